Source: an optimization exercise on an open RTL-to-GDS flow (aim: small area, a short achievable clock period and few clock cycles). Production flows keep margins and buffers that such runs may drop. The RTL was checked by simulation tests, not by an equivalence proof against the original design. The runs stand in the order in which they began. Some may have run side by side, so a run need not build on the results above it, and the first need not be the original design. The series may have gaps, and a smaller design here may also do less where the tests do not look. Power and IR drop assume default switching activity.

===== design/flow/run.sh =====
#!/bin/bash
# synth_recipe.tcl (not shown) runs the flow's synth.tcl, then flattens the netlist and writes it again
# the make line also repeats each setting of config.mk as NAME=value (left out here)
make -C /OpenROAD-flow-scripts/flow DESIGN_CONFIG=/design/flow/config.mk WORK_HOME=/design/flow/orfs CLKGATE_MAP_FILE= SYNTH_SCRIPT=/design/flow/synth_recipe.tcl finish

===== design/flow/config.mk =====
export PLATFORM = sky130hd
export DESIGN_NAME = pewter_dec
export DESIGN_NICKNAME = pewter_dec
export VERILOG_FILES = /design/flow/design.v
export SDC_FILE = /design/flow/constraint.sdc
export NUM_CORES = 4
export LEC_CHECK = 0
export CAP_MARGIN = 20
export CORE_MARGIN = 2
export CORE_UTILIZATION = 30
export SLEW_MARGIN = 20

===== design/flow/constraint.sdc =====
create_clock -name core_clock -period 12.0 [get_ports {clk}]
set_input_delay 2.4000 -clock core_clock [delete_from_list [all_inputs] [get_ports {clk}]]
set_output_delay 2.4000 -clock core_clock [all_outputs]
set_load 0.01 [all_outputs]

===== design/flow/design.v =====
module pewter_dec (
    input  wire        clk,
    input  wire        rst,           
    input  wire        start,         
    input  wire [18:0] raw_len,       
    input  wire [31:0] in_data,       
    input  wire        in_valid,
    output wire        in_ready,
    output reg         tok_valid,
    input  wire        tok_ready,
    output reg  [1:0]  tok_kind,      
    output reg  [7:0]  tok_lit,
    output reg  [16:0] tok_len,       
    output reg  [18:0] tok_dist,      
    output reg  [1:0]  tok_err        
);
    localparam NLL  = 289;
    localparam NDS  = 36;
    localparam NTAB = NLL + NDS;
    localparam K_LIT = 2'd0, K_MATCH = 2'd1, K_END = 2'd2, K_ERR = 2'd3;
    localparam E_TABLE = 2'd1, E_SYMBOL = 2'd2, E_LENGTH = 2'd3;
    localparam S_IDLE  = 4'd0,
               S_TNIB  = 4'd1,    
               S_TRUN  = 4'd2,    
               S_CHECK = 4'd3,    
               S_SORT  = 4'd4,    
               S_LSYM  = 4'd5,    
               S_LHIT  = 4'd6,    
               S_LEXT  = 4'd7,    
               S_DSYM  = 4'd8,    
               S_DHIT  = 4'd9,    
               S_DEXT  = 4'd10,   
               S_MCHK  = 4'd11,   
               S_PAD   = 4'd12,   
               S_EMIT  = 4'd13;   
    reg [3:0]  state;
    reg        last_tok;           
    reg [63:0] bitbuf;
    reg [6:0]  bitcnt;
    reg [4:0]  take;               
    assign in_ready = (state != S_IDLE) && (state != S_EMIT || !last_tok) &&
                      (bitcnt <= 7'd32);
    wire       in_fire = in_valid && in_ready;
    reg [3:0]  lens   [0:NTAB-1];
    reg [8:0]  ll_sym [0:NLL-1];
    reg [5:0]  ds_sym [0:NDS-1];
    reg [8:0]  ll_cnt [1:14];
    reg [5:0]  ds_cnt [1:14];
    reg [8:0]  ll_off [1:14];
    reg [5:0]  ds_off [1:14];
    reg [21:0] ll_k;               
    reg [18:0] ds_k;
    reg [8:0]  ll_used;
    reg [5:0]  ds_used;
    reg [8:0]  pos;                
    reg [4:0]  run_left;
    reg [15:0] code;
    reg [15:0] first;
    reg [8:0]  index;
    reg [3:0]  dlen;
    reg [8:0]  hit;                
    reg [4:0]  bucket;
    reg [4:0]  nextra;
    reg [16:0] mlen;
    reg [18:0] mdist;
    reg [18:0] rawlen_r;
    reg [18:0] outcnt;             
    integer i;
    wire [3:0] nib      = bitbuf[3:0];
    wire [3:0] cur_len  = lens[pos];
    wire [8:0] pos_ds_w = pos - NLL[8:0];
    wire [5:0] pos_ds   = pos_ds_w[5:0];
    wire [15:0] code_b  = code | {15'd0, bitbuf[0]};
    wire [8:0] cnt_now  = (state == S_DSYM) ? {3'd0, ds_cnt[dlen]} : ll_cnt[dlen];
    wire       code_hit = (code_b - first) < {7'd0, cnt_now};
    wire [8:0] ll_s     = ll_sym[hit];
    wire [5:0] ds_s     = ds_sym[hit[5:0]];
    wire [4:0] ll_b     = ll_s[4:0] - 5'd1;      
    reg [8:0] ll_base [1:14];
    reg [5:0] ds_base [1:14];
    always @(*) begin
        ll_base[1] = 9'd0;
        ds_base[1] = 6'd0;
        for (i = 2; i <= 14; i = i + 1) begin
            ll_base[i] = ll_base[i-1] + ll_cnt[i-1];
            ds_base[i] = ds_base[i-1] + ds_cnt[i-1];
        end
    end
    wire ll_ok = (ll_k == 22'd16384 || (ll_used == 9'd1 && ll_cnt[1] == 9'd1)) &&
                 (lens[256] != 4'd0);
    wire ds_ok = (ds_k == 19'd16384 || (ds_used == 6'd1 && ds_cnt[1] == 6'd1) ||
                  ds_used == 6'd0);
    function [17:0] bucket_val;
        input [5:0]  b;
        input [15:0] e;
        reg   [4:0]  k;
        begin
            if (b < 6'd4)
                bucket_val = {12'd0, b};
            else begin
                k = b[5:1];
                bucket_val = (18'd1 << k) + ({17'd0, b[0]} << (k - 5'd1)) + {2'd0, e};
            end
        end
    endfunction
    wire [15:0] extra_mask = (16'd1 << nextra) - 16'd1;
    wire [15:0] extra_bits = bitbuf[15:0] & extra_mask;
    wire [2:0]  pad_n      = bitcnt[2:0];
    wire [7:0]  pad_mask   = (8'd1 << pad_n) - 8'd1;
    wire [63:0] buf_used = bitbuf >> take;
    wire [6:0]  cnt_used = bitcnt - {2'd0, take};
    always @(posedge clk) begin
        if (rst || (state == S_IDLE && start)) begin
            bitbuf <= 64'd0;
            bitcnt <= 7'd0;
        end else if (in_fire) begin
            bitbuf <= buf_used | ({32'd0, in_data} << cnt_used);
            bitcnt <= cnt_used + 7'd32;
        end else begin
            bitbuf <= buf_used;
            bitcnt <= cnt_used;
        end
    end
    task emit;
        input [1:0] kind;
        input [1:0] err;
        input       last;
        begin
            tok_kind  <= kind;
            tok_err   <= err;
            tok_valid <= 1'b1;
            last_tok  <= last;
            state     <= S_EMIT;
        end
    endtask
    always @(*) begin
        take = 5'd0;
        case (state)
            S_TNIB: if (pos != NTAB[8:0]) begin
                        if (nib != 4'd15 && bitcnt >= 7'd4) take = 5'd4;
                        else if (nib == 4'd15 && bitcnt >= 7'd8) take = 5'd8;
                    end
            S_LSYM, S_DSYM: if (bitcnt != 7'd0) take = 5'd1;
            S_LEXT, S_DEXT: if (bitcnt >= {2'd0, nextra}) take = nextra;
            default: take = 5'd0;
        endcase
    end
    always @(posedge clk) begin
        if (rst) begin
            state     <= S_IDLE;
            tok_valid <= 1'b0;
            last_tok  <= 1'b0;
        end else begin
            case (state)
            S_IDLE: if (start) begin
                rawlen_r <= raw_len;
                outcnt   <= 19'd0;
                pos      <= 9'd0;
                ll_k     <= 22'd0;
                ds_k     <= 19'd0;
                ll_used  <= 9'd0;
                ds_used  <= 6'd0;
                for (i = 1; i <= 14; i = i + 1) begin
                    ll_cnt[i] <= 9'd0;
                    ds_cnt[i] <= 6'd0;
                end
                state <= S_TNIB;
            end
            S_TNIB: begin
                if (pos == NTAB[8:0]) begin
                    state <= S_CHECK;
                end else if (take == 5'd4) begin
                    lens[pos] <= nib;
                    pos <= pos + 9'd1;
                    if (nib != 4'd0) begin
                        if (pos < NLL[8:0]) begin
                            ll_cnt[nib] <= ll_cnt[nib] + 9'd1;
                            ll_k        <= ll_k + (22'd1 << (5'd14 - {1'b0, nib}));
                            ll_used     <= ll_used + 9'd1;
                        end else begin
                            ds_cnt[nib] <= ds_cnt[nib] + 6'd1;
                            ds_k        <= ds_k + (19'd1 << (5'd14 - {1'b0, nib}));
                            ds_used     <= ds_used + 6'd1;
                        end
                    end
                end else if (take == 5'd8) begin
                    if ({1'b0, pos} + {6'd0, bitbuf[7:4]} + 10'd2 > NTAB[9:0])
                        emit(K_ERR, E_TABLE, 1'b1);
                    else begin
                        run_left <= {1'b0, bitbuf[7:4]} + 5'd2;
                        state    <= S_TRUN;
                    end
                end
            end
            S_TRUN: begin
                lens[pos] <= 4'd0;
                pos       <= pos + 9'd1;
                run_left  <= run_left - 5'd1;
                if (run_left == 5'd1)
                    state <= S_TNIB;
            end
            S_CHECK: begin
                if (!ll_ok || !ds_ok)
                    emit(K_ERR, E_TABLE, 1'b1);
                else begin
                    for (i = 1; i <= 14; i = i + 1) begin
                        ll_off[i] <= ll_base[i];
                        ds_off[i] <= ds_base[i];
                    end
                    pos   <= 9'd0;
                    state <= S_SORT;
                end
            end
            S_SORT: begin
                if (cur_len != 4'd0) begin
                    if (pos < NLL[8:0]) begin
                        ll_sym[ll_off[cur_len]] <= pos;
                        ll_off[cur_len] <= ll_off[cur_len] + 9'd1;
                    end else begin
                        ds_sym[ds_off[cur_len]] <= pos_ds;
                        ds_off[cur_len] <= ds_off[cur_len] + 6'd1;
                    end
                end
                pos <= pos + 9'd1;
                if (pos == NTAB[8:0] - 9'd1) begin
                    code  <= 16'd0;
                    first <= 16'd0;
                    index <= 9'd0;
                    dlen  <= 4'd1;
                    state <= S_LSYM;
                end
            end
            S_LSYM, S_DSYM: if (take == 5'd1) begin
                if (code_hit) begin
                    hit   <= index + (code_b[8:0] - first[8:0]);
                    state <= (state == S_LSYM) ? S_LHIT : S_DHIT;
                end else if (dlen == 4'd14) begin
                    emit(K_ERR, E_SYMBOL, 1'b1);
                end else begin
                    index <= index + cnt_now;
                    first <= (first + {7'd0, cnt_now}) << 1;
                    code  <= code_b << 1;
                    dlen  <= dlen + 4'd1;
                end
            end
            S_LHIT: begin
                code  <= 16'd0;
                first <= 16'd0;
                index <= 9'd0;
                dlen  <= 4'd1;
                if (ll_s < 9'd256) begin
                    if (outcnt == rawlen_r)
                        emit(K_ERR, E_LENGTH, 1'b1);
                    else begin
                        tok_lit <= ll_s[7:0];
                        outcnt  <= outcnt + 19'd1;
                        emit(K_LIT, 2'd0, 1'b0);
                    end
                end else if (ll_s == 9'd256) begin
                    if (outcnt != rawlen_r)
                        emit(K_ERR, E_LENGTH, 1'b1);
                    else
                        state <= S_PAD;
                end else begin
                    bucket <= ll_b;
                    if (ll_b < 5'd4) begin
                        mlen  <= {12'd0, ll_b} + 17'd4;
                        state <= S_DSYM;
                    end else begin
                        nextra <= {1'b0, ll_b[4:1]} - 5'd1;
                        state  <= S_LEXT;
                    end
                end
            end
            S_LEXT: if (bitcnt >= {2'd0, nextra}) begin
                mlen  <= bucket_val({1'b0, bucket}, extra_bits) + 17'd4;
                state <= S_DSYM;
            end
            S_DHIT: begin
                if (ds_s < 6'd4) begin
                    mdist <= {13'd0, ds_s} + 19'd1;
                    state <= S_MCHK;
                end else begin
                    nextra <= ds_s[5:1] - 5'd1;
                    state  <= S_DEXT;
                end
            end
            S_DEXT: if (bitcnt >= {2'd0, nextra}) begin
                mdist <= {1'b0, bucket_val(ds_s, extra_bits)} + 19'd1;
                state <= S_MCHK;
            end
            S_MCHK: begin
                code  <= 16'd0;
                first <= 16'd0;
                index <= 9'd0;
                dlen  <= 4'd1;
                if (mdist > outcnt)
                    emit(K_ERR, E_SYMBOL, 1'b1);
                else if ({1'b0, outcnt} + {3'd0, mlen} > {1'b0, rawlen_r})
                    emit(K_ERR, E_LENGTH, 1'b1);
                else begin
                    tok_len  <= mlen;
                    tok_dist <= mdist;
                    outcnt   <= outcnt + {2'd0, mlen};
                    emit(K_MATCH, 2'd0, 1'b0);
                end
            end
            S_PAD: begin
                if ((bitbuf[7:0] & pad_mask) != 8'd0)
                    emit(K_ERR, E_SYMBOL, 1'b1);
                else
                    emit(K_END, 2'd0, 1'b1);
            end
            S_EMIT: if (tok_ready) begin
                tok_valid <= 1'b0;
                state     <= last_tok ? S_IDLE : S_LSYM;
            end
            default: state <= S_IDLE;
            endcase
        end
    end
endmodule

==> impl_summary.log, run 1 <==
[metrics] number of instances in the placed design: approximately 22000
[metrics] DIE WIDTH: approximately 860 um
[metrics] number of CTS-inserted buffers: about 530
[metrics] largest net degree at the start of global routing: between 200 and 250
[metrics] level count of the clock H-tree: 6
[metrics] library cell with the largest summed area after synthesis: sky130_fd_sc_hd__edfxtp_1
[metrics] data arrival time of the worst path: between 10 and 15 ns
[metrics] Relative slew margins: 0.189
[metrics] share of cells above drive strength 1: 0.183
[metrics] number of distinct library cells after synthesis: 120
[metrics] run status: finished clean
[metrics] aggregate global routing overflow: 0
[metrics] number of synthesized flops with an enable pin: between 4000 and 5000
[metrics] quantity of hold-fixing buffers added after cts: 0
[metrics] area after detailed placement: about 230000 um2
[metrics] area of the die: 739000 um2
[metrics] met2 Track Usage GR: 0.248
[metrics] transition time at the pin with the least slew margin: between 1 and 1.5 ns
[metrics] layer with the highest usage: met2
[metrics] worst min path class: flip-flop to flip-flop
[metrics] proportion of synthesized flip-flops having asynchronous set or reset: 0
[metrics] period utilisation layout: 0.780
[metrics] endpoint kind of the worst setup timing path: flip-flop
[metrics] hold path depth: 2
[metrics] clock root cell: sky130_fd_sc_hd__clkbuf_16
[metrics] setup bufs post-CTS: 0
[metrics] HPWL reported at the end of detailed placement: between 300000 and 400000 um
[metrics] Starting Density: 0.301
[metrics] GR met1 Demand/Resource: 0.221
[metrics] global-route usage over all layers: 0.156
[metrics] worst hold margin: between 0.4 and 0.5 ns
[metrics] CP max stage delay: 0.60 ns
[metrics] wire length of the first global-routing pass: between 800000 and 900000 um
[metrics] largest fanout on the critical path: 5
[metrics] WP data required: about 13 ns
[metrics] number of global-route vias before repair: around 120k
[metrics] number of buffers inserted by port buffering: between 100 and 150
[metrics] FF+latch count, synth: slightly below 5000
[metrics] clock sink count: 4935
[metrics] Design Area, Final: 249000 um2
[metrics] type of element launching the critical path: flip-flop
[metrics] Initial DRT Pass Iterations: 7
[metrics] most frequent standard cell in the layout excluding fill and tap cells: sky130_fd_sc_hd__edfxtp_1
[metrics] final routed wire length divided by cell count: about 26 um
[metrics] commonest non-fill, non-tap cells in the layout: sky130_fd_sc_hd__edfxtp_1, sky130_fd_sc_hd__nor2_1, sky130_fd_sc_hd__mux4_2
[metrics] pre-CTS setup slack: around 2.8 ns
[metrics] total vias in the final route: roughly 120k
[metrics] proportion of synthesized chip area in sequential cells: 0.670
[metrics] TritonCTS clock tree: built
[metrics] Max Cap Violations: 0
[metrics] unrepaired setup endpoints after global routing: no
[metrics] number of antenna violations at the first check in global routing: 30
[metrics] core region area: about 730000 um2
[metrics] worst-skew pair later-pin latency: 1.10 ns
[metrics] Final Worst Setup Slack: between 2 and 3 ns
[metrics] top-level I/O count: roughly 110
[metrics] PostCTS Resize Cnt: 0
[metrics] CP dominant cell by count: sky130_fd_sc_hd__ha_1
[metrics] maximum clock skew at final layout: approximately 0.14 ns
[metrics] area overhead of the layout relative to synthesis: 13.5%
[metrics] mean post-synth cell area: 16.7 um2
[metrics] global-route track usage on met3: 0.0266
[metrics] main area contributors after synthesis: sky130_fd_sc_hd__edfxtp_1, sky130_fd_sc_hd__mux4_2, sky130_fd_sc_hd__ha_1
[metrics] length in cells of the worst reg-to-reg path: 35
[metrics] overall routed net length: roughly 600000 um
[metrics] number of nets in the layout: about 14000
[metrics] Final setup violation count: 0
[metrics] drt drc: 0
[metrics] highest achievable clock rate: about 110 MHz
[metrics] number of design-rule violations left by the first detailed-router iteration: roughly 15000
[metrics] vertical die dimension: 860 um
[metrics] routability congestion estimate: just over 0.9
[metrics] critical path start-end classification: flip-flop to flip-flop
[metrics] Detail Route Antenna Nets: 0
[metrics] via density per instance: 5.20
[metrics] clock-pin slew on the worst setup and hold paths: 0.06 ns
[metrics] number of cell rows: 314
[metrics] final cell count without fillers: roughly 23000
[metrics] CP max-delay cell: sky130_fd_sc_hd__fa_1
[metrics] yosys synthesis warning count: 5
[metrics] Post-Synthesis Cells: 13100
[metrics] area of the mapped netlist: ~220000 um2
[metrics] post-route minimum period: 9.36 ns
[metrics] Fin. Hold Viols: 0
[metrics] count of pins over their slew limit: 0
[metrics] Most used DFF post-synth: sky130_fd_sc_hd__edfxtp_1
[metrics] Clock Tree Buf Depth: 4
[metrics] top cell type's share of synthesized area: 0.661
[state kept, by name, indices dropped and copies added (netlist names), 15 cells and up, named ones only]
| signal | cells |
|---|---|
| rawlen_r | 19 |
| ds_k | 19 |
| tok_len | 17 |
| ds_off | 90 |
| bitbuf | 64 |
| ll_cnt | 144 |
| code | 15 |
| tok_dist | 19 |
| ll_k | 22 |
| ll_sym | 2601 |
| ds_cnt | 96 |
| mdist | 19 |
| ll_off | 135 |
| ds_sym | 216 |
| first | 15 |
| mlen | 17 |
| outcnt | 19 |
| lens | 1300 |
[cells in the mapped netlist, drive strengths merged (93+ instances only)]
master  count
nand3     212
clkbuf    422
nand2     744
mux2i     489
buf       311
and2       93
inv       426
ha        410
a21o      120
o21ai     262
dfxtp      99
mux4     1316
a21oi     381
nor3      139
xor2      110
a22oi     126
edfxtp   4836
xnor2     265
nor2     1330
[cell families after synthesis]
kind of cell             share of synthesized area
buffers and inverters                       0.0227
AND/OR/NAND/NOR                             0.0585
AO/OA/AOI/OAI                               0.0420
flip-flops                                   0.670
adder cells (fa/ha/maj)                     0.0301
XOR/XNOR                                    0.0158
other                                    0.0000171
multiplexers                                 0.161
[per-layer routing]
layer	up-vias	routed length, um
li1	52000	-
met1	63500	254000
met2	5249	277000
met3	902	47800
met4	6	18100
met5	-	48
[per-stage QoR]
step | setup TNS, ns | util
4_1_cts | 0 | 0.341
2_1_floorplan | -813.01 | -
3_3_place_gp | 0 | 0.318
6_report | 0 | 0.341
5_1_grt | 0 | 0.341
3_5_place_dp | 0 | 0.318
[area by class of cell]
cell class | instances | area [um2]
clock buffer | 655 | 14100
tap | 9638 | 12100
inverter | 427 | 1600
sequential | 4935 | 147000
clock inverter | 291 | 2770
antenna | 10 | 25.0
multi-input combinational | 7078 | 68200
timing repair buffer | 376 | 3390
fill | 69000 | 481000
[critical path: cells and delay by family (launching register included)]
| kind | cells | cell delay (ns) |
|---|---|---|
| fa+ha+maj | 13 | 4.93 |
| xor+xnor | 9 | 1.87 |
| compound gates | 8 | 1.40 |
| flops | 1 | 0.46 |
| buf+inv | 5 | 0.35 |
[final timing paths]
kind / startpoint / end / slack, ns
min reg2reg: tok_valid / tok_valid / 0.47
max reg2reg: ll_cnt[1][0] / ll_off[14][8] / 2.64
min: tok_valid / tok_valid / 0.47
max: ll_cnt[1][0] / ll_off[14][8] / 2.64
Testbench counts, summed over its fixed seeds: cycles 356,608.
Power of run 1 is not shown: default switching activity piles up to over one toggle a cycle in this logic, so the estimate is an artifact.
==> inputs of run 2 (changes only) <==
==> design/flow/design.v (replaced) <==
module pewter_dec (
    input  wire        clk,
    input  wire        rst,           
    input  wire        start,         
    input  wire [18:0] raw_len,       
    input  wire [31:0] in_data,       
    input  wire        in_valid,
    output wire        in_ready,
    output reg         tok_valid,
    input  wire        tok_ready,
    output reg  [1:0]  tok_kind,      
    output reg  [7:0]  tok_lit,
    output reg  [16:0] tok_len,       
    output reg  [18:0] tok_dist,      
    output reg  [1:0]  tok_err        
);
    localparam NLL  = 289;
    localparam NLT  = 256;            
    localparam NHI  = 33;             
    localparam NDS  = 36;
    localparam NTAB = NLL + NDS;
    localparam K_LIT = 2'd0, K_MATCH = 2'd1, K_END = 2'd2, K_ERR = 2'd3;
    localparam E_TABLE = 2'd1, E_SYMBOL = 2'd2, E_LENGTH = 2'd3;
    localparam P_IDLE = 3'd0,
               P_TAB  = 3'd1,    
               P_SET  = 3'd2,    
               P_DEC  = 3'd3,    
               P_FIN  = 3'd4;    
    localparam I_LIT = 2'd0, I_MATCH = 2'd1, I_END = 2'd2, I_ERR = 2'd3;
    integer i;
    genvar  g;
    reg [2:0]  ph;
    reg        tok_last;          
    reg [63:0] bb;
    reg [6:0]  bcnt;
    reg        rdy;
    reg [2:0]  bpos;              
    reg [31:0] iw;
    reg        iw_v;
    wire       idle = (ph == P_IDLE);
    assign in_ready = idle || !iw_v || rdy;
    wire in_fire = in_valid && in_ready;
    wire mg      = !idle && iw_v && rdy;     
    wire av16 = (bcnt[6:4] != 3'd0);
    reg        sk_v;
    reg [1:0]  sk_kind, sk_err;
    reg        sk_last;
    reg [7:0]  sk_lit;
    reg [16:0] sk_len;
    reg [18:0] sk_dist;
    reg [24:0] toh;               
    reg [7:0] lt_arr [0:NLT-1];
    reg [5:0] hi_arr [0:NHI-1];   
    reg [5:0] ds_arr [0:NDS-1];
    reg [8:0] pre_lt [1:14];
    reg [5:0] pre_hi [1:14];
    reg [5:0] pre_ds [1:14];
    reg       end_used;
    reg [8:0] pos;
    wire [23:0] tw   = bb[23:0];
    wire [3:0]  n1   = tw[3:0];
    wire        r1   = (n1 == 4'd15);
    wire [3:0]  n2   = r1 ? tw[11:8] : tw[7:4];
    wire [3:0]  c2   = r1 ? tw[15:12] : tw[11:8];
    wire        r2   = (n2 == 4'd15);
    wire [1:0]  o3   = {1'b0, r1} + {1'b0, r2};
    wire [3:0]  n3   = (o3 == 2'd0) ? tw[11:8]  : (o3 == 2'd1) ? tw[15:12] : tw[19:16];
    wire [3:0]  c3   = (o3 == 2'd0) ? tw[15:12] : (o3 == 2'd1) ? tw[19:16] : tw[23:20];
    wire        r3   = (n3 == 4'd15);
    wire [4:0]  adv1 = r1 ? {1'b0, tw[7:4]} + 5'd2 : 5'd1;
    wire [4:0]  adv2 = r2 ? {1'b0, c2} + 5'd2 : 5'd1;
    wire [4:0]  adv3 = r3 ? {1'b0, c3} + 5'd2 : 5'd1;
    wire        ins1 = !r1 && (n1 != 4'd0);
    wire        ins2 = !r2 && (n2 != 4'd0);
    wire        ins3 = !r3 && (n3 != 4'd0);
    wire        near = pos > 9'd291;
    wire        far3 = (pos <= 9'd274) && (bcnt >= 7'd24);
    wire [9:0]  p1   = {1'b0, pos} + {5'd0, adv1};
    wire [9:0]  p2   = p1 + {5'd0, adv2};
    wire [9:0]  p3   = p2 + {5'd0, adv3};
    wire        t_err = near && (p1 > NTAB[9:0]);
    wire        do2  = !near && !(ins1 && ins2);
    wire        do3  = do2 && far3 && !((ins1 || ins2) && ins3);
    wire        t_go = (ph == P_TAB) && av16;
    wire [8:0]  pos_nx = do3 ? p3[8:0] : do2 ? p2[8:0] : p1[8:0];
    wire [8:0]  ins_pos = ins1 ? pos : ins2 ? p1[8:0] : p2[8:0];
    wire        t1_ins = ins1 || (do2 && ins2) || (do3 && ins3);
    wire [2:0]  k1 = r1 ? 3'd2 : 3'd1;
    wire [2:0]  k2 = k1 + (r2 ? 3'd2 : 3'd1);
    wire [2:0]  k3 = k2 + (r3 ? 3'd2 : 3'd1);
    reg  [6:1]  koh1, koh2, koh3;
    always @(*)
        for (i = 1; i <= 6; i = i + 1) begin
            koh1[i] = (k1 == i);
            koh2[i] = (k2 == i);
            koh3[i] = (k3 == i);
        end
    wire [6:1]  t_koh = do3 ? koh3 : do2 ? koh2 : koh1;
    reg        t2_v;
    reg [1:0]  t2_a;              
    reg [3:0]  t2_len;
    reg [8:0]  t2_sym;
    reg [8:0] t2_ip;              
    wire [8:0] ip_lt = t2_ip;
    wire [5:0] ip_hi = t2_ip[5:0];
    wire [5:0] ip_ds = t2_ip[5:0];
    wire [3:0] t1_len = ins1 ? n1 : ins2 ? n2 : n3;
    wire [1:0] t1_a   = (ins_pos < 9'd256) ? 2'd0 : (ins_pos < NLL[8:0]) ? 2'd1 : 2'd2;
    reg  [8:0] ipl;
    reg  [5:0] iph, ipd;
    always @(*) begin
        ipl = 9'd0;
        iph = 6'd0;
        ipd = 6'd0;
        for (i = 1; i <= 14; i = i + 1)
            if (t1_len == i) begin
                ipl = pre_lt[i];
                iph = pre_hi[i];
                ipd = pre_ds[i];
            end
        if (t2_v && t2_len <= t1_len) begin
            if (t2_a == 2'd0) ipl = ipl + 9'd1;
            if (t2_a == 2'd1) iph = iph + 6'd1;
            if (t2_a == 2'd2) ipd = ipd + 6'd1;
        end
    end
    wire [8:0] t1_ip = (t1_a == 2'd0) ? ipl : (t1_a == 2'd1) ? {3'd0, iph} : {3'd0, ipd};
    wire ins_lt = t2_v && (t2_a == 2'd0);
    wire ins_hi = t2_v && (t2_a == 2'd1);
    wire ins_ds = t2_v && (t2_a == 2'd2);
    wire [5:0] t2_hsym = (t2_sym[5:0] == 6'd0) ? 6'd32 : {1'b0, t2_sym[4:0] - 5'd1};
    wire [5:0] t2_dsym = t2_sym[5:0] - 6'd33;                     
    generate
        for (g = 0; g < NLT; g = g + 1) begin : g_lt
            wire ge  = (g >= ip_lt);
            wire gep = (g == 0) ? 1'b1 : ((g - 1) >= ip_lt);
            always @(posedge clk)
                if (ins_lt && ge)
                    lt_arr[g] <= (g == 0 || !gep) ? t2_sym[7:0] : lt_arr[g == 0 ? 0 : g - 1];
        end
        for (g = 0; g < NHI; g = g + 1) begin : g_hi
            wire ge  = (g >= ip_hi);
            wire gep = (g == 0) ? 1'b1 : ((g - 1) >= ip_hi);
            always @(posedge clk)
                if (ins_hi && ge)
                    hi_arr[g] <= (g == 0 || !gep) ? t2_hsym : hi_arr[g == 0 ? 0 : g - 1];
        end
        for (g = 0; g < NDS; g = g + 1) begin : g_ds
            wire ge  = (g >= ip_ds);
            wire gep = (g == 0) ? 1'b1 : ((g - 1) >= ip_ds);
            always @(posedge clk)
                if (ins_ds && ge)
                    ds_arr[g] <= (g == 0 || !gep) ? t2_dsym : ds_arr[g == 0 ? 0 : g - 1];
        end
    endgenerate
    reg [3:0]  stp;
    reg [21:0] cp_ll;             
    reg [18:0] cp_ds;
    reg [8:0]  pp_lt;
    reg [5:0]  pp_hi, pp_ds;
    reg        single_ll, single_ds, empty_ds;
    wire        qh     = (stp == 4'd1);
    wire [8:0]  qa_lt  = qh ? pre_lt[1] : pre_lt[3];
    wire [5:0]  qa_hi  = qh ? pre_hi[1] : pre_hi[3];
    wire [5:0]  qa_ds  = qh ? pre_ds[1] : pre_ds[3];
    wire [8:0]  qb_lt  = qh ? pre_lt[2] : pre_lt[4];
    wire [5:0]  qb_hi  = qh ? pre_hi[2] : pre_hi[4];
    wire [5:0]  qb_ds  = qh ? pre_ds[2] : pre_ds[4];
    wire [8:0]  qc_lt  = qh ? 9'd0 : pre_lt[2];
    wire [5:0]  qc_hi  = qh ? 6'd0 : pre_hi[2];
    wire [5:0]  qc_ds  = qh ? 6'd0 : pre_ds[2];
    wire [8:0]  q_lc1  = qa_lt - qc_lt;
    wire [5:0]  q_hc1  = qa_hi - qc_hi;
    wire [5:0]  q_dc1  = qa_ds - qc_ds;
    wire [8:0]  q_lc2  = qb_lt - qa_lt;
    wire [5:0]  q_hc2  = qb_hi - qa_hi;
    wire [5:0]  q_dc2  = qb_ds - qa_ds;
    wire [9:0]  q_n1   = {1'b0, q_lc1} + {4'd0, q_hc1};
    wire [11:0] q_m2   = {1'b0, q_n1, 1'b0} + {3'd0, q_lc2};
    reg  [8:0]  st_lc1;
    reg  [5:0]  st_dc1;
    reg  [9:0]  st_n1;           
    reg  [11:0] st_m2;           
    reg  [11:0] st_n2;           
    reg  [7:0]  st_dm;           
    always @(posedge clk) begin
        st_lc1 <= q_lc1;
        st_dc1 <= q_dc1;
        st_n1  <= q_n1;
        st_m2  <= q_m2;
        st_n2  <= q_m2 + {6'd0, q_hc2};
        st_dm  <= {1'b0, q_dc1, 1'b0} + {2'd0, q_dc2};
    end
    wire [21:0] st_f1  = {cp_ll[20:0], 1'b0};                         
    wire [21:0] st_ll1 = st_f1 + {13'd0, st_lc1};
    wire [21:0] st_c1  = st_f1 + {12'd0, st_n1};
    wire [21:0] st_ll2 = {cp_ll[19:0], 2'b00} + {10'd0, st_m2};
    wire [21:0] st_c2  = {cp_ll[19:0], 2'b00} + {10'd0, st_n2};
    wire [18:0] st_d1  = {cp_ds[17:0], 1'b0} + {13'd0, st_dc1};
    wire [18:0] st_d2  = {cp_ds[16:0], 2'b00} + {11'd0, st_dm};
    wire [8:0]  st_olt1 = pp_lt - st_f1[8:0];
    wire [5:0]  st_ohi1 = pp_hi - st_ll1[5:0];
    wire [5:0]  st_ods1 = pp_ds - {cp_ds[4:0], 1'b0};
    wire [8:0]  st_olt2 = pre_lt[1] - {st_c1[7:0], 1'b0};
    wire [5:0]  st_ohi2 = pre_hi[1] - st_ll2[5:0];
    wire [5:0]  st_ods2 = pre_ds[1] - {st_d1[4:0], 1'b0};
    wire        st_on   = (ph == P_SET) && (stp >= 4'd2) && (stp <= 4'd8);
    wire ll_ok = ((cp_ll == 22'd16384) || single_ll) && end_used;
    wire ds_ok = (cp_ds == 19'd16384) || single_ds || empty_ds;
    wire [14:0] lim_ll [1:14];
    wire [14:0] llim   [1:14];
    wire [14:0] lim_ds [1:14];
    generate
        for (g = 1; g <= 14; g = g + 1) begin : g_lim
            reg [g:0] ll_r, lt_r, ds_r;
            always @(posedge clk)
                if (st_on && stp == (g + 1) / 2 + 1) begin
                    ll_r <= (g % 2) ? st_c1[g:0]  : st_c2[g:0];
                    lt_r <= (g % 2) ? st_ll1[g:0] : st_ll2[g:0];
                    ds_r <= (g % 2) ? st_d1[g:0]  : st_d2[g:0];
                end
            assign lim_ll[g] = {{(14-g){1'b0}}, ll_r};
            assign llim[g]   = {{(14-g){1'b0}}, lt_r};
            assign lim_ds[g] = {{(14-g){1'b0}}, ds_r};
        end
    endgenerate
    reg        dmode;             
    wire [14:0] gl_ll, gl_ds;     
    wire [14:1] sl_ll, sl_ds;     
    wire [14:1] hl;               
    wire [7:0]  ix_lt [1:14];
    wire [5:0]  ix_hi [1:14];
    wire [5:0]  ix_ds [1:14];
    assign gl_ll[0] = 1'b1;
    assign gl_ds[0] = 1'b1;
    generate
        for (g = 1; g <= 14; g = g + 1) begin : g_cmp
            wire [g-1:0] top;
            genvar j;
            for (j = 0; j < g; j = j + 1) begin : g_rev
                assign top[g-1-j] = bb[j];
            end
            wire [8:0] top9;
            if (g >= 9) begin : g_t9
                assign top9 = top[8:0];
            end else begin : g_t9s
                assign top9 = {{(9-g){1'b0}}, top};
            end
            assign gl_ll[g] = {{(15-g){1'b0}}, top} >= lim_ll[g];
            assign gl_ds[g] = {{(15-g){1'b0}}, top} >= lim_ds[g];
            assign hl[g]    = {{(15-g){1'b0}}, top} >= llim[g];
            assign sl_ll[g] = gl_ll[g-1] && !gl_ll[g];
            assign sl_ds[g] = gl_ds[g-1] && !gl_ds[g];
            assign ix_lt[g] = pre_lt[g][7:0] + top9[7:0];
            assign ix_hi[g] = pre_hi[g] + top9[5:0];
            assign ix_ds[g] = pre_ds[g] + top9[5:0];
        end
    endgenerate
    wire [14:1] sel_l = dmode ? sl_ds : sl_ll;
    reg  [35:0] hoh_hi, hoh_ds;
    wire        nohit = dmode ? gl_ds[14] : gl_ll[14];
    reg [7:0] ax_lt;
    reg [5:0] ax_hi, ax_ds;
    reg       ax_h;
    always @(*) begin
        ax_lt = 8'd0;
        ax_hi = 6'd0;
        ax_ds = 6'd0;
        ax_h  = 1'b0;
        for (i = 1; i <= 14; i = i + 1) begin
            if (sl_ll[i]) begin
                ax_lt = ax_lt | ix_lt[i];
                ax_hi = ax_hi | ix_hi[i];
                ax_h  = ax_h | hl[i];
            end
            if (sl_ds[i]) ax_ds = ax_ds | ix_ds[i];
        end
        for (i = 0; i < 36; i = i + 1) begin
            hoh_hi[i] = (ax_hi == i);
            hoh_ds[i] = (ax_ds == i);
        end
    end
    reg        b_v;
    reg        b_mode;
    reg        b_nohit;
    reg        b_h;
    reg [7:0]  b_lx;
    reg [35:0] b_hoh;             
    wire [7:0] lt_grp [0:3];
    generate
        for (g = 0; g < 4; g = g + 1) begin : g_ltg
            assign lt_grp[g] = lt_arr[{g[1:0], b_lx[5:0]}];
        end
    endgenerate
    reg [5:0] sym_hi, sym_ds;
    always @(*) begin
        sym_hi = 6'd0;
        sym_ds = 6'd0;
        for (i = 0; i < NHI; i = i + 1)
            if (b_hoh[i]) sym_hi = sym_hi | hi_arr[i];
        for (i = 0; i < NDS; i = i + 1)
            if (b_hoh[i]) sym_ds = sym_ds | ds_arr[i];
    end
    wire [4:0] lb     = sym_hi[4:0];             
    wire       b_lb   = b_h && !sym_hi[5];
    reg [16:0] eoh_ll, eoh_ds;
    always @(*) begin
        eoh_ll = 17'd0;
        eoh_ds = 17'd0;
        for (i = 0; i < 16; i = i + 1)
            if (sym_hi[4:1] == i) eoh_ll[(i < 2) ? 0 : i - 1] = 1'b1;
        for (i = 0; i < 18; i = i + 1)
            if (sym_ds[5:1] == i) eoh_ds[(i < 2) ? 0 : i - 1] = 1'b1;
    end
    wire       redir  = b_v && !b_nohit && (b_mode ? (sym_ds[5:2] != 4'd0) : b_lb);
    wire       dsnow  = b_v && !b_nohit && !b_mode && b_lb && (sym_hi[4:2] == 3'd0);
    wire [2:0] pad_n    = 3'd0 - bpos;
    wire [7:0] pad_mask = (8'd1 << pad_n) - 8'd1;
    wire       pad_bad  = (bb[7:0] & pad_mask) != 8'd0;
    reg [4:0]  pm_b;
    reg [13:0] pm_x;
    reg        c1_v;
    reg [1:0]  c1_k;
    reg [31:0] c1_ltg;            
    reg [1:0]  c1_lsel;
    reg        c1_pad;
    reg [4:0]  c1_bl;
    reg [13:0] c1_xl;
    reg [5:0]  c1_bd;
    reg [15:0] c1_xd;
    reg        c2_v;
    reg [1:0]  c2_k;
    reg [7:0]  c2_lit;
    reg        c2_pad;
    reg [16:0] c2_m;
    reg [18:0] c2_d;
    reg [18:0] outcnt;
    reg [18:0] rem;               
    function [17:0] bucket_val;
        input [5:0]  b;
        input [15:0] x;
        reg   [4:0]  k;
        reg   [15:0] mask;
        begin
            if (b < 6'd4)
                bucket_val = {12'd0, b};
            else begin
                k = b[5:1];
                mask = (16'd1 << (k - 5'd1)) - 16'd1;
                bucket_val = ({16'd0, 1'b1, b[0]} << (k - 5'd1)) | {2'd0, x & mask};
            end
        end
    endfunction
    wire [17:0] c1_lx = bucket_val({1'b0, c1_bl}, {2'd0, c1_xl});
    wire [17:0] c1_dx = bucket_val(c1_bd, c1_xd);
    wire go = (ph == P_DEC) && av16 && !sk_v;
    always @(*) begin
        toh = 25'd0;
        if (t_go && !t_err) begin
            for (i = 1; i <= 6; i = i + 1)
                toh[4*i] = t_koh[i];
        end else if (go) begin
            if (dsnow)
                toh[14:1] = sl_ds;
            else if (redir)
                toh[16:0] = b_mode ? eoh_ds : eoh_ll;
            else
                toh[14:1] = sel_l;
        end
        if (toh[24:1] == 24'd0) toh[0] = 1'b1;
    end
    wire [63:0] lowm = ~(64'hffff_ffff_ffff_ffff << bcnt);
    wire [63:0] mrg  = (bb & lowm) | ({32'd0, iw} << bcnt);
    wire [6:0]  bcf  = bcnt + (mg ? 7'd32 : 7'd0);
    reg  [63:0] bb_nx;
    reg  [6:0]  bcnt_nx;
    reg  [2:0]  bpos_nx;
    reg         rdy_nx;
    reg  [6:0]  cnd;
    always @(*) begin
        bb_nx   = 64'd0;
        bcnt_nx = 7'd0;
        bpos_nx = 3'd0;
        rdy_nx  = 1'b0;
        for (i = 0; i <= 24; i = i + 1) begin
            cnd = bcf - i[6:0];
            if (toh[i]) begin
                bb_nx   = bb_nx | (mrg >> i);
                bcnt_nx = bcnt_nx | cnd;
                bpos_nx = bpos_nx | (bpos + i[2:0]);
                rdy_nx  = rdy_nx | (cnd <= 7'd32);
            end
        end
    end
    always @(posedge clk) begin
        if (idle) begin
            bb   <= {32'd0, in_data};
            bcnt <= in_valid ? 7'd32 : 7'd0;
            bpos <= 3'd0;
        end else begin
            bb   <= bb_nx;
            bcnt <= bcnt_nx;
            bpos <= bpos_nx;
        end
        if (in_fire && !idle) iw <= in_data;
    end
    reg       pv;                 
    reg [1:0] nk, ne;
    reg       n_lit, n_match;     
    always @(*) begin
        pv      = 1'b0;
        nk      = K_ERR;
        ne      = E_TABLE;
        n_lit   = 1'b0;
        n_match = 1'b0;
        case (ph)
        P_TAB: if (t_go && t_err) pv = 1'b1;
        P_SET: if (stp == 4'd9 && !(ll_ok && ds_ok)) pv = 1'b1;
        P_DEC: if (go && c2_v) begin
            pv = 1'b1;
            case (c2_k)
            I_ERR: ne = E_SYMBOL;
            I_LIT:
                if (rem == 19'd0) ne = E_LENGTH;
                else begin
                    nk    = K_LIT;
                    n_lit = 1'b1;
                end
            I_END:
                if (rem != 19'd0) ne = E_LENGTH;
                else if (c2_pad) ne = E_SYMBOL;
                else nk = K_END;
            default:
                if (c2_d > outcnt) ne = E_SYMBOL;
                else if ({2'd0, c2_m} > rem) ne = E_LENGTH;
                else begin
                    nk      = K_MATCH;
                    n_match = 1'b1;
                end
            endcase
        end
        default: ;
        endcase
    end
    wire tok_take = tok_valid && tok_ready;
    wire to_tok   = sk_v ? tok_take : (pv && (!tok_valid || tok_take));
    wire to_sk    = !sk_v && pv && tok_valid && !tok_ready;
    always @(posedge clk) begin
        if (rst) begin
            ph        <= P_IDLE;
            tok_valid <= 1'b0;
            sk_v      <= 1'b0;
            t2_v      <= 1'b0;
            iw_v      <= 1'b0;
            rdy       <= 1'b1;
        end else begin
            if (to_tok) tok_valid <= 1'b1;
            else if (tok_take) tok_valid <= 1'b0;
            if (to_sk) sk_v <= 1'b1;
            else if (tok_take) sk_v <= 1'b0;
            iw_v <= !idle && (in_fire || (iw_v && !mg));
            rdy  <= idle || rdy_nx;
            t2_v <= (ph == P_TAB) && t_go && !t_err && t1_ins;
            case (ph)
            P_IDLE: if (start) ph <= P_TAB;
            P_TAB:  if (t_go) begin
                        if (t_err) ph <= P_FIN;
                        else if (pos_nx == NTAB[8:0]) ph <= P_SET;
                    end
            P_SET:  if (stp == 4'd9) ph <= (ll_ok && ds_ok) ? P_DEC : P_FIN;
            P_DEC:  if (pv && nk[1]) ph <= P_FIN;
            P_FIN:  if (tok_take && tok_last) ph <= P_IDLE;
            default: ph <= P_IDLE;
            endcase
        end
    end
    always @(posedge clk) begin
        if (to_tok) begin
            tok_kind <= sk_v ? sk_kind : nk;
            tok_err  <= sk_v ? sk_err  : ne;
            tok_last <= sk_v ? sk_last : nk[1];
            tok_lit  <= sk_v ? sk_lit  : c2_lit;
            tok_len  <= sk_v ? sk_len  : c2_m;
            tok_dist <= sk_v ? sk_dist : c2_d;
        end
        if (to_sk) begin
            sk_kind <= nk;
            sk_err  <= ne;
            sk_last <= nk[1];
            sk_lit  <= c2_lit;
            sk_len  <= c2_m;
            sk_dist <= c2_d;
        end
        if (n_lit) begin
            outcnt <= outcnt + 19'd1;
            rem    <= rem - 19'd1;
        end
        if (n_match) begin
            outcnt <= outcnt + {2'd0, c2_m};
            rem    <= rem - {2'd0, c2_m};
        end
        if (ins_lt)
            for (i = 1; i <= 14; i = i + 1)
                if (i >= t2_len) pre_lt[i] <= pre_lt[i] + 9'd1;
        if (ins_hi)
            for (i = 1; i <= 14; i = i + 1)
                if (i >= t2_len) pre_hi[i] <= pre_hi[i] + 6'd1;
        if (ins_ds)
            for (i = 1; i <= 14; i = i + 1)
                if (i >= t2_len) pre_ds[i] <= pre_ds[i] + 6'd1;
        case (ph)
        P_IDLE: begin
            pos      <= 9'd0;
            end_used <= 1'b0;
            outcnt   <= 19'd0;
            rem      <= raw_len;
            for (i = 1; i <= 14; i = i + 1) begin
                pre_lt[i] <= 9'd0;
                pre_hi[i] <= 6'd0;
                pre_ds[i] <= 6'd0;
            end
        end
        P_TAB: if (t_go) begin
            pos    <= pos_nx;
            t2_len <= t1_len;
            t2_sym <= ins_pos;
            t2_a   <= t1_a;
            t2_ip  <= t1_ip;
            if (ins_pos == 9'd256 && t1_ins) end_used <= 1'b1;
            stp    <= 4'd0;
        end
        P_SET: begin
            if (stp == 4'd9) begin
                dmode <= 1'b0;
                b_v   <= 1'b0;
                c1_v  <= 1'b0;
                c2_v  <= 1'b0;
            end else if (stp <= 4'd1) begin
                stp <= stp + 4'd1;
                if (stp == 4'd1) begin
                    single_ll <= (pre_lt[14] == 9'd0) && (pre_hi[14] == 6'd1) &&
                                 (pre_hi[1] == 6'd1);
                    single_ds <= (pre_ds[1] == 6'd1) && (pre_ds[14] == 6'd1);
                    empty_ds  <= (pre_ds[14] == 6'd0);
                    cp_ll <= 22'd0;
                    cp_ds <= 19'd0;
                    pp_lt <= 9'd0;
                    pp_hi <= 6'd0;
                    pp_ds <= 6'd0;
                end
            end else begin
                for (i = 1; i < 13; i = i + 1) begin
                    pre_lt[i] <= pre_lt[i+2];
                    pre_hi[i] <= pre_hi[i+2];
                    pre_ds[i] <= pre_ds[i+2];
                end
                pre_lt[13] <= st_olt1;
                pre_hi[13] <= st_ohi1;
                pre_ds[13] <= st_ods1;
                pre_lt[14] <= st_olt2;
                pre_hi[14] <= st_ohi2;
                pre_ds[14] <= st_ods2;
                pp_lt <= pre_lt[2];
                pp_hi <= pre_hi[2];
                pp_ds <= pre_ds[2];
                cp_ll <= st_c2;
                cp_ds <= st_d2;
                stp <= stp + 4'd1;
            end
        end
        P_DEC: if (go) begin
            if (dsnow) begin
                b_v     <= 1'b1;
                b_mode  <= 1'b1;
                b_nohit <= gl_ds[14];
                b_hoh   <= hoh_ds;
                dmode   <= 1'b0;
            end else if (redir) begin
                b_v   <= 1'b0;
                dmode <= !b_mode;
            end else begin
                b_v     <= 1'b1;
                b_mode  <= dmode;
                b_nohit <= nohit;
                b_h     <= ax_h;
                b_lx    <= ax_lt;
                b_hoh   <= dmode ? hoh_ds : hoh_hi;
                dmode   <= 1'b0;
            end
            c1_v <= 1'b0;
            if (b_v) begin
                c1_v    <= 1'b1;
                c1_ltg  <= {lt_grp[3], lt_grp[2], lt_grp[1], lt_grp[0]};
                c1_lsel <= b_lx[7:6];
                c1_pad  <= pad_bad;
                c1_bl   <= pm_b;
                c1_xl   <= pm_x;
                c1_bd   <= sym_ds;
                c1_xd   <= bb[15:0];
                if (b_nohit)
                    c1_k <= I_ERR;
                else if (b_mode)
                    c1_k <= I_MATCH;
                else if (!b_h)
                    c1_k <= I_LIT;
                else if (!b_lb)
                    c1_k <= I_END;
                else begin
                    c1_v <= 1'b0;
                    pm_b <= lb;
                    pm_x <= bb[13:0];
                end
            end
            c2_v   <= c1_v;
            c2_k   <= c1_k;
            c2_lit <= c1_ltg[{c1_lsel, 3'd0} +: 8];
            c2_pad <= c1_pad;
            c2_m   <= c1_lx[16:0] + 17'd4;
            c2_d   <= {1'b0, c1_dx} + 19'd1;
        end
        default: ;
        endcase
    end
endmodule
==> design/flow/flow/run.sh (new file) <==
#!/bin/bash
set -euo pipefail
bash standard.sh finish SETUP_SLACK_MARGIN=7 TNS_END_PERCENT=20 > flow_make.log 2>&1
==> design/flow/standard.sh (new file) <==
#!/bin/bash
# synth_recipe.tcl (not shown) runs the flow's synth.tcl, then flattens the netlist and writes it again
# the make line also repeats each setting of config.mk as NAME=value (left out here)
make -C /OpenROAD-flow-scripts/flow DESIGN_CONFIG=/design/flow/config.mk WORK_HOME=/design/flow/orfs CLKGATE_MAP_FILE= SYNTH_SCRIPT=/design/flow/synth_recipe.tcl "${@:-finish}"
--- a/design/flow/config.mk
+++ b/design/flow/config.mk
@@ -6,6 +6,9 @@
 export NUM_CORES = 4
 export LEC_CHECK = 0
 export CAP_MARGIN = 20
+export CELL_PAD_IN_SITES_DETAIL_PLACEMENT = 1
+export CELL_PAD_IN_SITES_GLOBAL_PLACEMENT = 1
 export CORE_MARGIN = 2
 export CORE_UTILIZATION = 30
+export PLACE_DENSITY = 0.4
 export SLEW_MARGIN = 20
removed: design/flow/run.sh
==> impl_summary.log, run 2 <==
[metrics] synthesized-area fraction occupied by xor and xnor cells: 0.0335 (+0.0177)
[metrics] Clock Tree Buf Depth: 4 (unchanged)
[metrics] highest achievable clock rate: 180 MHz (+68%)
[metrics] overall routed net length: 1330000 um (+120%)
[metrics] number of global-route vias before repair: 172000 (+43%)
[metrics] transition time at the pin with the least slew margin: 1.38 ns (+0.186 ns)
[metrics] yosys synthesis warning count: 7 (+2)
[metrics] library cell with the largest summed area after synthesis: sky130_fd_sc_hd__edfxtp_1
[metrics] number of cell rows: 307 (-2.2%)
[metrics] flip-flop count of the largest register after layout: 2048 (-21%)
[metrics] adder-cell area share of the yosys netlist: 0.0573 (+0.0272)
[metrics] endpoint kind of the worst setup timing path: flip-flop
[metrics] most frequent standard cell in the layout excluding fill and tap cells: sky130_fd_sc_hd__edfxtp_1
[metrics] global-route usage over all layers: 0.359 (+0.203)
[metrics] count of pins over their slew limit: 0 (unchanged)
[metrics] unrepaired setup endpoints after global routing: yes
[metrics] number of CTS-inserted buffers: 471 (-11%)
[metrics] mean post-synth cell area: 11.1 um2 (-34%)
[metrics] post-route minimum period: 5.56 ns (-3.80 ns)
[metrics] Worst Hold End: c1_bl[4]
[metrics] critical path start-end classification: flip-flop to flip-flop
[metrics] number of nets in the layout: 20400 (+47%)
[metrics] proportion of synthesized flip-flops having asynchronous set or reset: 0 (unchanged)
[metrics] run status: finished clean
[metrics] FF+latch count, synth: 3715 (-25%)
[metrics] data arrival time of the worst path: 6.36 ns (-3.68 ns)
[metrics] FF-to-FF setup slack: 6.44 ns (+3.80 ns)
[metrics] multiplexer area fraction after synthesis: 0.109 (-0.0522)
[metrics] Max rail drop VDD: between 0.0002 and 0.00025 V
[metrics] Max Cap Violations: 0 (unchanged)
[metrics] Detail Route Antenna Nets: 0 (unchanged)
[metrics] clock-pin slew on the worst setup and hold paths: 0.06 ns (about the same)
[metrics] area overhead of the layout relative to synthesis: 18.1%
[metrics] top cells by instance count after synthesis: sky130_fd_sc_hd__edfxtp_1, sky130_fd_sc_hd__mux2_2, sky130_fd_sc_hd__nand2_1, sky130_fd_sc_hd__nor2_1, sky130_fd_sc_hd__o21ai_0
[metrics] final routed wire length divided by cell count: 45.7 um (+79%)
[metrics] share of cells above drive strength 1: 0.226 (+0.0431)
[metrics] number of design-rule violations left by the first detailed-router iteration: 28000 (+85%)
[metrics] number of buffers inserted by port buffering: 105 (unchanged)
[metrics] Final Worst Setup Slack: 6.44 ns (+3.80 ns)
[metrics] TritonCTS clock tree: built
[metrics] Most used DFF post-synth: sky130_fd_sc_hd__edfxtp_1
[metrics] power per unit of standard cell area: approximately 280 nW/um2
[metrics] main area contributors after synthesis: sky130_fd_sc_hd__edfxtp_1, sky130_fd_sc_hd__mux2_2, sky130_fd_sc_hd__ha_1
[metrics] wire length of the first global-routing pass: 1730000 um (+100%)
[metrics] hold wc startpoint: pm_b[4]
[metrics] worst-skew pair later-pin latency: 1.18 ns (+0.08 ns)
[metrics] Post-Synthesis Cells: 19000 (+45%)
[metrics] WP data required: 12.80 ns (+0.12 ns)
[metrics] pre-CTS setup slack: 4.20 ns (+1.43 ns)
[metrics] quantity of hold-fixing buffers added after cts: 0 (unchanged)
[metrics] via density per instance: 6.23 (+20%)
[metrics] HPWL reported at the end of detailed placement: 963000 um (+150%)
[metrics] number of distinct library cells after synthesis: 120 (unchanged)
[metrics] largest fanout on the critical path: 27 (+22)
[metrics] DIE WIDTH: 842 um (-2.1%)
[metrics] routability congestion estimate: 0.981 (+5.4%)
[metrics] leading cell type by number of instances after synthesis: sky130_fd_sc_hd__edfxtp_1
[metrics] sum of negative setup slack: 0 ns (unchanged)
[metrics] launching point of the worst reg2reg path: t2_ip[2]
[metrics] largest net degree at the start of global routing: 120 (-48%)
[metrics] period utilisation layout: 0.463 (-0.317)
[metrics] Final setup violation count: 0 (unchanged)
[metrics] hold path depth: 0 (-2)
[metrics] area of the mapped netlist: 211000 um2 (-4.1%)
[metrics] Fin. Hold Viols: 0 (unchanged)
[metrics] Starting Density: 0.301 (+0.000431)
[metrics] total vias in the final route: 182000 (+49%)
[metrics] worst min path class: flip-flop to flip-flop
[metrics] maximum clock skew at final layout: 0.140 ns (+0.000940 ns)
[metrics] core region area: 699000 um2 (-4.2%)
[metrics] largest family of logic cells by synthesized area: compound AO/OA/AOI/OAI gates
[metrics] commonest non-fill, non-tap cells in the layout: sky130_fd_sc_hd__edfxtp_1, sky130_fd_sc_hd__mux2_2, sky130_fd_sc_hd__nand2_1
[metrics] area of the die: 709000 um2 (-4.1%)
[metrics] Initial DRT Pass Iterations: 6 (-1)
[metrics] level count of the clock H-tree: 5 (-1)
[metrics] type of element launching the critical path: flip-flop
[metrics] clock root cell: sky130_fd_sc_hd__clkbuf_16
[metrics] drt drc: 0 (unchanged)
[metrics] top-level I/O count: 106 (unchanged)
[metrics] compound-cell area share of the yosys netlist: 0.154 (+0.112)
[metrics] Relative slew margins: 0.0729 (-0.116)
[metrics] vertical die dimension: 842 um (-2.1%)
[metrics] length in cells of the worst reg-to-reg path: 8 (-77%)
[metrics] r2r endpoint: lt_arr[182][7]
[metrics] number of antenna violations at the first check in global routing: 219 (+630%)
[metrics] clock sink count: 3715 (-25%)
[metrics] aggregate global routing overflow: 0 (unchanged)
[metrics] top cell type's share of synthesized area: 0.465 (-0.196)
[metrics] simple-gate share of the synthesized area: 0.0989 (+0.0404)
[metrics] proportion of synthesized chip area in sequential cells: 0.508 (-0.162)
[metrics] number of synthesized flops with an enable pin: 3263 (-33%)
[metrics] leakage dissipation: just under 90 nW
run 2: worst max path at each step:
stage / cells past startpoint / end / slack [ns] / start
detailed placement: 23 / t2_ip[4] / 4.20 / bb[0]
global route: 28 / outcnt[18] / 6.29 / rem[1]
global placement: 22 / bb[12] / 4.31 / bb[0]
finish: 8 / lt_arr[182][7] / 6.44 / t2_ip[2]
CTS: 28 / outcnt[18] / 6.40 / c2_d[1]
floorplan: 27 / t2_ip[5] / 6.52 / bb[3]
run 2: where the power goes:
| part | switching [W] | leakage (nW) | total, W | internal (W) |
|---|---|---|---|---|
| registers | 0.00149 | 33.2 | 0.0187 | 0.0172 |
| logic | 0.0240 | 47.2 | 0.0360 | 0.0120 |
| clock network | 0.00642 | 7.38 | 0.0146 | 0.00819 |
| total | 0.0319 | 87.7 | 0.0693 | 0.0374 |
run 2: repair_timing:
action,CTS,global route
setup endpoints to repair,440,414
pin swaps,136,107
setup buffers,269,81
cloned,42,7
gates resized for setup,568,213
run 2: cells by family after synthesis:
logic type,count (synthesis)
compound gates,4935
xor+xnor,806
buf+inv,2141
fa+ha+maj,924
simple gates,4487
flops,3715
mux,2005
run 2: final cells by class:
cell class,instances,area (um2)
clock inverter,293,2730
timing repair inverter,1,8.76
timing repair buffer,1298,12600
multi-input combinational,13200,99400
clock buffer,589,12400
inverter,782,3020
antenna,55,138
sequential,3715,107000
fill,75300,451000
tap,9270,11600
run 2: critical path, stage by stage, from the launching register on:
cell and delay [ns]:
sky130_fd_sc_hd__edfxtp_1 0.72, sky130_fd_sc_hd__buf_4 0.54, sky130_fd_sc_hd__nand2_1 0.32, sky130_fd_sc_hd__nand2b_1 0.16
sky130_fd_sc_hd__buf_4 0.30, sky130_fd_sc_hd__nand2_1 0.71, sky130_fd_sc_hd__a21oi_1 1.11, sky130_fd_sc_hd__a21boi_1 0.94
sky130_fd_sc_hd__nor2_1 0.43
run 2: metrics by stage:
step / instances / total power [W] / area [um2] / util / hold slack, ns
6_report: 29200 / 0.0693 / 249000 / 0.356 / 0.416
3_3_place_gp: 27800 / 0.0504 / 226000 / 0.323 / 0.404
5_1_grt: 29100 / 0.0711 / 249000 / 0.356 / 0.422
2_1_floorplan: 19000 / 0.0357 / 211000 / - / 0.400
3_5_place_dp: 27800 / 0.0506 / 226000 / 0.323 / 0.406
4_1_cts: 29000 / 0.0681 / 247000 / 0.353 / 0.407
run 2: layer usage:
metal  track usage  wire (um)  vias up
li1              -          -    72800
met1         0.525     597000    96500
met2         0.520     550000    10300
met3        0.0796     128000     2075
met4         0.123      57900       56
met5             0        358        -
Testbench counts for the RTL of run 2, summed over its fixed seeds: cycles 49,704.
==> inputs of run 3 (changes only) <==
==> design/flow/run.sh (new file) <==
#!/bin/bash
# synth_recipe.tcl (not shown) runs the flow's synth.tcl, then flattens the netlist and writes it again
# the make line also repeats each setting of config.mk as NAME=value (left out here)
make -C /OpenROAD-flow-scripts/flow DESIGN_CONFIG=/design/flow/config.mk WORK_HOME=/design/flow/orfs CLKGATE_MAP_FILE= SYNTH_SCRIPT=/design/flow/synth_recipe.tcl finish
--- a/design/flow/config.mk
+++ b/design/flow/config.mk
@@ -11,4 +11,6 @@
 export CORE_MARGIN = 2
 export CORE_UTILIZATION = 30
 export PLACE_DENSITY = 0.4
+export SETUP_SLACK_MARGIN = 5
 export SLEW_MARGIN = 20
+export TNS_END_PERCENT = 20
removed: design/flow/flow/run.sh
removed: design/flow/standard.sh
==> impl_summary.log, run 3 <==
[metrics] run status: finished clean
[metrics] largest net degree at the start of global routing: 135 (+13%)
[metrics] Initial DRT Pass Iterations: 8 (+2)
[metrics] area overhead of the layout relative to synthesis: 14.6%
[metrics] top cell type's share of synthesized area: 0.465 (unchanged)
[metrics] DIE WIDTH: 842 um (unchanged)
[metrics] leakage dissipation: 84.3 nW (-3.9%)
[metrics] critical path start-end classification: flip-flop to flip-flop
[metrics] NetSw: 0.0305 W (-4.4%)
[metrics] period utilisation layout: 0.583 (+0.120)
[metrics] transition time at the pin with the least slew margin: 1.34 ns (-0.0347 ns)
[metrics] yosys synthesis warning count: 7 (unchanged)
[metrics] WP data required: 12.94 ns (+0.14 ns)
[metrics] area of the die: 709000 um2 (unchanged)
[metrics] Sequential Power Share: 0.285 (+0.016)
[metrics] number of cell rows: 307 (unchanged)
[metrics] type of element launching the critical path: flip-flop
[metrics] worst-skew pair later-pin latency: 1.16 ns (-0.02 ns)
[metrics] Starting Density: 0.301 (unchanged)
[metrics] final routed wire length divided by cell count: 45.5 um (-0.50%)
[metrics] top-level I/O count: 106 (unchanged)
[metrics] share of cells above drive strength 1: 0.194 (-0.0321)
[metrics] post-route minimum period: 7.00 ns (+1.44 ns)
[metrics] area after detailed placement: 226000 um2 (about the same)
[metrics] final standard cell utilization of the core: 0.345 (-0.0108)
[metrics] highest achievable clock rate: 143 MHz (-21%)
[metrics] main area contributors after synthesis: sky130_fd_sc_hd__edfxtp_1, sky130_fd_sc_hd__mux2_2, sky130_fd_sc_hd__ha_1
[metrics] combinational power share: 0.495 (-0.025)
[metrics] number of nets in the layout: 20000 (-1.8%)
[metrics] flip-flop count of the largest register after layout: 2048 (unchanged)
[metrics] data arrival time of the worst path: 7.93 ns (+1.57 ns)
[metrics] number of global-route vias before repair: 171000 (-0.85%)
[metrics] core region area: 699000 um2 (unchanged)
[metrics] switching share of power: 0.463 (+0.00198)
[metrics] FF-to-FF setup slack: 5.00 ns (-1.44 ns)
[metrics] capturing element of the worst setup path: bb[38]
[metrics] power per unit of standard cell area: 273 nW/um2 (-1.9%)
[metrics] Design Area, Final: 241000 um2 (-3.0%)
[metrics] unrepaired setup endpoints after global routing: yes
[metrics] number of synthesized flops with an enable pin: 3263 (unchanged)
[metrics] most frequent standard cell in the layout excluding fill and tap cells: sky130_fd_sc_hd__edfxtp_1
[metrics] drt drc: 0 (unchanged)
[metrics] Max Cap Violations: 0 (unchanged)
[metrics] Clock Tree Buf Depth: 4 (unchanged)
[metrics] number of CTS-inserted buffers: 466 (-1.1%)
[metrics] number of distinct library cells after synthesis: 120 (unchanged)
[metrics] number of design-rule violations left by the first detailed-router iteration: 26700 (-4.5%)
[metrics] Relative slew margins: 0.0962 (+0.0233)
[metrics] Max rail drop VDD: 0.000203 V (-17%)
[metrics] proportion of synthesized flip-flops having asynchronous set or reset: 0 (unchanged)
[metrics] vertical die dimension: 842 um (unchanged)
[metrics] FF+latch count, synth: 3715 (unchanged)
[metrics] commonest non-fill, non-tap cells in the layout: sky130_fd_sc_hd__edfxtp_1, sky130_fd_sc_hd__mux2_2, sky130_fd_sc_hd__nand2_1
[metrics] endpoint kind of the worst setup timing path: flip-flop
[metrics] TritonCTS clock tree: built
[metrics] fill cell count: 75400 (+0.069%)
[metrics] clock-pin slew on the worst setup and hold paths: 0.07 ns (about the same)
[metrics] area of the mapped netlist: 211000 um2 (unchanged)
[metrics] cell-internal power: 0.0354 W (-5.2%)
[metrics] library cell with the largest summed area after synthesis: sky130_fd_sc_hd__edfxtp_1
[metrics] Detail Route Antenna Nets: 0 (unchanged)
[metrics] Most used DFF post-synth: sky130_fd_sc_hd__edfxtp_1
[metrics] Final setup violation count: 0 (unchanged)
[metrics] count of pins over their slew limit: 0 (unchanged)
[metrics] level count of the clock H-tree: 5 (unchanged)
[metrics] maximum clock skew at final layout: 0.136 ns (-0.00331 ns)
[metrics] launching point of the worst reg2reg path: bb[9]
[metrics] r2r endpoint: bb[38]
[metrics] global-route usage over all layers: 0.354 (-0.00488)
[metrics] worst min path class: flip-flop to flip-flop
[metrics] length in cells of the worst reg-to-reg path: 16 (+8)
[metrics] routability congestion estimate: 0.988 (+0.72%)
[metrics] leading cell type by number of instances after synthesis: sky130_fd_sc_hd__edfxtp_1
[metrics] Fin. Hold Viols: 0 (unchanged)
[metrics] clock sink count: 3715 (unchanged)
[metrics] number of buffers inserted by port buffering: 105 (unchanged)
[metrics] Post-Synthesis Cells: 19000 (unchanged)
[metrics] timing startpoint of the critical path: bb[9]
[metrics] clock root cell: sky130_fd_sc_hd__clkbuf_16
[metrics] overall routed net length: 1310000 um (-1.8%)
[metrics] fraction of power consumed by the clock network: 0.220 (+0.009)
[metrics] largest fanout on the critical path: 53 (+96%)
[metrics] HPWL reported at the end of detailed placement: 966000 um (+0.28%)
[metrics] wire length of the first global-routing pass: 1710000 um (-1.2%)
[metrics] aggregate global routing overflow: 0 (unchanged)
[metrics] sum of negative setup slack: 0 ns (unchanged)
[metrics] via density per instance: 6.20 (-0.38%)
[metrics] total vias in the final route: 179000 (-1.6%)
[metrics] mean post-synth cell area: 11.1 um2 (unchanged)
[metrics] number of antenna violations at the first check in global routing: 236 (+7.8%)
[metrics] top cells by instance count after synthesis: sky130_fd_sc_hd__edfxtp_1, sky130_fd_sc_hd__mux2_2, sky130_fd_sc_hd__nand2_1, sky130_fd_sc_hd__nor2_1, sky130_fd_sc_hd__o21ai_0
[metrics] proportion of synthesized chip area in sequential cells: 0.508 (unchanged)
==> run 3: cell types whose count changed in the layout (fill, tap and decap cells not counted), moves of 20 or more <==
cell / delta
sky130_fd_sc_hd__a21oi_1: +36
sky130_fd_sc_hd__a21oi_2: -25
sky130_fd_sc_hd__buf_12: -54
sky130_fd_sc_hd__buf_16: -24
sky130_fd_sc_hd__buf_4: -175
sky130_fd_sc_hd__buf_6: -52
sky130_fd_sc_hd__bufbuf_16: -29
sky130_fd_sc_hd__ha_1: +24
sky130_fd_sc_hd__inv_1: +22
sky130_fd_sc_hd__nand2_1: +20
sky130_fd_sc_hd__nor2_1: +34
sky130_fd_sc_hd__nor2_4: -23
sky130_fd_sc_hd__o21ai_0: +25
==> run 3: per-layer routing <==
metal  vias to the layer above  track usage  share of wire
met2                     10000        0.510           0.41
met1                     94700        0.521           0.45
met3                      1910       0.0843          0.097
met5                         -            0        0.00034
li1                      72000            -              -
met4                        62        0.113          0.038
==> run 3: through the flow <==
| step | hold slack [ns] | power (W) | instances | setup WS (ns) |
|---|---|---|---|---|
| 4_1_cts | 0.424 | 0.0653 | 28700 | 4.87 |
| 5_1_grt | 0.434 | 0.0679 | 28700 | 4.95 |
| 3_5_place_dp | 0.412 | 0.0506 | 27800 | 4.00 |
| 6_report | 0.423 | 0.0659 | 28800 | 5.00 |
| 3_3_place_gp | 0.402 | 0.0504 | 27800 | 4.10 |
| 2_1_floorplan | 0.400 | 0.0356 | 19000 | 5.07 |
==> run 3: how the worst min path moves through the flow <==
stage          startpoint        end  slack [ns]  cells after the start
2_1_floorplan     pm_b[0]   c1_bl[0]        0.40                      0
3_3_place_gp     pm_x[13]  c1_xl[13]        0.40                      0
3_5_place_dp     pm_x[13]  c1_xl[13]        0.41                      0
4_1_cts          pm_x[12]  c1_xl[12]        0.42                      0
5_1_grt           pm_b[4]   c1_bl[4]        0.43                      0
6_report         pm_x[12]  c1_xl[12]        0.42                      0
==> run 3: kinds of logic (layout without fill, tap and decap cells) <==
family	count (synthesis)	in the layout	synth area share
buf+inv	2141	2584	0.0395
simple gates	4487	4488	0.0989
fa+ha+maj	924	924	0.0573
mux	2005	2005	0.109
other cells	0	73	0
flops	3715	3715	0.508
compound gates	4935	4935	0.154
xor+xnor	806	806	0.0335
==> run 3: critical path, cell delays in order, from the launching register on <==
cell and delay [ns]:
sky130_fd_sc_hd__dfxtp_4 0.63, sky130_fd_sc_hd__buf_4 0.64, sky130_fd_sc_hd__inv_1 0.37, sky130_fd_sc_hd__buf_4 0.34, sky130_fd_sc_hd__ha_1 0.32, sky130_fd_sc_hd__nand2b_1 0.14
sky130_fd_sc_hd__a21o_1 0.17, sky130_fd_sc_hd__a211oi_1 0.29, sky130_fd_sc_hd__nor3_1 0.11, sky130_fd_sc_hd__o31a_1 0.43, sky130_fd_sc_hd__a21boi_2 0.39, sky130_fd_sc_hd__mux2_2 0.46
sky130_fd_sc_hd__o221ai_4 0.46, sky130_fd_sc_hd__buf_4 0.74, sky130_fd_sc_hd__o22ai_1 0.19, sky130_fd_sc_hd__or4_1 0.54, sky130_fd_sc_hd__or4_1 0.52
==> run 3: power by group through the flow <==
stage               combinational [W]  sequential (W)  clock [W]
global route                   0.0339          0.0188     0.0152
global placement               0.0314          0.0190          0
floorplan                      0.0176          0.0180          0
finish                         0.0326          0.0188     0.0145
CTS                            0.0318          0.0188     0.0148
detailed placement             0.0316          0.0190          0
==> run 3: layout make-up <==
| type | count | area [um2] | share of cell area |
|---|---|---|---|
| Inverter | 782 | 2950 | 0.0122 |
| Tap cell | 9270 | 11600 | 0.0480 |
| Antenna cell | 73 | 183 | 0.000757 |
| Multi-Input combinational cell | 13200 | 97000 | 0.402 |
| Clock buffer | 578 | 12300 | 0.0508 |
| Timing Repair Buffer | 938 | 7540 | 0.0312 |
| Clock inverter | 286 | 2760 | 0.0114 |
| Sequential cell | 3715 | 107000 | 0.444 |
==> run 3: repair_timing <==
| action | in CTS | in global routing |
|---|---|---|
| endpoints found under the setup margin | 82 | 75 |
| gates resized for setup | 15 | 25 |
| setup buffers | 1 | 14 |
| gates cloned | 1 | 0 |
| pin swaps | 0 | 6 |
| hold buffers | 0 | 0 |
==> inputs of run 4 (changes only) <==
--- a/design/flow/design.v
+++ b/design/flow/design.v
@@ -101,6 +101,7 @@
     reg [3:0]  t2_len;
     reg [8:0]  t2_sym;
     reg [8:0] t2_ip;              
+    reg       t2_fw;              
     wire [8:0] ip_lt = t2_ip;
     wire [5:0] ip_hi = t2_ip[5:0];
     wire [5:0] ip_ds = t2_ip[5:0];
@@ -118,12 +119,8 @@
                 iph = pre_hi[i];
                 ipd = pre_ds[i];
             end
-        if (t2_v && t2_len <= t1_len) begin
-            if (t2_a == 2'd0) ipl = ipl + 9'd1;
-            if (t2_a == 2'd1) iph = iph + 6'd1;
-            if (t2_a == 2'd2) ipd = ipd + 6'd1;
-        end
     end
+    wire t1_fw = t2_v && (t2_a == t1_a) && (t2_len <= t1_len);
     wire [8:0] t1_ip = (t1_a == 2'd0) ? ipl : (t1_a == 2'd1) ? {3'd0, iph} : {3'd0, ipd};
     wire ins_lt = t2_v && (t2_a == 2'd0);
     wire ins_hi = t2_v && (t2_a == 2'd1);
@@ -132,22 +129,31 @@
     wire [5:0] t2_dsym = t2_sym[5:0] - 6'd33;                     
     generate
         for (g = 0; g < NLT; g = g + 1) begin : g_lt
-            wire ge  = (g >= ip_lt);
-            wire gep = (g == 0) ? 1'b1 : ((g - 1) >= ip_lt);
+            wire g0  = (g >= ip_lt);
+            wire g1  = (g >= 1) && ((g - 1) >= ip_lt);
+            wire g2  = (g >= 2) && ((g - 2) >= ip_lt);
+            wire ge  = t2_fw ? g1 : g0;
+            wire gep = (g == 0) ? 1'b1 : (t2_fw ? g2 : g1);
             always @(posedge clk)
                 if (ins_lt && ge)
                     lt_arr[g] <= (g == 0 || !gep) ? t2_sym[7:0] : lt_arr[g == 0 ? 0 : g - 1];
         end
         for (g = 0; g < NHI; g = g + 1) begin : g_hi
-            wire ge  = (g >= ip_hi);
-            wire gep = (g == 0) ? 1'b1 : ((g - 1) >= ip_hi);
+            wire g0  = (g >= ip_hi);
+            wire g1  = (g >= 1) && ((g - 1) >= ip_hi);
+            wire g2  = (g >= 2) && ((g - 2) >= ip_hi);
+            wire ge  = t2_fw ? g1 : g0;
+            wire gep = (g == 0) ? 1'b1 : (t2_fw ? g2 : g1);
             always @(posedge clk)
                 if (ins_hi && ge)
                     hi_arr[g] <= (g == 0 || !gep) ? t2_hsym : hi_arr[g == 0 ? 0 : g - 1];
         end
         for (g = 0; g < NDS; g = g + 1) begin : g_ds
-            wire ge  = (g >= ip_ds);
-            wire gep = (g == 0) ? 1'b1 : ((g - 1) >= ip_ds);
+            wire g0  = (g >= ip_ds);
+            wire g1  = (g >= 1) && ((g - 1) >= ip_ds);
+            wire g2  = (g >= 2) && ((g - 2) >= ip_ds);
+            wire ge  = t2_fw ? g1 : g0;
+            wire gep = (g == 0) ? 1'b1 : (t2_fw ? g2 : g1);
             always @(posedge clk)
                 if (ins_ds && ge)
                     ds_arr[g] <= (g == 0 || !gep) ? t2_dsym : ds_arr[g == 0 ? 0 : g - 1];
@@ -257,7 +263,8 @@
         end
     endgenerate
     wire [14:1] sel_l = dmode ? sl_ds : sl_ll;
-    reg  [35:0] hoh_hi, hoh_ds;
+    reg  [4:0]  hq_hi, hq_ds;     
+    reg  [7:0]  hr_hi, hr_ds;     
     wire        nohit = dmode ? gl_ds[14] : gl_ll[14];
     reg [7:0] ax_lt;
     reg [5:0] ax_hi, ax_ds;
@@ -275,9 +282,13 @@
             end
             if (sl_ds[i]) ax_ds = ax_ds | ix_ds[i];
         end
-        for (i = 0; i < 36; i = i + 1) begin
-            hoh_hi[i] = (ax_hi == i);
-            hoh_ds[i] = (ax_ds == i);
+        for (i = 0; i < 5; i = i + 1) begin
+            hq_hi[i] = (ax_hi[5:3] == i);
+            hq_ds[i] = (ax_ds[5:3] == i);
+        end
+        for (i = 0; i < 8; i = i + 1) begin
+            hr_hi[i] = (ax_hi[2:0] == i);
+            hr_ds[i] = (ax_ds[2:0] == i);
         end
     end
     reg        b_v;
@@ -285,7 +296,8 @@
     reg        b_nohit;
     reg        b_h;
     reg [7:0]  b_lx;
-    reg [35:0] b_hoh;             
+    reg [4:0]  b_hq;              
+    reg [7:0]  b_hr;
     wire [7:0] lt_grp [0:3];
     generate
         for (g = 0; g < 4; g = g + 1) begin : g_ltg
@@ -297,9 +309,9 @@
         sym_hi = 6'd0;
         sym_ds = 6'd0;
         for (i = 0; i < NHI; i = i + 1)
-            if (b_hoh[i]) sym_hi = sym_hi | hi_arr[i];
+            if (b_hq[i / 8] && b_hr[i % 8]) sym_hi = sym_hi | hi_arr[i];
         for (i = 0; i < NDS; i = i + 1)
-            if (b_hoh[i]) sym_ds = sym_ds | ds_arr[i];
+            if (b_hq[i / 8] && b_hr[i % 8]) sym_ds = sym_ds | ds_arr[i];
     end
     wire [4:0] lb     = sym_hi[4:0];             
     wire       b_lb   = b_h && !sym_hi[5];
@@ -526,6 +538,7 @@
             t2_sym <= ins_pos;
             t2_a   <= t1_a;
             t2_ip  <= t1_ip;
+            t2_fw  <= t1_fw;
             if (ins_pos == 9'd256 && t1_ins) end_used <= 1'b1;
             stp    <= 4'd0;
         end
@@ -573,7 +586,8 @@
                 b_v     <= 1'b1;
                 b_mode  <= 1'b1;
                 b_nohit <= gl_ds[14];
-                b_hoh   <= hoh_ds;
+                b_hq    <= hq_ds;
+                b_hr    <= hr_ds;
                 dmode   <= 1'b0;
             end else if (redir) begin
                 b_v   <= 1'b0;
@@ -584,7 +598,8 @@
                 b_nohit <= nohit;
                 b_h     <= ax_h;
                 b_lx    <= ax_lt;
-                b_hoh   <= dmode ? hoh_ds : hoh_hi;
+                b_hq    <= dmode ? hq_ds : hq_hi;
+                b_hr    <= dmode ? hr_ds : hr_hi;
                 dmode   <= 1'b0;
             end
             c1_v <= 1'b0;
==> design/flow/flow/run.sh (new file) <==
#!/bin/bash
set -euo pipefail
bash standard.sh finish SETUP_SLACK_MARGIN=7 TNS_END_PERCENT=20 > flow_make.log 2>&1
==> design/flow/standard.sh (new file) <==
#!/bin/bash
# synth_recipe.tcl (not shown) runs the flow's synth.tcl, then flattens the netlist and writes it again
# the make line also repeats each setting of config.mk as NAME=value (left out here)
make -C /OpenROAD-flow-scripts/flow DESIGN_CONFIG=/design/flow/config.mk WORK_HOME=/design/flow/orfs CLKGATE_MAP_FILE= SYNTH_SCRIPT=/design/flow/synth_recipe.tcl "${@:-finish}"
--- a/design/flow/config.mk
+++ b/design/flow/config.mk
@@ -9,8 +9,7 @@
 export CELL_PAD_IN_SITES_DETAIL_PLACEMENT = 1
 export CELL_PAD_IN_SITES_GLOBAL_PLACEMENT = 1
 export CORE_MARGIN = 2
-export CORE_UTILIZATION = 30
-export PLACE_DENSITY = 0.4
-export SETUP_SLACK_MARGIN = 5
+export CORE_UTILIZATION = 40
+export CTS_BUF_LIST = sky130_fd_sc_hd__clkbuf_8
+export PLACE_DENSITY = 0.5
 export SLEW_MARGIN = 20
-export TNS_END_PERCENT = 20
removed: design/flow/run.sh
==> impl_summary.log, run 4 <==
[metrics] synthesized-area fraction occupied by xor and xnor cells: 0.0326 (-0.000921)
[metrics] area occupied by registers: 106000 um2 (-0.61%)
[metrics] top cell type's share of synthesized area: 0.462 (-0.00323)
[metrics] largest net degree at the start of global routing: 204 (+51%)
[metrics] number of antenna violations at the first check in global routing: 157 (-33%)
[metrics] TritonCTS clock tree: built
[metrics] r2r endpoint: bcnt[4]
[metrics] leading cell type by number of instances after synthesis: sky130_fd_sc_hd__edfxtp_1
[metrics] number of global-route vias before repair: 174000 (+2.0%)
[metrics] sum of negative setup slack: 0 ns (unchanged)
[metrics] layer with the highest usage: met2
[metrics] FF-to-FF setup slack: 6.48 ns (+1.48 ns)
[metrics] worst min path class: flip-flop to flip-flop
[metrics] share of cells above drive strength 1: 0.220 (+0.0260)
[metrics] clock-pin slew on the worst setup and hold paths: 0.06 ns (about the same)
[metrics] number of cell rows: 266 (-13%)
[metrics] length in cells of the worst reg-to-reg path: 26 (+10)
[metrics] core region area: 525000 um2 (-25%)
[metrics] transition time at the pin with the least slew margin: 1.42 ns (+0.0764 ns)
[metrics] Detail Route Antenna Nets: 0 (unchanged)
[metrics] quantity of hold-fixing buffers added after cts: 0 (unchanged)
[metrics] multiplexer area fraction after synthesis: 0.110 (+0.00154)
[metrics] mean post-synth cell area: 11.1 um2 (-0.27%)
[metrics] unrepaired setup endpoints after global routing: yes
[metrics] number of design-rule violations left by the first detailed-router iteration: 30900 (+16%)
[metrics] yosys synthesis warning count: 7 (unchanged)
[metrics] timing startpoint of the critical path: bb[2]
[metrics] number of distinct library cells after synthesis: 103 (-14%)
[metrics] number of nets in the layout: 20400 (+1.9%)
[metrics] launching point of the worst reg2reg path: bb[2]
[metrics] flip-flop count of the largest register after layout: 2048 (unchanged)
[metrics] WP data required: 13.22 ns (+0.28 ns)
[metrics] adder-cell area share of the yosys netlist: 0.0571 (-0.000190)
[metrics] aggregate global routing overflow: 0 (unchanged)
[metrics] simple-gate share of the synthesized area: 0.0993 (+0.000360)
[metrics] GR met1 Demand/Resource: 0.581 (+0.0603)
[metrics] global-route usage over all layers: 0.425 (+0.0708)
[metrics] capturing element of the worst setup path: bcnt[4]
[metrics] DIE WIDTH: 730 um (-13%)
[metrics] total vias in the final route: 186000 (+4.2%)
[metrics] drt drc: 0 (unchanged)
[metrics] endpoint kind of the worst setup timing path: flip-flop
[metrics] top-level I/O count: 106 (unchanged)
[metrics] Clock Tree Buf Depth: 4 (unchanged)
[metrics] largest fanout on the critical path: 11 (-79%)
[metrics] most frequent standard cell in the layout excluding fill and tap cells: sky130_fd_sc_hd__edfxtp_1
[metrics] Max rail drop VDD: 0.000227 V (+12%)
[metrics] area of the mapped netlist: 211000 um2 (about the same)
[metrics] number of synthesized flops with an enable pin: 3241 (-0.67%)
[metrics] FF+latch count, synth: 3693 (-0.59%)
[metrics] Starting Density: 0.402 (+0.100)
[metrics] main area contributors after synthesis: sky130_fd_sc_hd__edfxtp_1, sky130_fd_sc_hd__mux2_2, sky130_fd_sc_hd__ha_1
[metrics] wire length of the first global-routing pass: 1560000 um (-8.8%)
[metrics] area overhead of the layout relative to synthesis: 14.3%
[metrics] final routed wire length divided by cell count: 43.7 um (-3.9%)
[metrics] level count of the clock H-tree: 6 (+1)
[metrics] critical path start-end classification: flip-flop to flip-flop
[metrics] period utilisation layout: 0.460 (-0.123)
[metrics] number of buffers inserted by port buffering: 105 (unchanged)
[metrics] top cells by instance count after synthesis: sky130_fd_sc_hd__edfxtp_1, sky130_fd_sc_hd__mux2_2, sky130_fd_sc_hd__nand2_1, sky130_fd_sc_hd__nor2_1, sky130_fd_sc_hd__clkbuf_1
[metrics] commonest non-fill, non-tap cells in the layout: sky130_fd_sc_hd__edfxtp_1, sky130_fd_sc_hd__mux2_2, sky130_fd_sc_hd__nand2_1
[metrics] worst-skew pair later-pin latency: 1.42 ns (+0.26 ns)
[metrics] clock root cell: sky130_fd_sc_hd__clkbuf_8
[metrics] overall routed net length: 1180000 um (-9.8%)
[metrics] fill cell count: 55700 (-26%)
[metrics] CP max-delay cell: sky130_fd_sc_hd__or4_4
[metrics] proportion of synthesized chip area in sequential cells: 0.505 (-0.00324)
[metrics] library cell with the largest summed area after synthesis: sky130_fd_sc_hd__edfxtp_1
[metrics] data arrival time of the worst path: 6.74 ns (-1.19 ns)
[metrics] vertical die dimension: 730 um (-13%)
[metrics] maximum clock skew at final layout: 0.185 ns (+0.0487 ns)
[metrics] Initial DRT Pass Iterations: 10 (+2)
[metrics] final standard cell utilization of the core: 0.459 (+0.114)
[metrics] highest achievable clock rate: 181 MHz (+27%)
[metrics] run status: finished clean
[metrics] via density per instance: 6.88 (+11%)
[metrics] worst hold margin: 0.418 ns (-0.00519 ns)
[metrics] Most used DFF post-synth: sky130_fd_sc_hd__edfxtp_1
[metrics] count of pins over their slew limit: 0 (unchanged)
[metrics] area of the die: 533000 um2 (-25%)
[metrics] leakage dissipation: 85.8 nW (+1.7%)
[metrics] compound-cell area share of the yosys netlist: 0.157 (+0.00282)
[metrics] area occupied by multi-input gates: 99600 um2 (+2.7%)
[metrics] CP max stage delay: 0.48 ns (-0.26 ns)
[metrics] HPWL reported at the end of detailed placement: 850000 um (-12%)
[metrics] power per unit of standard cell area: 253 nW/um2 (-7.5%)
[metrics] Final setup violation count: 0 (unchanged)
[metrics] number of CTS-inserted buffers: 688 (+48%)
[metrics] global-route track usage on met3: 0.175 (+0.0904)
[metrics] proportion of synthesized flip-flops having asynchronous set or reset: 0 (unchanged)
[metrics] post-route minimum period: 5.52 ns (-1.48 ns)
[metrics] Fin. Hold Viols: 0 (unchanged)
[metrics] largest family of logic cells by synthesized area: compound AO/OA/AOI/OAI gates
[metrics] Max Cap Violations: 0 (unchanged)
[metrics] Post-Synthesis Cells: 19100 (+0.29%)
[metrics] met2 Track Usage GR: 0.582 (+0.0725)
[metrics] routability congestion estimate: 1.08 (+9.0%)
[metrics] clock sink count: 3693 (-0.59%)
[metrics] type of element launching the critical path: flip-flop
[metrics] Relative slew margins: 0.0535 (-0.0427)
[run 4: how the worst min path moves through the flow]
stage,start,endpoint,slack [ns],depth (start not counted)
2_1_floorplan,pm_b[0],c1_bl[0],0.40,0
3_3_place_gp,pm_x[0],c1_xl[0],0.40,0
3_5_place_dp,pm_x[5],c1_xl[5],0.41,0
4_1_cts,pm_x[5],c1_xl[5],0.42,0
5_1_grt,pm_x[8],c1_xl[8],0.42,0
6_report,pm_x[5],c1_xl[5],0.42,0
[run 4: routing by layer]
layer  vias to the layer above  routed length [um]
li1                      73200                   -
met1                     95700              476000
met2                     14200              469000
met3                      3081              171000
met4                        98               65200
met5                         -                2060
[run 4: logic make-up (layout without fill, tap and decap cells)]
group / Yosys count / after routing
AO/OA/AOI/OAI: 4994 / 4994
AND/OR/NAND/NOR: 4485 / 4490
flip-flops: 3693 / 3693
buffers and inverters: 2153 / 3075
multiplexers: 2038 / 2038
adder cells (fa/ha/maj): 921 / 921
XOR/XNOR: 784 / 784
other: 0 / 88
[run 4: repair_timing]
item	4_1_cts	5_1_grt
setup buffers	141	77
pin swaps	90	105
gates cloned	19	17
resized for setup	319	237
endpoints found under the setup margin	340	386
endpoints found under the hold margin	0	0
[run 4: layout make-up]
cell class	instances	area share
inverter	768	0.0123
sequential	3693	0.442
tap	6968	0.0362
multi-input combinational	13200	0.413
clock buffer	720	0.0411
timing repair inverter	1	0.0000260
antenna	88	0.000914
clock inverter	516	0.0133
timing repair buffer	1070	0.0411
[run 4: report_power, final]
part	switching, W	total (W)	internal, W
Sequential	0.00110	0.0176	0.0165
Clock	0.00621	0.0124	0.00619
Combinational	0.0206	0.0309	0.0104
Total	0.0279	0.0609	0.0330
[run 4: critical path, delay by kind of cell (launching register included)]
family | cells | cell delay [ns]
DFF | 1 | 0.42
adders and majority gates | 3 | 0.65
AOI/OAI and AO/OA | 7 | 1.26
buffers and inverters | 8 | 1.03
and+or+nand+nor | 7 | 1.76
muxes | 1 | 0.23
[run 4: per-stage QoR]
| stage | worst slack [ns] | total power [W] | std cells | instance area (um2) |
|---|---|---|---|---|
| final | 6.48 | 0.0609 | 27100 | 241000 |
| after detailed placement | 3.48 | 0.0453 | 25500 | 222000 |
| after global placement | 3.55 | 0.0449 | 25500 | 222000 |
| after CTS | 6.48 | 0.0589 | 26900 | 238000 |
| after global routing | 6.35 | 0.0622 | 27000 | 241000 |
| after floorplan | 6.18 | 0.0332 | 19100 | 211000 |
Testbench counts for the RTL of run 4, summed over its fixed seeds: cycles 49,704.
==> inputs of run 5 (changes only) <==
==> design/flow/design.v: back to that of run 2 <==
==> impl_summary.log, run 5 <==
[metrics] run status: complete, but fails checks
[metrics] Failed Checks: max-slew violations
[metrics] via density per instance: 6.88 (about the same)
[metrics] number of global-route vias before repair: 175000 (+0.48%)
[metrics] core region area: 525000 um2 (unchanged)
[metrics] mean post-synth cell area: 11.1 um2 (+0.27%)
[metrics] Initial DRT Pass Iterations: 9 (-1)
[metrics] Post-Synthesis Cells: 19000 (-0.29%)
[metrics] Detail Route Antenna Nets: 0 (unchanged)
[metrics] clock root cell: sky130_fd_sc_hd__clkbuf_8
[metrics] DIE WIDTH: 730 um (about the same)
[metrics] vertical die dimension: 730 um (about the same)
[metrics] count of pins over their slew limit: 2 (+2)
[metrics] quantity of hold-fixing buffers added after cts: 0 (unchanged)
[metrics] proportion of synthesized flip-flops having asynchronous set or reset: 0 (unchanged)
[metrics] flip-flop count of the largest register after layout: 2048 (unchanged)
[metrics] CP max stage delay: 0.53 ns (+0.05 ns)
[metrics] met3 wirelength from detailed routing: 184000 um (+7.9%)
[metrics] leakage dissipation: 86.9 nW (+1.3%)
[metrics] area of the mapped netlist: 211000 um2 (about the same)
[metrics] TritonCTS clock tree: built
[metrics] topmost layer with routed signal wires: met5
[metrics] overall routed net length: 1210000 um (+1.9%)
[metrics] yosys synthesis warning count: 7 (unchanged)
[metrics] main area contributors after synthesis: sky130_fd_sc_hd__edfxtp_1, sky130_fd_sc_hd__mux2_2, sky130_fd_sc_hd__ha_1
[metrics] Clock Tree Buf Depth: 4 (unchanged)
[metrics] top-level I/O count: 106 (unchanged)
[metrics] number of instances in the placed design: 25400 (-0.18%)
[metrics] Starting Density: 0.401 (about the same)
[metrics] number of antenna violations at the first check in global routing: 165 (+5.1%)
[metrics] global-route usage over all layers: 0.435 (+0.00978)
[metrics] number of CTS-inserted buffers: 697 (+1.3%)
[metrics] path length in cells of the critical path: 28 (+7.7%)
[metrics] level count of the clock H-tree: 6 (unchanged)
[metrics] library cell with the largest summed area after synthesis: sky130_fd_sc_hd__edfxtp_1
[metrics] highest achievable clock rate: 179 MHz (-1.5%)
[metrics] HPWL reported at the end of detailed placement: 859000 um (+1.1%)
[metrics] Most used DFF post-synth: sky130_fd_sc_hd__edfxtp_1
[metrics] hold path depth: 0 (unchanged)
[metrics] endpoint kind of the worst setup timing path: flip-flop
[metrics] power per unit of standard cell area: 270 nW/um2 (+6.9%)
[metrics] area overhead of the layout relative to synthesis: 14.8%
[metrics] CP max-delay cell: sky130_fd_sc_hd__edfxtp_1
[metrics] length in cells of the worst reg-to-reg path: 28 (+7.7%)
[metrics] launching point of the worst reg2reg path: c2_m[0]
[metrics] hold wc startpoint: pm_x[11]
[metrics] Final setup violation count: 0 (unchanged)
[metrics] critical path start-end classification: flip-flop to flip-flop
[metrics] area of the die: 533000 um2 (about the same)
[metrics] clock sink count: 3715 (+0.60%)
[metrics] detailed-routing wirelength on met1: 489000 um (+2.8%)
[metrics] maximum clock skew at final layout: 0.177 ns (-0.00780 ns)
[metrics] Bufs and invs on worst path: 2 (-6)
[metrics] top cell type's share of synthesized area: 0.465 (+0.00323)
[metrics] data arrival time of the worst path: 6.81 ns (+0.07 ns)
[metrics] largest fanout on the critical path: 4 (-7)
[metrics] worst hold margin: 0.392 ns (-0.0259 ns)
[metrics] wire length of the first global-routing pass: 1590000 um (+1.8%)
[metrics] number of synthesized flops with an enable pin: 3263 (+0.68%)
[metrics] number of design-rule violations left by the first detailed-router iteration: 30600 (-1.2%)
[metrics] number of distinct library cells after synthesis: 120 (+17%)
[metrics] final routed wire length divided by cell count: 44.4 um (+1.5%)
[metrics] unrepaired setup endpoints after global routing: yes
[metrics] Max rail drop VDD: 0.000189 V (-17%)
[metrics] commonest non-fill, non-tap cells in the layout: sky130_fd_sc_hd__edfxtp_1, sky130_fd_sc_hd__mux2_2, sky130_fd_sc_hd__nand2_1
[metrics] top cells by instance count after synthesis: sky130_fd_sc_hd__edfxtp_1, sky130_fd_sc_hd__mux2_2, sky130_fd_sc_hd__nand2_1, sky130_fd_sc_hd__nor2_1, sky130_fd_sc_hd__o21ai_0
[metrics] share of cells above drive strength 1: 0.224 (+0.00479)
[metrics] drt drc: 0 (unchanged)
[metrics] worst-skew pair later-pin latency: 1.43 ns (about the same)
[metrics] sum of negative setup slack: 0 ns (unchanged)
[metrics] final cell count without fillers: 27200 (+0.44%)
[metrics] period utilisation layout: 0.467 (+0.00697)
[metrics] WP data required: 13.21 ns (about the same)
[metrics] overall power of the completed layout: 0.0654 W (+7.3%)
[metrics] type of element launching the critical path: flip-flop
[metrics] FF-to-FF setup slack: 6.40 ns (-0.08 ns)
[metrics] post-route minimum period: 5.60 ns (+0.0836 ns)
[metrics] worst min path class: flip-flop to flip-flop
[metrics] FF+latch count, synth: 3715 (+0.60%)
[metrics] Relative slew margins: -0.0259 (-0.0794)
[metrics] number of cell rows: 266 (unchanged)
[metrics] total vias in the final route: 187000 (+0.36%)
[metrics] Fin. Hold Viols: 0 (unchanged)
[metrics] routability congestion estimate: 1.05 (-3.0%)
[metrics] aggregate global routing overflow: 0 (unchanged)
[metrics] Worst Hold End: c1_xl[11]
[metrics] r2r endpoint: outcnt[18]
[metrics] leading cell type by number of instances after synthesis: sky130_fd_sc_hd__edfxtp_1
[metrics] proportion of synthesized chip area in sequential cells: 0.508 (+0.00324)
[metrics] number of buffers inserted by port buffering: 105 (unchanged)
[metrics] final standard cell utilization of the core: 0.461 (+0.00177)
[metrics] largest net degree at the start of global routing: 196 (-3.9%)
[metrics] number of nets in the layout: 20500 (+0.49%)
[metrics] transition time at the pin with the least slew margin: 1.54 ns (+0.119 ns)
[metrics] clock-pin slew on the worst setup and hold paths: 0.06 ns (about the same)
[metrics] length of routed met2 wiring: 471000 um (+0.56%)
[metrics] family with the most delay on the worst path: compound AO/OA/AOI/OAI gates
[metrics] most frequent standard cell in the layout excluding fill and tap cells: sky130_fd_sc_hd__edfxtp_1
[metrics] Max Cap Violations: 0 (unchanged)
run 5: repair_timing:
item                       4_1_cts  5_1_grt
pin swaps                      118       73
setup endpoints to repair      395      350
gates resized for setup        404      226
gates cloned                    29       10
setup buffers                  262       89
run 5: worst max path at each step:
stage / startpoint / end
after floorplan: bb[3] / t2_ip[5]
after global placement: bb[2] / bpos[2]
after detailed placement: bb[2] / bpos[2]
after CTS: c2_m[1] / outcnt[16]
after global routing: rem[1] / outcnt[17]
final: c2_m[0] / outcnt[18]
run 5: kinds of logic (layout without fill, tap and decap cells):
logic type | Yosys count | in the layout | share of synthesized area
XOR/XNOR | 806 | 806 | 0.0335
AO/OA/AOI/OAI | 4935 | 4935 | 0.154
multiplexers | 2005 | 2005 | 0.109
adder cells (fa/ha/maj) | 924 | 924 | 0.0573
flip-flops | 3715 | 3715 | 0.508
AND/OR/NAND/NOR | 4487 | 4497 | 0.0989
buffers and inverters | 2141 | 3239 | 0.0395
other | 0 | 80 | 0
run 5: metal layers:
layer | global-route usage | up-vias
met3 | 0.202 | 2965
met1 | 0.597 | 96600
met2 | 0.588 | 14200
li1 | - | 73000
met4 | 0.168 | 106
met5 | 0.0139 | -
run 5: per-stage QoR:
stage          setup WS [ns]  area (um2)
2_1_floorplan           6.52      211000
3_3_place_gp            4.50      222000
4_1_cts                 6.29      240000
3_5_place_dp            4.31      222000
5_1_grt                 6.16      242000
6_report                6.40      242000
run 5: power by group:
group / total [W] / internal [W] / leakage, nW / switching (W)
Sequential: 0.0187 / 0.0172 / 33.2 / 0.00157
Combinational: 0.0344 / 0.0117 / 46.2 / 0.0227
Clock: 0.0122 / 0.00596 / 7.50 / 0.00626
run 5: layout make-up:
type	count	area (um2)
repair buffers	1180	11100
clock buffers	727	10000
fillers	55600	283000
diodes	80	200
repair inverters	4	37.5
multi-input cells	13200	98800
well taps	6968	8720
clock inverters	546	2920
flip-flops and latches	3715	107000
inverters	782	3030
run 5: worst register-to-register path: cells and delay by family (launching register included):
kind	cells	cell delay, ns
adders and majority gates	2	0.66
AOI/OAI and AO/OA	16	2.69
DFF	1	0.53
and+or+nand+nor	8	1.39
buffers and inverters	2	0.27
Testbench counts for the RTL of run 5, summed over its fixed seeds: cycles 49,704.

-- static timing again, ports no longer ideal --
How much do the figures lean on ideal ports? The routed layouts below were timed once more, with nothing changed but the port constraints.
Step 1, drivers: a clkbuf_16 drives clk and a buf_2 each remaining input, both assumed.
Step 2 times the ports against the registers' clock, not the clock port: input delays grow and output delays shrink by t, the midpoint of the rising clock arrivals with the driver on.
Slacks: ideal ports / drivers / drivers and shift; pairs: ideal ports / drivers.
run | shift t [ns] | setup WS [ns] | latest minus earliest clock arrival (ns) | slew at the worst register clock pin (ns) | worst slew at a driven data input, ns
run 1 | 1.171 | 2.642 / 2.642 / 2.642 | 0.144 / 0.143 | 0.07 / 0.07 | 0.24
run 2 | 1.246 | 6.443 / 6.443 / 6.443 | 0.152 / 0.152 | 0.08 / 0.08 | 0.30
run 3 | 1.229 | 5.004 / 5.004 / 5.004 | 0.151 / 0.150 | 0.07 / 0.07 | 0.30
run 4 | 1.457 | 6.482 / 6.382 / 6.482 | 0.185 / 0.185 | 0.07 / 0.07 | 0.09
run 5 | 1.457 | 6.398 / 6.398 / 6.398 | 0.191 / 0.192 | 0.08 / 0.08 | 0.11
